What follows belongs to an exercise in optimizing a design on an open flow for small area, a short achievable clock period and few clock cycles per item; a production flow would make more cautious choices.
At most, simulation tests tie the RTL to the original design; equivalence was not proved.
Runs are listed by start time; runs that overlapped did not see each other's results, and the first one shown may already differ from the original design.
Not every run is shown, and edits may drop behaviour that the tests do not exercise.
Function not checked in runs 2 to 4: the RTL went through the layout flow alone.
No activity file was given, so power comes from the tool's default toggle rates.

[design.v]
module cp_xu (
    input  wire        clk,
    input  wire        rst,
    input  wire        in_valid,
    output wire        in_ready,
    input  wire [5:0]  in_op,
    input  wire [31:0] in_ra,
    input  wire [31:0] in_rb,
    input  wire        in_c,
    input  wire [1:0]  in_qrm,
    input  wire        in_acc,
    output reg         out_valid,
    output reg  [31:0] out_rd,
    output reg  [31:0] out_hi,
    output reg         out_n,
    output reg         out_z,
    output reg         out_c,
    output reg         out_v,
    output reg         out_q,
    output reg         out_dz
);
    localparam [1:0] G_ALU = 2'd0, G_MULDIV = 2'd1, G_FIX = 2'd2, G_ACC = 2'd3;
    localparam [3:0] F_ADD = 4'h0, F_ADDC = 4'h1, F_SUB = 4'h2, F_SUBC = 4'h3,
                     F_AND = 4'h4, F_OR = 4'h5, F_XOR = 4'h6, F_ANDN = 4'h7,
                     F_SHL = 4'h8, F_SHR = 4'h9, F_SAR = 4'hA, F_CMP = 4'hB,
                     F_TST = 4'hC, F_NEG = 4'hD, F_NEGS = 4'hE, F_CLZ = 4'hF;
    localparam [3:0] F_MUL = 4'h0, F_MULW = 4'h1, F_MULWU = 4'h2, F_DIV = 4'h3,
                     F_DIVU = 4'h4, F_REM = 4'h5, F_REMU = 4'h6, F_DIVS = 4'h7;
    localparam [3:0] F_QADD = 4'h0, F_QSUB = 4'h1, F_QMUL = 4'h2, F_MAC = 4'h3,
                     F_MSU = 4'h4, F_MULA = 4'h5, F_ACLR = 4'h6, F_EXT = 4'h7;
    localparam [3:0] F_AWL = 4'h0, F_AWG = 4'h1, F_ARD = 4'h2;
    wire [1:0] grp = in_op[5:4];
    wire [3:0] fn  = in_op[3:0];
    wire [31:0] ra = in_ra;
    wire [31:0] rb = in_rb;
    reg  [39:0] acc0, acc1;
    wire [39:0] acc_cur = in_acc ? acc1 : acc0;
    reg         busy;           
    reg  [5:0]  div_cnt;        
    reg  [3:0]  div_fn;
    reg  [31:0] div_ra, div_rb;
    reg  [31:0] div_den;        
    reg  [31:0] div_quo;        
    reg  [32:0] div_rem;
    assign in_ready = !busy;
    wire accept  = in_valid && in_ready;
    wire is_div  = (grp == G_MULDIV) && (fn >= F_DIV) && (fn <= F_DIVS);
    wire        sub_op  = (fn == F_SUB) || (fn == F_SUBC) || (fn == F_CMP);
    wire        add_cin = (fn == F_ADDC || fn == F_SUBC) ? in_c : sub_op;
    wire [31:0] add_b   = sub_op ? ~rb : rb;
    wire [32:0] add_sum = {1'b0, ra} + {1'b0, add_b} + {32'd0, add_cin};
    wire        add_v   = (ra[31] == add_b[31]) && (add_sum[31] != ra[31]);
    wire [7:0]  sh_n   = rb[7:0];
    wire        sh_big = (sh_n > 8'd32);
    wire [63:0] shl_t  = {32'd0, ra} << sh_n[5:0];
    wire [63:0] shr_t  = {ra, 32'd0} >> sh_n[5:0];
    wire [63:0] sar_t  = $signed({ra, 32'd0}) >>> sh_n[5:0];
    reg [5:0] clz;
    integer i;
    always @(*) begin
        clz = 6'd32;
        for (i = 0; i < 32; i = i + 1)
            if (ra[i]) clz = 6'd31 - i[5:0];
    end
    wire signed [63:0] prod_s = $signed(ra) * $signed(rb);
    wire        [63:0] prod_u = ra * rb;
    function round_inc;
        input [1:0] mode;
        input       t_odd;
        input       x_neg;
        input       f_nz;
        input       f_half;    
        input       f_above;   
        begin
            case (mode)
                2'd0: round_inc = 1'b0;
                2'd1: round_inc = f_half;
                2'd2: round_inc = f_above || (f_half && !f_above && t_odd);
                default: round_inc = x_neg && f_nz;
            endcase
        end
    endfunction
    wire [32:0] qs_sum = (fn == F_QSUB) ? ({ra[31], ra} - {rb[31], rb})
                                        : ({ra[31], ra} + {rb[31], rb});
    wire        qs_sat = qs_sum[32] != qs_sum[31];
    wire [31:0] qs_r   = qs_sat ? (qs_sum[32] ? 32'h8000_0000 : 32'h7FFF_FFFF)
                                : qs_sum[31:0];
    wire [32:0] qm_t    = prod_s[63:31];
    wire [30:0] qm_f    = prod_s[30:0];
    wire        qm_inc  = round_inc(in_qrm, qm_t[0], prod_s[63], |qm_f,
                                    qm_f[30], qm_f[30] && (|qm_f[29:0]));
    wire [33:0] qm_rnd  = {qm_t[32], qm_t} + {33'd0, qm_inc};
    wire        qm_sat  = (qm_rnd[33:31] != 3'b000) && (qm_rnd[33:31] != 3'b111);
    wire [31:0] qm_r    = qm_sat ? (qm_rnd[33] ? 32'h8000_0000 : 32'h7FFF_FFFF)
                                 : qm_rnd[31:0];
    wire [36:0] mac_p   = prod_s[63:27];
    wire [40:0] mac_sum = (fn == F_MSU) ? ({acc_cur[39], acc_cur} - {{4{mac_p[36]}}, mac_p})
                                        : ({acc_cur[39], acc_cur} + {{4{mac_p[36]}}, mac_p});
    wire        mac_sat = (fn != F_MULA) && (mac_sum[40] != mac_sum[39]);
    wire [39:0] mac_a   = (fn == F_MULA) ? {{3{mac_p[36]}}, mac_p} :
                          mac_sat ? (mac_sum[40] ? 40'h80_0000_0000 : 40'h7F_FFFF_FFFF)
                                  : mac_sum[39:0];
    wire [35:0] ex_t    = acc_cur[39:4];
    wire [3:0]  ex_f    = acc_cur[3:0];
    wire        ex_inc  = round_inc(in_qrm, ex_t[0], acc_cur[39], |ex_f,
                                    ex_f[3], ex_f[3] && (|ex_f[2:0]));
    wire [36:0] ex_rnd  = {ex_t[35], ex_t} + {36'd0, ex_inc};
    wire        ex_sat  = (ex_rnd[36:31] != 6'b000000) && (ex_rnd[36:31] != 6'b111111);
    wire [31:0] ex_r    = ex_sat ? (ex_rnd[36] ? 32'h8000_0000 : 32'h7FFF_FFFF)
                                 : ex_rnd[31:0];
    reg  [31:0] r_rd, r_hi;
    reg         r_n, r_z, r_c, r_v, r_q;
    reg         r_nz_from_rd;    
    reg         acc_we;
    reg  [39:0] acc_new;
    always @(*) begin
        r_rd = 32'd0;
        r_hi = 32'd0;
        r_n = 1'b0; r_z = 1'b0; r_c = 1'b0; r_v = 1'b0; r_q = 1'b0;
        r_nz_from_rd = 1'b1;
        acc_we  = 1'b0;
        acc_new = acc_cur;
        case (grp)
        G_ALU: begin
            case (fn)
                F_ADD, F_ADDC, F_SUB, F_SUBC, F_CMP: begin
                    r_rd = add_sum[31:0];
                    r_c  = add_sum[32];
                    r_v  = add_v;
                end
                F_AND, F_TST: r_rd = ra & rb;
                F_OR:         r_rd = ra | rb;
                F_XOR:        r_rd = ra ^ rb;
                F_ANDN:       r_rd = ra & ~rb;
                F_SHL: if (!sh_big) begin
                    r_rd = shl_t[31:0];
                    r_c  = shl_t[32];
                end
                F_SHR: if (!sh_big) begin
                    r_rd = shr_t[63:32];
                    r_c  = shr_t[31];
                end
                F_SAR: if (sh_n >= 8'd32) begin
                    r_rd = {32{ra[31]}};
                    r_c  = ra[31];
                end else begin
                    r_rd = sar_t[63:32];
                    r_c  = sar_t[31];
                end
                F_NEG, F_NEGS: begin
                    r_rd = 32'd0 - ra;
                    r_c  = (ra == 32'd0);
                    r_v  = (ra == 32'h8000_0000);
                    if (fn == F_NEGS && ra == 32'h8000_0000) begin
                        r_rd = 32'h7FFF_FFFF;
                        r_q  = 1'b1;
                    end
                end
                default: begin  
                    r_rd = {26'd0, clz};
                    r_c  = (ra == 32'd0);
                    r_nz_from_rd = 1'b0;
                    r_n  = 1'b0;
                    r_z  = ra[31];
                end
            endcase
        end
        G_MULDIV: begin
            case (fn)
                F_MUL: begin
                    r_rd = prod_s[31:0];
                    r_c  = |prod_u[63:32];
                    r_v  = (prod_s[63:31] != {33{1'b0}}) && (prod_s[63:31] != {33{1'b1}});
                end
                F_MULW: begin
                    r_rd = prod_s[31:0];
                    r_hi = prod_s[63:32];
                    r_nz_from_rd = 1'b0;
                    r_n  = prod_s[63];
                    r_z  = (prod_s == 64'd0);
                end
                default: begin  
                    r_rd = prod_u[31:0];
                    r_hi = prod_u[63:32];
                    r_nz_from_rd = 1'b0;
                    r_n  = prod_u[63];
                    r_z  = (prod_u == 64'd0);
                end
            endcase
        end
        G_FIX: begin
            case (fn)
                F_QADD, F_QSUB: begin
                    r_rd = qs_r;
                    r_v  = qs_sat;
                    r_q  = qs_sat;
                end
                F_QMUL: begin
                    r_rd = qm_r;
                    r_c  = |qm_f;
                    r_v  = qm_sat;
                    r_q  = qm_sat;
                end
                F_MAC, F_MSU, F_MULA: begin
                    acc_we  = 1'b1;
                    acc_new = mac_a;
                    r_rd = mac_a[31:0];
                    r_hi = {{24{mac_a[39]}}, mac_a[39:32]};
                    r_nz_from_rd = 1'b0;
                    r_n  = mac_a[39];
                    r_z  = (mac_a == 40'd0);
                    r_c  = |prod_s[26:0];
                    r_v  = mac_sat;
                    r_q  = mac_sat;
                end
                F_ACLR: begin
                    acc_we  = 1'b1;
                    acc_new = 40'd0;
                    r_nz_from_rd = 1'b0;
                    r_z  = 1'b1;
                end
                default: begin  
                    r_rd = ex_r;
                    r_c  = |ex_f;
                    r_v  = ex_sat;
                    r_q  = ex_sat;
                end
            endcase
        end
        default: begin  
            if (fn == F_AWL) begin
                acc_we  = 1'b1;
                acc_new = {acc_cur[39:32], ra};
            end else if (fn == F_AWG) begin
                acc_we  = 1'b1;
                acc_new = {ra[7:0], acc_cur[31:0]};
            end
            r_rd = acc_new[31:0];
            r_hi = {{24{acc_new[39]}}, acc_new[39:32]};
            r_nz_from_rd = 1'b0;
        end
        endcase
        if (r_nz_from_rd) begin
            r_n = r_rd[31];
            r_z = (r_rd == 32'd0);
        end
    end
    wire        d_signed  = (div_fn == F_DIV) || (div_fn == F_REM) || (div_fn == F_DIVS);
    wire        d_is_rem  = (div_fn == F_REM) || (div_fn == F_REMU);
    wire [32:0] d_shift   = {div_rem[31:0], div_quo[31]};
    wire [33:0] d_diff    = {1'b0, d_shift} - {2'b00, div_den};
    wire        d_ge      = !d_diff[33];
    wire        d_zero    = (div_rb == 32'd0);
    wire        d_ovf     = d_signed && (div_ra == 32'h8000_0000) && (div_rb == 32'hFFFF_FFFF);
    wire        d_qneg    = d_signed && (div_ra[31] ^ div_rb[31]);
    wire        d_rneg    = d_signed && div_ra[31];
    wire [31:0] d_quo     = d_qneg ? (32'd0 - div_quo) : div_quo;
    wire [31:0] d_rem     = d_rneg ? (32'd0 - div_rem[31:0]) : div_rem[31:0];
    reg  [31:0] d_r;
    reg         d_v, d_q;
    always @(*) begin
        d_v = 1'b0;
        d_q = 1'b0;
        if (d_zero) begin
            if (d_is_rem)
                d_r = div_ra;
            else if (div_fn == F_DIVU)
                d_r = 32'hFFFF_FFFF;
            else
                d_r = div_ra[31] ? 32'h8000_0000 : 32'h7FFF_FFFF;
        end else if (d_ovf && !d_is_rem) begin
            d_v = 1'b1;
            if (div_fn == F_DIVS) begin
                d_r = 32'h7FFF_FFFF;
                d_q = 1'b1;
            end else begin
                d_r = 32'h8000_0000;
            end
        end else begin
            d_r = d_is_rem ? d_rem : d_quo;
        end
    end
    always @(posedge clk) begin
        if (rst) begin
            out_valid <= 1'b0;
            busy      <= 1'b0;
            acc0      <= 40'd0;
            acc1      <= 40'd0;
        end else begin
            out_valid <= 1'b0;
            if (busy) begin
                if (div_cnt != 6'd32) begin
                    div_cnt <= div_cnt + 6'd1;
                    if (d_ge) begin
                        div_rem <= d_diff[32:0];
                        div_quo <= {div_quo[30:0], 1'b1};
                    end else begin
                        div_rem <= d_shift;
                        div_quo <= {div_quo[30:0], 1'b0};
                    end
                end else begin
                    busy      <= 1'b0;
                    out_valid <= 1'b1;
                    out_rd    <= d_r;
                    out_hi    <= 32'd0;
                    out_n     <= d_r[31];
                    out_z     <= (d_r == 32'd0);
                    out_c     <= d_zero;
                    out_v     <= d_v;
                    out_q     <= d_q;
                    out_dz    <= d_zero;
                end
            end else if (accept) begin
                if (is_div) begin
                    busy    <= 1'b1;
                    div_cnt <= 6'd0;
                    div_fn  <= fn;
                    div_ra  <= ra;
                    div_rb  <= rb;
                    div_rem <= 33'd0;
                    if ((fn == F_DIV || fn == F_REM || fn == F_DIVS) && ra[31])
                        div_quo <= 32'd0 - ra;
                    else
                        div_quo <= ra;
                    if ((fn == F_DIV || fn == F_REM || fn == F_DIVS) && rb[31])
                        div_den <= 32'd0 - rb;
                    else
                        div_den <= rb;
                end else begin
                    out_valid <= 1'b1;
                    out_rd    <= r_rd;
                    out_hi    <= r_hi;
                    out_n     <= r_n;
                    out_z     <= r_z;
                    out_c     <= r_c;
                    out_v     <= r_v;
                    out_q     <= r_q;
                    out_dz    <= 1'b0;
                    if (acc_we) begin
                        if (in_acc) acc1 <= acc_new;
                        else        acc0 <= acc_new;
                    end
                end
            end
        end
    end
endmodule
[constraint.sdc]
create_clock -name core_clock -period 17.0 [get_ports {clk}]
set_input_delay 3.4000 -clock core_clock [delete_from_list [all_inputs] [get_ports {clk}]]
set_output_delay 3.4000 -clock core_clock [all_outputs]
set_load 0.01 [all_outputs]
[run.sh]
#!/bin/bash
# synth_recipe.tcl (not shown) runs the flow's synth.tcl, then flattens the netlist and writes it again
# the make line also repeats each setting of config.mk as NAME=value (left out here)
make -C /OpenROAD-flow-scripts/flow DESIGN_CONFIG=/design/flow/config.mk WORK_HOME=/design/flow/orfs CLKGATE_MAP_FILE= SYNTH_SCRIPT=/design/flow/synth_recipe.tcl finish
[config.mk]
export PLATFORM = sky130hd
export DESIGN_NAME = cp_xu
export DESIGN_NICKNAME = cp_xu
export VERILOG_FILES = /design/flow/design.v
export SDC_FILE = /design/flow/constraint.sdc
export NUM_CORES = 4
export LEC_CHECK = 0
export CAP_MARGIN = 20
export CORE_MARGIN = 2
export CORE_UTILIZATION = 40
export SLEW_MARGIN = 20
==> results by group, run 1 <==
Outcome
  • Status: timing/DRC/antenna clean

Timing
  • Hold WS: 0.454 ns
  • Final period utilization: 0.975
  • Final Hold Violating Endpoints: 0
  • Final setup viols: 0
  • Skew final: approximately 0.059 ns
  • Fmax: 60.3 MHz
  • Setup WS post-layout: 0.421 ns
  • Unrepaired setup endpoints after global routing: yes
  • Tmin final: 16.58 ns
  • Worst-margin pin slew: 1.20 ns
  • Max Slew Vio Count: 0
  • Slew HR: 0.189

GRT
  • Number of antenna violations at the first check in global routing: between 60 and 70
  • Vias in the first global route: 85100
  • First-pass GRT wire length: between 600000 and 700000 um
  • GRT Residual Overflow: 0
  • Tot GR Track Use: 0.415
  • Largest net degree at the start of global routing: 93

Logic synthesis
  • Most used DFF post-synth: edfxtp_1
  • Area leader, netlist: fa_1
  • Distinct cell type count after synthesis: 122
  • Post-synth top area share: 0.338
  • Share of flip-flops with an asynchronous set or reset: 0
  • Synth warn: 1
  • Post-synth EDFFs: between 200 and 250
  • Syn avg cell area: 8.33 um2
  • Seq cells post-synth: 321
  • Gate Count Post-Synth: roughly 11000
  • Sequential area share after synthesis: 0.101
  • Most area-consuming cells after synthesis: fa_1 (34%), ha_1 (8.7%), edfxtp_1 (8.2%), inv_1 (6.9%), nand2_1 (5.5%)
  • Synth cell count leaders: inv_1 (1612), fa_1 (1477), nand2_1 (1291), nor2_1 (1080), ha_1 (607)
  • Post-Syn Area: a little under 90000 um2
  • Syn nets: roughly 13000
  • Most common cell in the netlist: inv_1

Clock tree
  • Clock sinks: between 300 and 400
  • Clk slew on worst S/H paths: 0.08 ns
  • H-tree Lvls: 2
  • Worst skew pair latency: 0.64 ns
  • CTS tree: built
  • CTS Buf Count: 39
  • Root Buffer: clkbuf_16
  • Clock Path Buffers: 3

Floorplanning
  • Die footprint: 223000 um2
  • Die W: 472 um
  • # rows: 171
  • Die Span Y: approximately 470 um
  • Initial Utilization: 0.403
  • I/O pin count: 149
  • Core ar.: 217000 um2

Placement
  • I/O Buffers: 148
  • Gpl congestion: 1.09
  • Placed cell area: 99400 um2
  • Detail Placement HPWL: 389000 um
  • Pre-CTS setup slack: -0.606 ns

Routing
  • DRC Markers: 0
  • DRT Pass-1 Iters: 8
  • DRT iter0 DRCs: around 11000
  • Final ANT Viol Nets: 0
  • Vias per cell: 6.00
  • DR WL/cell: 33.1 um
  • Total number of vias: 84700
  • Drt total wl: 467000 um

Run
  • Max Cap Viol: 0

Setup path
  • WP data required: about 17 ns
  • Critical Path End Type: flip-flop
  • Worst Path Max Fanout: 10
  • Register-to-register setup slack: about 9.2 ns
  • CP max stage delay: between 0.6 and 0.7 ns
  • CP dominant cell by count: fa_1
  • CP max stage cell: nor2_1
  • Crit path launch type: input port
  • FF-to-FF path depth: 24
  • CP arrival: 17.04 ns
  • R2r startpoint: acc1[1]
  • Crit Path Class: in2reg
  • Crit Reg-Reg Endpoint: out_z

Min path
  • Class of the worst hold path: reg2reg
  • Hold path cells: 2
  • Hold wc startpoint: acc1[36]
  • Worst Hold Path EP: acc1[36]

Finish
  • Nets: between 10000 and 15000
  • Final instance area: 101000 um2
  • Post-layout util: 0.464
  • Fraction of layout cells with a size suffix above 1: 0.125
  • Syn-to-layout area delta: 15.2%
==> repair_timing <==
action | 4_1_cts | 5_1_grt
hold buffers | 0 | 0
gates resized for setup | 1 | 22
setup buffers | 0 | 3
setup endpoints to repair | 1 | 123
pin swaps | 0 | 4
==> registers in the layout, summed over array words and instances (netlist names) <==
name / cells
out_hi: 32
div_cnt: 6
div_den: 31
out_rd: 32
acc0: 40
out_dz: 1
out_c: 1
div_fn: 4
div_rem: 32
out_valid: 1
out_q: 1
acc1: 40
div_quo: 32
busy: 1
out_n: 1
out_z: 1
out_v: 1
div_ra: 32
div_rb: 32
==> logic make-up (layout without fill, tap and decap cells) <==
group	count (synthesis)	after routing	synth area share
fa+ha+maj	2096	2096	0.426
flops	321	321	0.101
other cells	0	20	0
simple gates	3142	3142	0.156
compound gates	2031	2031	0.147
xor+xnor	531	531	0.0533
mux	165	165	0.0209
buf+inv	2224	2956	0.0961
==> placed cells by master, fill, tap and decap left out, drive strengths merged, types with 35 or more instances in the layout <==
master / instances
clkdlybuf4s50: 93
a31oi: 53
nor4: 73
nor3: 136
edfxtp: 239
nand2: 1293
nand4: 77
nand2b: 51
nand3: 131
ha: 607
buf: 1154
clkbuf: 47
a211oi: 73
dfxtp: 82
nor2: 1080
mux2i: 120
and2: 48
a21oi: 612
or3: 45
a221oi: 43
a21o: 115
and3: 58
o21ai: 549
nor2b: 45
a22o: 35
o211ai: 92
o21a: 60
xnor2: 388
xor2: 143
o22ai: 38
inv: 1624
fa: 1477
o21bai: 50
==> cell type report <==
class / count / area, um2
Fill cell: 21500 / 116000
Multi-Input combinational cell: 7965 / 70600
Antenna cell: 20 / 50.0
Sequential cell: 321 / 8820
Clock buffer: 46 / 1030
Inverter: 1633 / 6140
Clock inverter: 26 / 303
Timing Repair Buffer: 1251 / 10400
Tap cell: 2854 / 3570
==> metal layers <==
layer / share of wire / GRT usage / vias to the layer above / routed length (um)
met5: 0.00059 / 0 / - / 276
met4: 0.072 / 0.241 / 28 / 33400
met3: 0.10 / 0.0885 / 1027 / 48500
met2: 0.42 / 0.616 / 5181 / 196000
met1: 0.40 / 0.558 / 42800 / 188000
li1: - / - / 35700 / -
==> worst max-delay path by stage <==
stage | start | to | cells after the start
2_1_floorplan | in_rb[1] | out_z | 51
3_3_place_gp | in_rb[14] | out_z | 54
3_5_place_dp | in_rb[14] | out_z | 54
4_1_cts | in_rb[9] | out_z | 54
5_1_grt | in_rb[15] | out_z | 53
6_report | in_ra[25] | out_z | 51
==> worst max-delay path: cells and delay by family <==
family	cells	cell delay [ns]
and+or+nand+nor	9	2.42
xor gates and xnor gates	2	0.44
AOI/OAI and AO/OA	20	4.44
buffers and inverters	10	1.87
adders and majority gates	10	4.44
==> stage by stage <==
stage               setup TNS [ns]  cells
floorplan                        0  10500
global route               -0.0703  14100
finish                           0  14100
detailed placement           -8.86  14000
CTS                              0  14100
global placement            -22.43  14000
Testbench counts, summed over its fixed seeds: cycles 75,040, ops 32,000.
Power of run 1 is left out: the tool's default activity adds up to more than one toggle a clock period on the data nets, which glitch-free logic cannot reach.
## Run 2: large edit since run 1, in outline
design.v: 347 -> 2676 lines; modules unchanged: 0
  cp_xu: edited, 347 -> 395 lines
  cp_xu_mul: new, 2281 lines, shown in part
==> module cp_xu as of run 2 <==
module cp_xu (
    input  wire        clk,
    input  wire        rst,
    input  wire        in_valid,
    output wire        in_ready,
    input  wire [5:0]  in_op,
    input  wire [31:0] in_ra,
    input  wire [31:0] in_rb,
    input  wire        in_c,
    input  wire [1:0]  in_qrm,
    input  wire        in_acc,
    output reg         out_valid,
    output reg  [31:0] out_rd,
    output reg  [31:0] out_hi,
    output reg         out_n,
    output reg         out_z,
    output reg         out_c,
    output reg         out_v,
    output reg         out_q,
    output reg         out_dz
);
    reg         rdy;             
    reg         v1;
    reg  [5:0]  op1;
    reg  [31:0] a1, b1;          
    reg         c1;
    reg  [1:0]  qrm1;
    reg         acc1;
    reg  [31:0] rem;             
    reg         dsetup;          
    reg         dbusy;           
    reg  [3:0]  dcnt;            
    reg         dneg;            
    reg         dovf;            
    assign in_ready = rdy;
    wire [1:0] g1  = op1[5:4];
    wire [3:0] f1  = op1[3:0];
    wire g1_alu = (g1 == 2'd0);
    wire g1_md  = (g1 == 2'd1);
    wire g1_fix = (g1 == 2'd2);
    wire is_div1  = g1_md && !f1[3] && (f1[2:0] >= 3'd3);
    wire d_signed = g1_md && ((f1[2:0] == 3'd3) || (f1[2:0] == 3'd5) || (f1[2:0] == 3'd7));
    wire d_rem    = (f1[2:0] == 3'd5) || (f1[2:0] == 3'd6);
    wire d_divu   = (f1[2:0] == 3'd4);
    wire d_divs   = (f1[2:0] == 3'd7);
    wire is_mul1  = (g1_md && !f1[3] && (f1[2:0] <= 3'd2)) ||
                    (g1_fix && !f1[3] && (f1[2:0] >= 3'd2) && (f1[2:0] <= 3'd5));
    wire mul_uns  = g1_md && (f1[2:0] == 3'd2);    
    wire sa = d_signed & a1[31];
    wire sb = d_signed & b1[31];
    reg  [31:0] ad_x, ad_y;
    reg         ad_ci;
    always @(*) begin
        ad_x = a1; ad_y = b1; ad_ci = 1'b0;
        if (g1_alu) begin
            case (f1)
                4'h1:       begin ad_ci = c1; end
                4'h2, 4'hB: begin ad_y = ~b1; ad_ci = 1'b1; end
                4'h3:       begin ad_y = ~b1; ad_ci = c1; end
                4'hD, 4'hE: begin ad_x = ~a1; ad_y = 32'd0; ad_ci = 1'b1; end
                default: ;
            endcase
        end else if (g1_md) begin
            if (f1[2:0] == 3'd0) begin           
                ad_x = a1[31] ? b1 : 32'd0;
                ad_y = b1[31] ? a1 : 32'd0;
            end else begin                       
                ad_x = a1 ^ {32{sa}};
                ad_y = 32'd0;
                ad_ci = sa;
            end
        end else if (f1[0]) begin                
            ad_y = ~b1; ad_ci = 1'b1;
        end
    end
    wire [32:0] ad_s = {1'b0, ad_x} + {1'b0, ad_y} + {32'd0, ad_ci};
    wire        ad_v = (ad_x[31] == ad_y[31]) && (ad_s[31] != ad_x[31]);
    function [5:0] clz32;
        input [31:0] x;
        integer k;
        begin
            clz32 = 6'd32;
            for (k = 0; k < 32; k = k + 1)
                if (x[k]) clz32 = 6'd31 - k[5:0];
        end
    endfunction
    wire [5:0] clz_a = clz32(a1 ^ {32{sa}});
    wire [5:0] clz_b = clz32(b1 ^ {32{sb}});
    wire [31:0] da = ad_s[31:0];
    wire [31:0] db = (b1 ^ {32{sb}}) + {31'd0, sb};
    wire        b_zero = (b1 == 32'd0);
    wire        d_imm  = b_zero || (da < db);
    wire [6:0]  s_raw  = 7'd31 + {1'b0, clz_a} - {6'd0, sa} - {1'b0, clz_b};
    wire [4:0]  s_est  = s_raw[6] ? 5'd0 : {s_raw[4:1], 1'b0};
    wire [7:0]  sh_n  = b1[7:0];
    wire        sh_l  = (f1 == 4'h8);
    reg  [4:0]  rot_k;
    always @(*) begin
        if (dsetup)    rot_k = {dcnt, 1'b0};
        else if (sh_l) rot_k = sh_n[4:0];
        else           rot_k = 5'd0 - sh_n[4:0];
    end
    wire [63:0] rot_d  = {a1, a1} << rot_k;
    wire [31:0] rot    = rot_d[63:32];
    wire [4:0]  msk_k  = dsetup ? {dcnt, 1'b0} : sh_n[4:0];
    wire [31:0] hmask  = 32'hFFFF_FFFF << msk_k;    
    reg  [31:0] lmask;                              
    integer r;
    always @(*)
        for (r = 0; r < 32; r = r + 1) lmask[r] = hmask[31 - r];
    wire        sh_z   = (sh_n == 8'd0);
    wire        sh_32  = (sh_n == 8'd32);
    wire        sh_big = (sh_n > 8'd32);
    reg  [31:0] r1;
    reg         r1_c, r1_v, r1_q, r1_dz;
    always @(*) begin
        r1 = a1;
        r1_c = 1'b0; r1_v = 1'b0; r1_q = 1'b0; r1_dz = 1'b0;
        if (g1_alu) begin
            case (f1)
                4'h0, 4'h1, 4'h2, 4'h3, 4'hB: begin
                    r1 = ad_s[31:0]; r1_c = ad_s[32]; r1_v = ad_v;
                end
                4'h4, 4'hC: r1 = a1 & b1;
                4'h5:       r1 = a1 | b1;
                4'h6:       r1 = a1 ^ b1;
                4'h7:       r1 = a1 & ~b1;
                4'h8: begin
                    r1   = (sh_32 || sh_big) ? 32'd0 : (rot & hmask);
                    r1_c = !(sh_z || sh_big) && rot[0];
                end
                4'h9: begin
                    r1   = (sh_32 || sh_big) ? 32'd0 : (rot & lmask);
                    r1_c = !(sh_z || sh_big) && rot[31];
                end
                4'hA: begin
                    if (sh_32 || sh_big) begin
                        r1   = {32{a1[31]}};
                        r1_c = a1[31];
                    end else begin
                        r1   = (rot & lmask) | ({32{a1[31]}} & ~lmask);
                        r1_c = !sh_z && rot[31];
                    end
                end
                4'hD, 4'hE: begin
                    r1 = ad_s[31:0]; r1_c = ad_s[32]; r1_v = ad_v;
                    if ((f1 == 4'hE) && ad_v) begin
                        r1 = 32'h7FFF_FFFF; r1_q = 1'b1;
                    end
                end
                default: begin                   
                    r1 = {26'd0, clz_a};
                    r1_c = clz_a[5];
                end
            endcase
        end else if (g1_md) begin                
            r1_c = b_zero; r1_dz = b_zero;
            if (d_rem)                 r1 = a1;
            else if (!b_zero)          r1 = 32'd0;
            else if (d_divu)           r1 = 32'hFFFF_FFFF;
            else                       r1 = a1[31] ? 32'h8000_0000 : 32'h7FFF_FFFF;
        end else if (g1_fix && (f1[2:1] == 2'b00)) begin    
            r1 = ad_v ? (ad_x[31] ? 32'h8000_0000 : 32'h7FFF_FFFF) : ad_s[31:0];
            r1_v = ad_v; r1_q = ad_v;
        end
    end
    wire [63:0] m_s, m_c;
    cp_xu_mul u_mul (
        .a({a1[31] & !mul_uns, a1}),
        .b({b1[31] & !mul_uns, b1}),
        .s(m_s),
        .c(m_c)
    );
    wire [32:0] st1_sh = {rem, a1[31]};
    wire [33:0] st1_df = {1'b0, st1_sh} - {2'b00, b1};
    wire        st1_q  = !st1_df[33];
    wire [31:0] st1_r  = st1_q ? st1_df[31:0] : st1_sh[31:0];
    wire [32:0] st2_sh = {st1_r, a1[30]};
    wire [33:0] st2_df = {1'b0, st2_sh} - {2'b00, b1};
    wire        st2_q  = !st2_df[33];
    wire [31:0] st2_r  = st2_q ? st2_df[31:0] : st2_sh[31:0];
    wire [31:0] quo_n  = {a1[29:0], st1_q, st2_q};
    wire        dlast  = dbusy && (dcnt == 4'd0);
    wire [31:0] d_res  = d_rem ? st2_r : quo_n;
    wire        d_sat  = dovf && d_divs;
    wire first_div = v1 && is_div1 && !dbusy && !dsetup;
    wire start_div = first_div && !d_imm;
    wire s1_go = v1 && (!is_div1 || (first_div && d_imm) || dlast);
    wire use_mul = is_mul1;
    reg         v2;
    reg  [5:0]  op2;
    reg  [1:0]  qrm2;
    reg         acc2;
    reg  [63:0] s2, k2;          
    reg  [31:0] m2;              
    reg         f2_c, f2_v, f2_q, f2_dz;
    always @(posedge clk) begin
        if (rst) begin
            rdy   <= 1'b1;
            v1    <= 1'b0;
            dbusy <= 1'b0;
            dsetup <= 1'b0;
            v2    <= 1'b0;
        end else begin
            v2 <= s1_go;
            if (rdy) begin
                v1 <= in_valid;
                rdy <= !(in_valid && (in_op[5:4] == 2'd1) && !in_op[3] && (in_op[2:0] >= 3'd3));
            end else if (first_div) begin
                if (d_imm) begin
                    v1  <= 1'b0;
                    rdy <= 1'b1;
                end else begin
                    dsetup <= 1'b1;
                end
            end else if (dsetup) begin
                dsetup <= 1'b0;
                dbusy  <= 1'b1;
                rdy    <= (dcnt == 4'hF);
            end else begin
                rdy <= (dcnt == 4'd1);
            end
            if (dlast) dbusy <= 1'b0;
        end
        if (rdy) begin
            op1  <= in_op;
            a1   <= in_ra;
            b1   <= in_rb;
            c1   <= in_c;
            qrm1 <= in_qrm;
            acc1 <= in_acc;
        end else if (start_div) begin
            a1   <= da;
            b1   <= db;
        end else if (dsetup) begin
            a1   <= rot & hmask;
        end else if (dbusy) begin
            a1   <= quo_n;
        end
        if (start_div) begin
            dcnt <= s_est[4:1];
            dneg <= d_rem ? sa : (sa ^ sb);
            dovf <= (a1 == 32'h8000_0000) && (b1 == 32'hFFFF_FFFF) && d_signed;
        end else if (dsetup) begin
            rem  <= rot & ~hmask;
            dcnt <= ~dcnt;
        end else begin
            rem  <= st2_r;
            dcnt <= dcnt - 4'd1;
        end
        op2  <= op1;
        qrm2 <= qrm1;
        acc2 <= acc1;
        m2   <= ad_s[31:0];
        if (use_mul) begin
            s2 <= m_s;
            k2 <= m_c;
        end else if (dbusy) begin
            s2 <= {32'd0, d_sat ? 32'h7FFF_FFFF : (d_res ^ {32{dneg}})};
            k2 <= {63'd0, dneg && !d_sat};
        end else begin
            s2 <= {32'd0, r1};
            k2 <= 64'd0;
        end
        if (dbusy) begin
            f2_c <= 1'b0; f2_v <= dovf && !d_rem; f2_q <= d_sat; f2_dz <= 1'b0;
        end else begin
            f2_c <= r1_c; f2_v <= r1_v; f2_q <= r1_q; f2_dz <= r1_dz;
        end
    end
    wire [1:0] g2 = op2[5:4];
    wire [3:0] f2 = op2[3:0];
    reg  [39:0] acc0_r, acc1_r;
    wire [39:0] acc_cur = acc2 ? acc1_r : acc0_r;
    wire [63:0] p = s2 + k2;
    function round_inc;
        input [1:0] mode;
        input       t_odd;
        input       x_neg;
        input       f_nz;
        input       f_half;    
        input       f_above;   
        begin
            case (mode)
                2'd0: round_inc = 1'b0;
                2'd1: round_inc = f_half;
                2'd2: round_inc = f_above || (f_half && !f_above && t_odd);
                default: round_inc = x_neg && f_nz;
            endcase
        end
    endfunction
    wire        mul_v  = !((&p[63:31]) || !(|p[63:31]));
    wire [31:0] mz_x   = p[63:32] ^ m2;
    wire [31:0] mz_c   = {p[62:32] | m2[30:0], 1'b0};
    wire        mul_c  = (mz_x != mz_c);
    wire        qm_inc = round_inc(qrm2, p[31], p[63], |p[30:0], p[30], p[30] && (|p[29:0]));
    wire [33:0] qm_rnd = {p[63], p[63:31]} + {33'd0, qm_inc};
    wire        qm_sat = (qm_rnd[33:31] != 3'b000) && (qm_rnd[33:31] != 3'b111);
    wire [31:0] qm_r   = qm_sat ? (qm_rnd[33] ? 32'h8000_0000 : 32'h7FFF_FFFF) : qm_rnd[31:0];
    wire        mac_sub = (f2[2:0] == 3'd4);
    wire        mac_mla = (f2[2:0] == 3'd5);
    wire [40:0] mac_pe  = {{4{p[63]}}, p[63:27]};
    wire [40:0] mac_sum = {acc_cur[39], acc_cur} + (mac_pe ^ {41{mac_sub}}) + {40'd0, mac_sub};
    wire        mac_sat = !mac_mla && (mac_sum[40] != mac_sum[39]);
    wire [39:0] mac_a   = mac_mla ? mac_pe[39:0] :
                          mac_sat ? (mac_sum[40] ? 40'h80_0000_0000 : 40'h7F_FFFF_FFFF)
                                  : mac_sum[39:0];
    wire        ex_inc = round_inc(qrm2, acc_cur[4], acc_cur[39], |acc_cur[3:0],
                                   acc_cur[3], acc_cur[3] && (|acc_cur[2:0]));
    wire [36:0] ex_rnd = {acc_cur[39], acc_cur[39:4]} + {36'd0, ex_inc};
    wire        ex_sat = (ex_rnd[36:31] != 6'b000000) && (ex_rnd[36:31] != 6'b111111);
    wire [31:0] ex_r   = ex_sat ? (ex_rnd[36] ? 32'h8000_0000 : 32'h7FFF_FFFF) : ex_rnd[31:0];
    reg  [31:0] o_rd, o_hi;
    reg         o_nhi, o_nzoff, o_c, o_v, o_q, o_dz;
    reg         acc_we;
    reg  [39:0] acc_new;
    always @(*) begin
        o_rd = p[31:0];
        o_hi = 32'd0;
        o_nhi = 1'b0; o_nzoff = 1'b0;
        o_c = f2_c; o_v = f2_v; o_q = f2_q; o_dz = f2_dz;
        acc_we = 1'b0;
        acc_new = acc_cur;
        case (g2)
            2'd0: ;
            2'd1: begin
                case (f2[2:0])
                    3'd0: begin o_c = mul_c; o_v = mul_v; o_q = 1'b0; o_dz = 1'b0; end
                    3'd1, 3'd2: begin
                        o_hi = p[63:32]; o_nhi = 1'b1;
                        o_c = 1'b0; o_v = 1'b0; o_q = 1'b0; o_dz = 1'b0;
                    end
                    default: ;
                endcase
            end
            2'd2: begin
                case (f2[2:0])
                    3'd0, 3'd1: ;
                    3'd2: begin
                        o_rd = qm_r; o_c = |p[30:0]; o_v = qm_sat; o_q = qm_sat;
                    end
                    3'd3, 3'd4, 3'd5: begin
                        acc_we = 1'b1; acc_new = mac_a;
                        o_c = |p[26:0]; o_v = mac_sat; o_q = mac_sat;
                    end
                    3'd6: begin
                        acc_we = 1'b1; acc_new = 40'd0;
                        o_c = 1'b0; o_v = 1'b0; o_q = 1'b0;
                    end
                    default: begin
                        o_rd = ex_r; o_c = |acc_cur[3:0]; o_v = ex_sat; o_q = ex_sat;
                    end
                endcase
                o_dz = 1'b0;
                if ((f2[2:0] >= 3'd3) && (f2[2:0] <= 3'd6)) begin
                    o_rd = acc_new[31:0];
                    o_hi = {{24{acc_new[39]}}, acc_new[39:32]};
                    o_nhi = 1'b1;
                end
            end
            default: begin
                if (f2[1:0] == 2'd0) begin
                    acc_we = 1'b1; acc_new = {acc_cur[39:32], s2[31:0]};
                end else if (f2[1:0] == 2'd1) begin
                    acc_we = 1'b1; acc_new = {s2[7:0], acc_cur[31:0]};
                end
                o_rd = acc_new[31:0];
                o_hi = {{24{acc_new[39]}}, acc_new[39:32]};
                o_nzoff = 1'b1;
                o_c = 1'b0; o_v = 1'b0; o_q = 1'b0; o_dz = 1'b0;
            end
        endcase
    end
    always @(posedge clk) begin
        if (rst) begin
            out_valid <= 1'b0;
            acc0_r    <= 40'd0;
            acc1_r    <= 40'd0;
        end else begin
            out_valid <= v2;
            if (v2 && acc_we) begin
                if (acc2) acc1_r <= acc_new;
                else      acc0_r <= acc_new;
            end
        end
        out_rd <= o_rd;
        out_hi <= o_hi;
        out_n  <= !o_nzoff && (o_nhi ? o_hi[31] : o_rd[31]);
        out_z  <= !o_nzoff && (o_rd == 32'd0) && (o_hi == 32'd0);
        out_c  <= o_c;
        out_v  <= o_v;
        out_q  <= o_q;
        out_dz <= o_dz;
    end
endmodule
==> module cp_xu_mul as of run 2, first 122 of 2281 lines <==
module cp_xu_mul (
    input  wire [32:0] a,
    input  wire [32:0] b,
    output wire [63:0] s,
    output wire [63:0] c
);
    wire [34:0] ax = {{2{a[32]}}, a};
    wire [33:0] bx = {b[32], b};
    wire s1;
    wire c2;
    wire s3;
    wire c4;
    wire s5;
    wire c6;
    wire s7;
    wire c8;
    wire s9;
    wire c10;
    wire s11;
    wire c12;
    wire s13;
    wire c14;
    wire s15;
    wire c16;
    wire s17;
    wire c18;
    wire s19;
    wire c20;
    wire s21;
    wire c22;
    wire s23;
    wire c24;
    wire s25;
    wire c26;
    wire s27;
    wire c28;
    wire s29;
    wire c30;
    wire s31;
    wire c32;
    wire s33;
    wire c34;
    wire s35;
    wire c36;
    wire s37;
    wire c38;
    wire s39;
    wire c40;
    wire s41;
    wire c42;
    wire s43;
    wire c44;
    wire s45;
    wire c46;
    wire s47;
    wire c48;
    wire s49;
    wire c50;
    wire s51;
    wire c52;
    wire s53;
    wire c54;
    wire s55;
    wire c56;
    wire s57;
    wire c58;
    wire s59;
    wire c60;
    wire s61;
    wire c62;
    wire s63;
    wire c64;
    wire s65;
    wire c66;
    wire s67;
    wire c68;
    wire s69;
    wire c70;
    wire s71;
    wire c72;
    wire s73;
    wire c74;
    wire s75;
    wire c76;
    wire s77;
    wire c78;
    wire s79;
    wire c80;
    wire s81;
    wire c82;
    wire s83;
    wire c84;
    wire s85;
    wire c86;
    wire s87;
    wire c88;
    wire s89;
    wire c90;
    wire s91;
    wire c92;
    wire s93;
    wire c94;
    wire s95;
    wire c96;
    wire s97;
    wire c98;
    wire s99;
    wire c100;
    wire s101;
    wire c102;
    wire s103;
    wire c104;
    wire s105;
    wire c106;
    wire s107;
    wire c108;
    wire s109;
    wire c110;
    wire s111;
    wire c112;
    wire s113;
    wire c114;
==> run 2 against run 1 <==
Setup slack better by 5.1 ns. Global-route usage grew 5.9 points. Routed wire length rose by 11%. Cell count up 1.7%. Area after synthesis is 6.3% lower. Critical endpoint is now b1[11]. Largest cell class unchanged.
==> results by group, run 2 <==
Outcome
  • Status: timing/DRC/antenna clean

Logic synthesis
  • Adder-cell area share of the yosys netlist: 0.176
  • Simple-gate share of the synthesized area: 0.185
  • Distinct cell type count after synthesis: 99
  • Syn avg cell area: 6.71 um2
  • Synth warn: 1
  • Synth cell count leaders: a21oi_1 (1754), o21ai_0 (1279), nand2_1 (1239), nor2_1 (1053), clkbuf_1 (986)
  • Main combinational cell family by area after synthesis: compound AO/OA/AOI/OAI gates
  • Sequential area share after synthesis: 0.120
  • Seq cells post-synth: about 440
  • Mux contribution to synthesized area: 0.0327
  • Gate Count Post-Synth: around 12000
  • Most used DFF post-synth: dfxtp_1
  • Compound-Gate Fraction of Synth Area: 0.332
  • Post-synth top area share: 0.116
  • Syn nets: 13200
  • Area leader, netlist: fa_1
  • XOR/XNOR Fraction of Synth Area: 0.0600
  • Post-Syn Area: 82100 um2
  • Most common cell in the netlist: a21oi_1
  • Share of flip-flops with an asynchronous set or reset: 0
  • Post-synth EDFFs: 108
  • Most area-consuming cells after synthesis: fa_1 (12%), a21oi_1 (11%), dfxtp_1 (8.1%), o21ai_0 (7.8%), ha_1 (5.9%)

Clock tree
  • Clk slew on worst S/H paths: 0.07 ns
  • Root Buffer: clkbuf_16
  • H-tree Lvls: 2
  • Worst skew pair latency: between 0.7 and 0.8 ns
  • CTS Buf Count: 54
  • CTS tree: built
  • Clock Path Buffers: 3
  • Clock sinks: 439
  • CTS resizes: 0
  • Setup repair bufs after CTS: 0
  • Hold Buf Count CTS: 0

Finish
  • Top Registers: s2 x64, k2 x63
  • Most common cell after layout, fill and taps aside: a21oi_1
  • Fillers: 21400
  • Fraction of layout cells with a size suffix above 1: 0.0633
  • Nets: 12500
  • Final instance area: 87700 um2
  • Register bank with the most flops: s2
  • Max reg flops: 64
  • Syn-to-layout area delta: 6.86%
  • Most frequent cells in the layout: a21oi_1 (1753), o21ai_0 (1271), nand2_1 (1236)

GRT
  • Vias in the first global route: ~90000
  • Number of antenna violations at the first check in global routing: 64
  • Largest net degree at the start of global routing: 168
  • Tot GR Track Use: 0.474
  • First-pass GRT wire length: 712000 um
  • GRT Residual Overflow: 0

Timing
  • Slew HR: 0.142
  • Final Hold Violating Endpoints: 0
  • Fmax: between 80 and 90 MHz
  • Setup WS post-layout: around 5.5 ns
  • Tmin final: about 11 ns
  • Unrepaired setup endpoints after global routing: no
  • Final period utilization: 0.676
  • Skew final: 0.0790 ns
  • Max Slew Vio Count: 0
  • Worst-margin pin slew: 1.28 ns
  • Total negative setup slack: 0 ns
  • Final setup viols: 0

Routing
  • Wl on met1: 194000 um
  • DR WL/cell: 36.1 um
  • Vias per cell: between 6 and 7
  • Total number of vias: 99400
  • Final ANT Viol Nets: 0
  • Drt total wl: just over 500000 um
  • Highest metal used: met5
  • DRT iter0 DRCs: 15100
  • Met3 routed WL: 65900 um
  • DRT Pass-1 Iters: 9
  • DRC Markers: 0
  • Routed wl met2: roughly 210000 um

Setup path
  • Register-to-register setup slack: approximately 5.5 ns
  • FF-to-FF path depth: 35
  • Critical Path End Type: flip-flop
  • CP arrival: around 12 ns
  • WP data required: 17.44 ns
  • Crit path launch type: flip-flop
  • R2r startpoint: op1[0]
  • CP max stage delay: 0.70 ns
  • CP max stage cell: or2_4
  • Crit Path Class: reg2reg
  • Crit Reg-Reg Endpoint: b1[11]
  • Worst Path Max Fanout: 62

Floorplanning
  • I/O pin count: 149
  • Initial Utilization: 0.402
  • Die W: 457 um
  • Core ar.: 204000 um2
  • Die footprint: 209000 um2
  • # rows: 166
  • Die Span Y: 457 um

Placement
  • Placed cell area: between 80000 and 90000 um2
  • I/O Buffers: 148
  • Pre-CTS setup slack: 5.70 ns
  • Gpl congestion: 1.09
  • Detail Placement HPWL: 386000 um

Min path
  • Hold path cells: 0
  • Worst Hold Path EP: acc2
  • Hold wc startpoint: acc1
  • Class of the worst hold path: reg2reg

Run
  • Max Cap Viol: 0
## run 2: logic make-up after synthesis
logic type               Yosys count
adder cells (fa/ha/maj)          871
buffers and inverters           2039
XOR/XNOR                         563
AND/OR/NAND/NOR                 3457
multiplexers                     262
AO/OA/AOI/OAI                   4613
flip-flops                       439
## run 2: worst max-delay path: cells and delay by family, from the launching register on
kind	cells	cell delay [ns]
AOI/OAI and AO/OA	18	4.54
and+or+nand+nor	9	2.75
buffers and inverters	5	2.10
adders and majority gates	3	1.33
DFF	1	0.33
## run 2: cell type report
type | instances | area (um2) | share of cell area
clock buffers | 67 | 1480 | 0.0169
flip-flops and latches | 439 | 9880 | 0.113
well taps | 2688 | 3360 | 0.0383
clock inverters | 35 | 339 | 0.00386
diodes | 21 | 52.6 | 0.000599
multi-input cells | 9766 | 64900 | 0.739
inverters | 783 | 2940 | 0.0335
repair buffers | 561 | 4820 | 0.0549
## run 2: worst max path at each step
stage / startpoint / end / slack [ns] / cells after the start
2_1_floorplan: op1[4] / a1[0] / 7.70 / 35
4_1_cts: op1[0] / a1[12] / 5.64 / 34
6_report: op1[0] / b1[11] / 5.51 / 35
3_3_place_gp: op1[0] / a1[10] / 5.57 / 34
5_1_grt: op1[0] / b1[11] / 5.22 / 35
3_5_place_dp: op1[0] / a1[4] / 5.70 / 34
## run 2: layer usage
metal	up-vias	global-route usage
met1	47700	0.586
li1	42000	-
met2	7676	0.685
met5	-	0
met3	1979	0.149
met4	34	0.355
## run 2: per-stage QoR
stage / cells / hold WS, ns / util
detailed placement: 14200 / 0.335 / 0.420
global placement: 14200 / 0.338 / 0.420
global route: 14300 / 0.361 / 0.429
CTS: 14300 / 0.351 / 0.429
floorplan: 12200 / 0.323 / -
finish: 14400 / 0.346 / 0.429
Power of run 2 is not shown: the default activity estimate is doubtful for this run.
==> inputs of run 3 (changes only) <==
--- a/config.mk
+++ b/config.mk
@@ -7,2 +7,3 @@
 export LEC_CHECK = 0
+export ABC_AREA = 1
 export CAP_MARGIN = 20
==> run 3 against run 2 <==
Hold slack improved by 0.012 ns. Clock skew increased by 0.0033 ns. Largest cell class unchanged. Non-clock buffer count down 141. First-iteration DRC count is 27% lower. Clock-buffer cell count increased by 1. Still clean. Routed wire length decreased by 20%. Sequential share of layout area rose by 1.5 points. Highest routed layer unchanged. Fmax shrank 6.8%.
==> results by group, run 3 <==
Logic synthesis
  • Most common cell in the netlist: nand2_1
  • Synth cell count leaders: nand2_1 (1955), inv_1 (1639), o21ai_0 (929), xor2_1 (860), nor2_1 (797)
  • Post-Syn Area: 71300 um2
  • Most used DFF post-synth: dfxtp_1
  • Seq cells post-synth: 439
  • Distinct cell type count after synthesis: 71
  • Area leader, netlist: fa_1
  • Sequential area share after synthesis: 0.138
  • Syn avg cell area: 6.68 um2
  • Post-synth EDFFs: 108
  • Syn nets: ~12000
  • Share of flip-flops with an asynchronous set or reset: 0
  • Synth warn: 1
  • Post-synth top area share: 0.134
  • Gate Count Post-Synth: between 10000 and 15000
  • Most area-consuming cells after synthesis: fa_1 (13%), xor2_1 (11%), nand2_1 (10%), dfxtp_1 (9.3%), inv_1 (8.6%)

Clock tree
  • Clk slew on worst S/H paths: 0.06 ns
  • CTS resizes: 0
  • Setup repair bufs after CTS: 0
  • Clock sinks: 439
  • Hold Buf Count CTS: 0
  • CTS tree: built
  • CTS Buf Count: between 50 and 60
  • Clock Path Buffers: 3
  • Root Buffer: clkbuf_16
  • H-tree Lvls: 2
  • Worst skew pair latency: roughly 0.74 ns

Setup path
  • Worst Path Max Fanout: 56
  • Crit Reg-Reg Endpoint: a1[23]
  • CP arrival: 12.74 ns
  • CP max stage delay: 0.58 ns
  • Setup crit start: op1[0]
  • CP max stage cell: buf_4
  • Crit path launch type: flip-flop
  • WP data required: ~17 ns
  • CP dominant cell by count: nand2_1
  • Register-to-register setup slack: 4.67 ns
  • Crit Path Class: reg2reg
  • R2r startpoint: op1[0]
  • Critical Path End Type: flip-flop
  • FF-to-FF path depth: 43
  • Setup crit end: a1[23]

Floorplanning
  • Die W: approximately 430 um
  • Die Span Y: between 400 and 500 um
  • I/O pin count: approximately 150
  • # rows: 154
  • Core ar.: 177000 um2
  • Die footprint: 182000 um2
  • Initial Utilization: 0.403

Finish
  • Most frequent cells in the layout: nand2_1 (1952), inv_1 (1620), o21ai_0 (924)
  • Number of cells in the finished layout apart from fillers: 12900
  • Syn-to-layout area delta: 8.42%
  • Post-layout util: 0.437
  • Most common cell after layout, fill and taps aside: nand2_1
  • Fraction of layout cells with a size suffix above 1: 0.0599
  • Max reg flops: 64
  • Top Registers: s2 x64, k2 x63
  • Register bank with the most flops: s2
  • Nets: around 11000

Timing
  • Tmin final: 12.33 ns
  • Setup WS post-layout: 4.67 ns
  • Unrepaired setup endpoints after global routing: no
  • Final Hold Violating Endpoints: 0
  • Worst-margin pin slew: 1.31 ns
  • Skew final: 0.0823 ns
  • Fmax: around 81 MHz
  • Slew HR: 0.125
  • Final period utilization: 0.725
  • Max Slew Vio Count: 0
  • Total negative setup slack: 0 ns
  • Final setup viols: 0

GRT
  • Number of antenna violations at the first check in global routing: between 40 and 50
  • Tot GR Track Use: 0.439
  • GRT Residual Overflow: 0
  • Largest net degree at the start of global routing: 97
  • First-pass GRT wire length: around 570000 um
  • Vias in the first global route: 74800

Placement
  • Detail Placement HPWL: 314000 um
  • Pre-CTS setup slack: slightly below 5 ns
  • Placed insts: 12800
  • Gpl congestion: 1.08
  • I/O Buffers: 148

Routing
  • Total number of vias: 79000
  • DRT Pass-1 Iters: 9
  • Vias per cell: 6.13
  • DRC Markers: 0
  • Drt total wl: 412000 um
  • DR WL/cell: between 30 and 40 um
  • DRT iter0 DRCs: 11100
  • Final ANT Viol Nets: 0

Min path
  • Class of the worst hold path: reg2reg

Run
  • Max Cap Viol: 0

Outcome
  • Status: timing/DRC/antenna clean
## run 3: kinds of logic (layout without fill, tap and decap cells)
| logic type | after synthesis | after routing | share of synthesized area |
|---|---|---|---|
| and+or+nand+nor | 3472 | 3472 | 0.203 |
| other | 0 | 23 | 0 |
| adders and majority gates | 866 | 866 | 0.202 |
| buffers and inverters | 2364 | 2229 | 0.127 |
| xor gates and xnor gates | 1011 | 1011 | 0.126 |
| DFF | 439 | 439 | 0.138 |
| AOI/OAI and AO/OA | 2513 | 2513 | 0.204 |
## run 3: worst max-delay path: cells and delay by family, from the launching register on
family / cells / cell delay (ns)
flip-flops: 1 / 0.35
adder cells (fa/ha/maj): 3 / 1.20
AND/OR/NAND/NOR: 15 / 3.15
XOR/XNOR: 1 / 0.53
buffers and inverters: 12 / 4.14
AO/OA/AOI/OAI: 12 / 2.60
## run 3: cell type report
type,instances,area [um2]
Antenna cell,23,57.6
Clock buffer,68,1490
Clock inverter,37,433
Fill cell,18700,99400
Inverter,1704,6400
Multi-Input combinational cell,7862,52600
Sequential cell,439,9880
Tap cell,2340,2930
Timing Repair Buffer,420,3530
## run 3: layer usage
layer | share of wire | up-vias | track usage | wire (um)
li1 | - | 34200 | - | -
met1 | 0.37 | 37400 | 0.523 | 152000
met2 | 0.41 | 5723 | 0.637 | 168000
met3 | 0.13 | 1647 | 0.166 | 53500
met4 | 0.094 | 42 | 0.336 | 38800
met5 | 0.00074 | - | 0.00265 | 304
## run 3: worst min path at each step
| stage | from | end | slack [ns] | cells after the start |
|---|---|---|---|---|
| after floorplan | acc1 | acc2 | 0.32 | 0 |
| after global placement | acc1 | acc2 | 0.33 | 0 |
| after detailed placement | acc1 | acc2 | 0.35 | 0 |
| after CTS | acc1 | acc2 | 0.37 | 0 |
| after global routing | acc1 | acc2 | 0.36 | 0 |
| final | acc1 | acc2 | 0.36 | 0 |
## run 3: metrics by stage
stage / hold WS, ns / instance area (um2)
floorplan: 0.323 / 71300
global placement: 0.330 / 75300
detailed placement: 0.352 / 75300
CTS: 0.366 / 77200
global route: 0.363 / 77200
finish: 0.357 / 77300
Power of run 3 is not shown: the default activity estimate is doubtful for this run.
==> inputs of run 4 (changes only) <==
--- a/design.v
+++ b/design.v
@@ -34,2 +34,3 @@
     reg         dovf;            
+    reg  [33:0] d3;              
     assign in_ready = rdy;
@@ -40,4 +41,3 @@
     wire g1_fix = (g1 == 2'd2);
-    wire is_div1  = g1_md && !f1[3] && (f1[2:0] >= 3'd3);
-    wire d_signed = g1_md && ((f1[2:0] == 3'd3) || (f1[2:0] == 3'd5) || (f1[2:0] == 3'd7));
+    reg  is_div1, d_signed, is_mul1, mul_uns;
     wire d_rem    = (f1[2:0] == 3'd5) || (f1[2:0] == 3'd6);
@@ -45,7 +45,6 @@
     wire d_divs   = (f1[2:0] == 3'd7);
-    wire is_mul1  = (g1_md && !f1[3] && (f1[2:0] <= 3'd2)) ||
-                    (g1_fix && !f1[3] && (f1[2:0] >= 3'd2) && (f1[2:0] <= 3'd5));
-    wire mul_uns  = g1_md && (f1[2:0] == 3'd2);    
-    wire sa = d_signed & a1[31];
-    wire sb = d_signed & b1[31];
+    wire [1:0] gi = in_op[5:4];
+    wire [3:0] fi = in_op[3:0];
+    wire in_div   = (gi == 2'd1) && !fi[3] && (fi[2:0] >= 3'd3);
+    reg  sa, sb;                 
     reg  [31:0] ad_x, ad_y;
@@ -91,5 +90,15 @@
     wire        b_zero = (b1 == 32'd0);
-    wire        d_imm  = b_zero || (da < db);
-    wire [6:0]  s_raw  = 7'd31 + {1'b0, clz_a} - {6'd0, sa} - {1'b0, clz_b};
-    wire [4:0]  s_est  = s_raw[6] ? 5'd0 : {s_raw[4:1], 1'b0};
+    wire [6:0]  s_raw  = 7'd31 + {1'b0, rem[5:0]} - {6'd0, rem[12]} - {1'b0, rem[11:6]};
+    wire [31:0] bx     = b1 ^ {32{sb}};
+    reg  [31:0] bsm;                                
+    integer m;
+    always @(*) begin
+        bsm = bx;
+        for (m = 1; m < 32; m = m * 2) bsm = bsm | (bsm >> m);
+    end
+    wire [31:0] blim   = sa ? {2'b00, bsm[31:2]} : {1'b0, bsm[31:1]};
+    wire        d_imm  = b_zero ||
+                         ((sa ? (bx[31:1] != 31'd0) : (bx != 32'd0)) &&
+                          (((a1 ^ {32{sa}}) & ~blim) == 32'd0));
+    wire [3:0]  s_half = s_raw[6] ? 4'd0 : s_raw[4:1];
     wire [7:0]  sh_n  = b1[7:0];
@@ -98,3 +107,3 @@
     always @(*) begin
-        if (dsetup)    rot_k = {dcnt, 1'b0};
+        if (dsetup)    rot_k = {s_half, 1'b0};
         else if (sh_l) rot_k = sh_n[4:0];
@@ -104,3 +113,3 @@
     wire [31:0] rot    = rot_d[63:32];
-    wire [4:0]  msk_k  = dsetup ? {dcnt, 1'b0} : sh_n[4:0];
+    wire [4:0]  msk_k  = dsetup ? {s_half, 1'b0} : sh_n[4:0];
     wire [31:0] hmask  = 32'hFFFF_FFFF << msk_k;    
@@ -173,18 +182,19 @@
     );
-    wire [32:0] st1_sh = {rem, a1[31]};
-    wire [33:0] st1_df = {1'b0, st1_sh} - {2'b00, b1};
-    wire        st1_q  = !st1_df[33];
-    wire [31:0] st1_r  = st1_q ? st1_df[31:0] : st1_sh[31:0];
-    wire [32:0] st2_sh = {st1_r, a1[30]};
-    wire [33:0] st2_df = {1'b0, st2_sh} - {2'b00, b1};
-    wire        st2_q  = !st2_df[33];
-    wire [31:0] st2_r  = st2_q ? st2_df[31:0] : st2_sh[31:0];
-    wire [31:0] quo_n  = {a1[29:0], st1_q, st2_q};
-    wire        dlast  = dbusy && (dcnt == 4'd0);
-    wire [31:0] d_res  = d_rem ? st2_r : quo_n;
-    wire        d_sat  = dovf && d_divs;
+    wire [33:0] dv_r4 = {rem, a1[31:30]};
+    wire [34:0] dv_t1 = {1'b0, dv_r4} - {3'b000, b1};
+    wire [34:0] dv_t2 = {1'b0, dv_r4} - {2'b00, b1, 1'b0};
+    wire [34:0] dv_t3 = {1'b0, dv_r4} - {1'b0, d3};
+    reg  [31:0] dv_rn;
+    reg  [1:0]  dv_q;
+    always @(*) begin
+        if (!dv_t3[34])      begin dv_rn = dv_t3[31:0]; dv_q = 2'd3; end
+        else if (!dv_t2[34]) begin dv_rn = dv_t2[31:0]; dv_q = 2'd2; end
+        else if (!dv_t1[34]) begin dv_rn = dv_t1[31:0]; dv_q = 2'd1; end
+        else                 begin dv_rn = dv_r4[31:0]; dv_q = 2'd0; end
+    end
+    wire [31:0] quo_n = {a1[29:0], dv_q};
+    wire        dlast = dbusy && (dcnt == 4'd0);
+    wire        d_sat = dovf && d_divs;
     wire first_div = v1 && is_div1 && !dbusy && !dsetup;
-    wire start_div = first_div && !d_imm;
     wire s1_go = v1 && (!is_div1 || (first_div && d_imm) || dlast);
-    wire use_mul = is_mul1;
     reg         v2;
@@ -194,3 +204,3 @@
     reg  [63:0] s2, k2;          
-    reg  [31:0] m2;              
+    reg         neg2;            
     reg         f2_c, f2_v, f2_q, f2_dz;
@@ -198,7 +208,7 @@
         if (rst) begin
-            rdy   <= 1'b1;
-            v1    <= 1'b0;
-            dbusy <= 1'b0;
+            rdy    <= 1'b1;
+            v1     <= 1'b0;
             dsetup <= 1'b0;
-            v2    <= 1'b0;
+            dbusy  <= 1'b0;
+            v2     <= 1'b0;
         end else begin
@@ -207,3 +217,3 @@
                 v1 <= in_valid;
-                rdy <= !(in_valid && (in_op[5:4] == 2'd1) && !in_op[3] && (in_op[2:0] >= 3'd3));
+                rdy <= !(in_valid && in_div);
             end else if (first_div) begin
@@ -218,3 +228,3 @@
                 dbusy  <= 1'b1;
-                rdy    <= (dcnt == 4'hF);
+                rdy    <= (s_half == 4'hF);
             end else begin
@@ -231,5 +241,9 @@
             acc1 <= in_acc;
-        end else if (start_div) begin
-            a1   <= da;
-            b1   <= db;
+            is_div1  <= in_div;
+            d_signed <= (gi == 2'd1) && ((fi == 4'd3) || (fi == 4'd5) || (fi == 4'd7));
+            is_mul1  <= ((gi == 2'd1) && (fi <= 4'd2)) ||
+                        ((gi == 2'd2) && (fi >= 4'd2) && (fi <= 4'd5));
+            mul_uns  <= (gi == 2'd1) && (fi == 4'd2);    
+            sa <= (gi == 2'd1) && ((fi == 4'd3) || (fi == 4'd5) || (fi == 4'd7)) && in_ra[31];
+            sb <= (gi == 2'd1) && ((fi == 4'd3) || (fi == 4'd5) || (fi == 4'd7)) && in_rb[31];
         end else if (dsetup) begin
@@ -238,13 +252,18 @@
             a1   <= quo_n;
+        end else begin
+            a1   <= da;
+            b1   <= db;
         end
-        if (start_div) begin
-            dcnt <= s_est[4:1];
-            dneg <= d_rem ? sa : (sa ^ sb);
-            dovf <= (a1 == 32'h8000_0000) && (b1 == 32'hFFFF_FFFF) && d_signed;
-        end else if (dsetup) begin
+        if (dsetup) begin
             rem  <= rot & ~hmask;
-            dcnt <= ~dcnt;
-        end else begin
-            rem  <= st2_r;
+            dcnt <= ~s_half;
+            d3   <= {2'b00, b1} + {1'b0, b1, 1'b0};
+        end else if (dbusy) begin
+            rem  <= dv_rn;
             dcnt <= dcnt - 4'd1;
+        end else begin
+            rem[12:0] <= {sa, clz_b, clz_a};
+            dneg <= d_rem ? sa : (sa ^ sb);
+            dovf <= (a1 == 32'h8000_0000) && (b1 == 32'hFFFF_FFFF) && d_signed;
+            d3   <= {2'b00, ad_s[31:0]};
         end
@@ -253,13 +272,10 @@
         acc2 <= acc1;
-        m2   <= ad_s[31:0];
-        if (use_mul) begin
+        if (is_mul1) begin
             s2 <= m_s;
             k2 <= m_c;
-        end else if (dbusy) begin
-            s2 <= {32'd0, d_sat ? 32'h7FFF_FFFF : (d_res ^ {32{dneg}})};
-            k2 <= {63'd0, dneg && !d_sat};
         end else begin
-            s2 <= {32'd0, r1};
+            s2 <= {32'd0, dbusy ? (d_sat ? 32'h7FFF_FFFF : (d_rem ? dv_rn : quo_n)) : r1};
             k2 <= 64'd0;
         end
+        neg2 <= dbusy && dneg && !d_sat;
         if (dbusy) begin
@@ -270,7 +286,43 @@
     end
+    wire [63:0] p2 = (s2 ^ {64{neg2}}) + (k2 ^ {64{neg2}}) + {62'd0, neg2, 1'b0};
+    wire [32:0] lo_sum = {1'b0, s2[31:0]} + {1'b0, k2[31:0]};
+    wire [31:0] mz_u   = s2[63:32] ^ k2[63:32] ^ d3[31:0];
+    wire [31:0] mz_w   = (s2[63:32] & k2[63:32]) | (s2[63:32] & d3[31:0]) | (k2[63:32] & d3[31:0]);
+    wire [31:0] mz_v   = {mz_w[30:0], 1'b0};
+    wire [31:0] mz_x   = mz_u ^ mz_v;
+    wire [31:0] mz_c   = {mz_u[30:0] | mz_v[30:0], lo_sum[32]};
+    wire        mul_c2 = (mz_x != mz_c);
     wire [1:0] g2 = op2[5:4];
     wire [3:0] f2 = op2[3:0];
+    reg         v3;
+    reg  [1:0]  qrm3;
+    reg         acc3;
+    reg  [63:0] p3;
+    reg         f3_c, f3_v, f3_q, f3_dz;
+    reg         k_qmul, k_ext, k_msu, k_mula, k_mac;    
+    reg         k_mul, k_mulw, k_aclr, k_acc;
+    reg  [1:0]  k_aw;                                   
+    always @(posedge clk) begin
+        if (rst) v3 <= 1'b0;
+        else     v3 <= v2;
+        qrm3 <= qrm2;
+        acc3 <= acc2;
+        p3   <= p2;
+        f3_c <= (op2 == 6'h10) ? mul_c2 : f2_c;
+        f3_v <= f2_v;
+        f3_q <= f2_q;
+        f3_dz <= f2_dz;
+        k_qmul <= (g2 == 2'd2) && (f2 == 4'd2);
+        k_ext  <= (g2 == 2'd2) && (f2 == 4'd7);
+        k_mac  <= (g2 == 2'd2) && (f2 >= 4'd3) && (f2 <= 4'd5);
+        k_msu  <= (g2 == 2'd2) && (f2 == 4'd4);
+        k_mula <= (g2 == 2'd2) && (f2 == 4'd5);
+        k_aclr <= (g2 == 2'd2) && (f2 == 4'd6);
+        k_mul  <= (g2 == 2'd1) && (f2 == 4'd0);
+        k_mulw <= (g2 == 2'd1) && ((f2 == 4'd1) || (f2 == 4'd2));
+        k_acc  <= (g2 == 2'd3);
+        k_aw   <= {(g2 == 2'd3) && (f2 == 4'd1), (g2 == 2'd3) && (f2 == 4'd0)};
+    end
     reg  [39:0] acc0_r, acc1_r;
-    wire [39:0] acc_cur = acc2 ? acc1_r : acc0_r;
-    wire [63:0] p = s2 + k2;
+    wire [39:0] acc_cur = acc3 ? acc1_r : acc0_r;
     function round_inc;
@@ -291,83 +343,52 @@
     endfunction
-    wire        mul_v  = !((&p[63:31]) || !(|p[63:31]));
-    wire [31:0] mz_x   = p[63:32] ^ m2;
-    wire [31:0] mz_c   = {p[62:32] | m2[30:0], 1'b0};
-    wire        mul_c  = (mz_x != mz_c);
-    wire        qm_inc = round_inc(qrm2, p[31], p[63], |p[30:0], p[30], p[30] && (|p[29:0]));
-    wire [33:0] qm_rnd = {p[63], p[63:31]} + {33'd0, qm_inc};
-    wire        qm_sat = (qm_rnd[33:31] != 3'b000) && (qm_rnd[33:31] != 3'b111);
-    wire [31:0] qm_r   = qm_sat ? (qm_rnd[33] ? 32'h8000_0000 : 32'h7FFF_FFFF) : qm_rnd[31:0];
-    wire        mac_sub = (f2[2:0] == 3'd4);
-    wire        mac_mla = (f2[2:0] == 3'd5);
-    wire [40:0] mac_pe  = {{4{p[63]}}, p[63:27]};
-    wire [40:0] mac_sum = {acc_cur[39], acc_cur} + (mac_pe ^ {41{mac_sub}}) + {40'd0, mac_sub};
-    wire        mac_sat = !mac_mla && (mac_sum[40] != mac_sum[39]);
-    wire [39:0] mac_a   = mac_mla ? mac_pe[39:0] :
-                          mac_sat ? (mac_sum[40] ? 40'h80_0000_0000 : 40'h7F_FFFF_FFFF)
-                                  : mac_sum[39:0];
-    wire        ex_inc = round_inc(qrm2, acc_cur[4], acc_cur[39], |acc_cur[3:0],
+    wire        qm_fnz = |p3[30:0];
+    wire        qm_inc = round_inc(qrm3, p3[31], p3[63], qm_fnz, p3[30], p3[30] && (|p3[29:0]));
+    wire        ex_fnz = |acc_cur[3:0];
+    wire        ex_inc = round_inc(qrm3, acc_cur[4], acc_cur[39], ex_fnz,
                                    acc_cur[3], acc_cur[3] && (|acc_cur[2:0]));
-    wire [36:0] ex_rnd = {acc_cur[39], acc_cur[39:4]} + {36'd0, ex_inc};
-    wire        ex_sat = (ex_rnd[36:31] != 6'b000000) && (ex_rnd[36:31] != 6'b111111);
-    wire [31:0] ex_r   = ex_sat ? (ex_rnd[36] ? 32'h8000_0000 : 32'h7FFF_FFFF) : ex_rnd[31:0];
-    reg  [31:0] o_rd, o_hi;
-    reg         o_nhi, o_nzoff, o_c, o_v, o_q, o_dz;
-    reg         acc_we;
-    reg  [39:0] acc_new;
+    wire [40:0] ax3 = k_qmul ? {{8{p3[63]}}, p3[63:31]} :
+                      k_ext  ? {{5{acc_cur[39]}}, acc_cur[39:4]} :
+                      k_mula ? 41'd0 : {acc_cur[39], acc_cur};
+    wire [40:0] ay3 = {41{k_mac}} & ({{4{p3[63]}}, p3[63:27]} ^ {41{k_msu}});
+    wire        ac3 = k_qmul ? qm_inc : k_ext ? ex_inc : k_msu;
+    wire [40:0] sum3  = ax3 + ay3 + {40'd0, ac3};
+    wire [40:0] zs_x  = ax3 ^ ay3;
+    wire [40:0] zs_c  = {ax3[39:0] | ay3[39:0], ac3};
+    wire        z3    = (zs_x == zs_c);
+    wire        sat40 = !k_mula && (sum3[40] != sum3[39]);
+    wire        sat32 = (sum3[40:31] != 10'h000) && (sum3[40:31] != 10'h3FF);
+    wire [39:0] mac_a = sat40 ? (sum3[40] ? 40'h80_0000_0000 : 40'h7F_FFFF_FFFF) : sum3[39:0];
+    wire [31:0] q_r   = sat32 ? (sum3[40] ? 32'h8000_0000 : 32'h7FFF_FFFF) : sum3[31:0];
+    wire        acc_we  = k_mac || k_aclr || (|k_aw);
+    wire [39:0] acc_new = k_mac   ? mac_a :
+                          k_aclr  ? 40'd0 :
+                          k_aw[0] ? {acc_cur[39:32], p3[31:0]} :
+                          k_aw[1] ? {p3[7:0], acc_cur[31:0]} : acc_cur;
+    wire        hi_acc  = k_mac || k_aclr || k_acc;       
+    reg  [31:0] o_rd;
+    reg         o_n, o_z, o_c, o_v, o_q, o_dz;
     always @(*) begin
-        o_rd = p[31:0];
-        o_hi = 32'd0;
-        o_nhi = 1'b0; o_nzoff = 1'b0;
-        o_c = f2_c; o_v = f2_v; o_q = f2_q; o_dz = f2_dz;
-        acc_we = 1'b0;
-        acc_new = acc_cur;
-        case (g2)
-            2'd0: ;
-            2'd1: begin
-                case (f2[2:0])
-                    3'd0: begin o_c = mul_c; o_v = mul_v; o_q = 1'b0; o_dz = 1'b0; end
-                    3'd1, 3'd2: begin
-                        o_hi = p[63:32]; o_nhi = 1'b1;
-                        o_c = 1'b0; o_v = 1'b0; o_q = 1'b0; o_dz = 1'b0;
-                    end
-                    default: ;
-                endcase
-            end
-            2'd2: begin
-                case (f2[2:0])
-                    3'd0, 3'd1: ;
-                    3'd2: begin
-                        o_rd = qm_r; o_c = |p[30:0]; o_v = qm_sat; o_q = qm_sat;
-                    end
-                    3'd3, 3'd4, 3'd5: begin
-                        acc_we = 1'b1; acc_new = mac_a;
-                        o_c = |p[26:0]; o_v = mac_sat; o_q = mac_sat;
-                    end
-                    3'd6: begin
-                        acc_we = 1'b1; acc_new = 40'd0;
-                        o_c = 1'b0; o_v = 1'b0; o_q = 1'b0;
-                    end
-                    default: begin
-                        o_rd = ex_r; o_c = |acc_cur[3:0]; o_v = ex_sat; o_q = ex_sat;
-                    end
-                endcase
-                o_dz = 1'b0;
-                if ((f2[2:0] >= 3'd3) && (f2[2:0] <= 3'd6)) begin
-                    o_rd = acc_new[31:0];
-                    o_hi = {{24{acc_new[39]}}, acc_new[39:32]};
-                    o_nhi = 1'b1;
-                end
-            end
-            default: begin
-                if (f2[1:0] == 2'd0) begin
-                    acc_we = 1'b1; acc_new = {acc_cur[39:32], s2[31:0]};
-                end else if (f2[1:0] == 2'd1) begin
-                    acc_we = 1'b1; acc_new = {s2[7:0], acc_cur[31:0]};
-                end
-                o_rd = acc_new[31:0];
-                o_hi = {{24{acc_new[39]}}, acc_new[39:32]};
-                o_nzoff = 1'b1;
-                o_c = 1'b0; o_v = 1'b0; o_q = 1'b0; o_dz = 1'b0;
-            end
-        endcase
+        o_rd = p3[31:0];
+        o_n  = p3[31];
+        o_z  = (p3[31:0] == 32'd0);
+        o_c = f3_c; o_v = f3_v; o_q = f3_q; o_dz = f3_dz;
+        if (k_qmul || k_ext) begin
+            o_rd = q_r; o_n = sum3[40]; o_z = z3;
+            o_c = k_qmul ? qm_fnz : ex_fnz; o_v = sat32; o_q = sat32; o_dz = 1'b0;
+        end else if (k_mac) begin
+            o_rd = mac_a[31:0]; o_n = sum3[40]; o_z = z3;
+            o_c = |p3[26:0]; o_v = sat40; o_q = sat40; o_dz = 1'b0;
+        end else if (k_aclr) begin
+            o_rd = 32'd0; o_n = 1'b0; o_z = 1'b1;
+            o_c = 1'b0; o_v = 1'b0; o_q = 1'b0; o_dz = 1'b0;
+        end else if (k_acc) begin
+            o_rd = acc_new[31:0]; o_n = 1'b0; o_z = 1'b0;
+            o_c = 1'b0; o_v = 1'b0; o_q = 1'b0; o_dz = 1'b0;
+        end else if (k_mulw) begin
+            o_n = p3[63]; o_z = (p3 == 64'd0);
+            o_c = 1'b0; o_v = 1'b0; o_q = 1'b0; o_dz = 1'b0;
+        end else if (k_mul) begin
+            o_v = !((&p3[63:31]) || !(|p3[63:31]));
+            o_q = 1'b0; o_dz = 1'b0;
+        end
     end
@@ -379,5 +400,5 @@
         end else begin
-            out_valid <= v2;
-            if (v2 && acc_we) begin
-                if (acc2) acc1_r <= acc_new;
+            out_valid <= v3;
+            if (v3 && acc_we) begin
+                if (acc3) acc1_r <= acc_new;
                 else      acc0_r <= acc_new;
@@ -386,5 +407,6 @@
         out_rd <= o_rd;
-        out_hi <= o_hi;
-        out_n  <= !o_nzoff && (o_nhi ? o_hi[31] : o_rd[31]);
-        out_z  <= !o_nzoff && (o_rd == 32'd0) && (o_hi == 32'd0);
+        out_hi <= hi_acc ? {{24{acc_new[39]}}, acc_new[39:32]} :
+                  k_mulw ? p3[63:32] : 32'd0;
+        out_n  <= o_n;
+        out_z  <= o_z;
         out_c  <= o_c;
@@ -1490,5 +1512,6 @@
     wire two0 = (b0_2 & ~b0_1 & ~b0_0) | (~b0_2 & b0_1 & b0_0);
-    wire neg0 = b0_2;
+    wire neg0 = b0_2 & ~(b0_1 & b0_0);
+    wire [34:0] an0 = ax ^ {35{neg0}};
     wire [34:0] pp0;
-    assign pp0 = ({35{one0}} & ax) ^ ({35{two0}} & {ax[33:0], 1'b0}) ^ {35{neg0}};
+    assign pp0 = ({35{one0}} & an0) | ({35{two0}} & {an0[33:0], neg0});
     wire b1_2 = bx[3], b1_1 = bx[2], b1_0 = bx[1];
@@ -1496,5 +1519,6 @@
     wire two1 = (b1_2 & ~b1_1 & ~b1_0) | (~b1_2 & b1_1 & b1_0);
-    wire neg1 = b1_2;
+    wire neg1 = b1_2 & ~(b1_1 & b1_0);
+    wire [34:0] an1 = ax ^ {35{neg1}};
     wire [34:0] pp1;
-    assign pp1 = ({35{one1}} & ax) ^ ({35{two1}} & {ax[33:0], 1'b0}) ^ {35{neg1}};
+    assign pp1 = ({35{one1}} & an1) | ({35{two1}} & {an1[33:0], neg1});
     wire b2_2 = bx[5], b2_1 = bx[4], b2_0 = bx[3];
@@ -1502,5 +1526,6 @@
     wire two2 = (b2_2 & ~b2_1 & ~b2_0) | (~b2_2 & b2_1 & b2_0);
-    wire neg2 = b2_2;
+    wire neg2 = b2_2 & ~(b2_1 & b2_0);
+    wire [34:0] an2 = ax ^ {35{neg2}};
     wire [34:0] pp2;
-    assign pp2 = ({35{one2}} & ax) ^ ({35{two2}} & {ax[33:0], 1'b0}) ^ {35{neg2}};
+    assign pp2 = ({35{one2}} & an2) | ({35{two2}} & {an2[33:0], neg2});
     wire b3_2 = bx[7], b3_1 = bx[6], b3_0 = bx[5];
@@ -1508,5 +1533,6 @@
     wire two3 = (b3_2 & ~b3_1 & ~b3_0) | (~b3_2 & b3_1 & b3_0);
-    wire neg3 = b3_2;
+    wire neg3 = b3_2 & ~(b3_1 & b3_0);
+    wire [34:0] an3 = ax ^ {35{neg3}};
     wire [34:0] pp3;
-    assign pp3 = ({35{one3}} & ax) ^ ({35{two3}} & {ax[33:0], 1'b0}) ^ {35{neg3}};
+    assign pp3 = ({35{one3}} & an3) | ({35{two3}} & {an3[33:0], neg3});
     wire b4_2 = bx[9], b4_1 = bx[8], b4_0 = bx[7];
@@ -1514,5 +1540,6 @@
     wire two4 = (b4_2 & ~b4_1 & ~b4_0) | (~b4_2 & b4_1 & b4_0);
-    wire neg4 = b4_2;
+    wire neg4 = b4_2 & ~(b4_1 & b4_0);
+    wire [34:0] an4 = ax ^ {35{neg4}};
     wire [34:0] pp4;
-    assign pp4 = ({35{one4}} & ax) ^ ({35{two4}} & {ax[33:0], 1'b0}) ^ {35{neg4}};
+    assign pp4 = ({35{one4}} & an4) | ({35{two4}} & {an4[33:0], neg4});
     wire b5_2 = bx[11], b5_1 = bx[10], b5_0 = bx[9];
@@ -1520,5 +1547,6 @@
     wire two5 = (b5_2 & ~b5_1 & ~b5_0) | (~b5_2 & b5_1 & b5_0);
-    wire neg5 = b5_2;
+    wire neg5 = b5_2 & ~(b5_1 & b5_0);
+    wire [34:0] an5 = ax ^ {35{neg5}};
     wire [34:0] pp5;
-    assign pp5 = ({35{one5}} & ax) ^ ({35{two5}} & {ax[33:0], 1'b0}) ^ {35{neg5}};
+    assign pp5 = ({35{one5}} & an5) | ({35{two5}} & {an5[33:0], neg5});
     wire b6_2 = bx[13], b6_1 = bx[12], b6_0 = bx[11];
@@ -1526,5 +1554,6 @@
     wire two6 = (b6_2 & ~b6_1 & ~b6_0) | (~b6_2 & b6_1 & b6_0);
-    wire neg6 = b6_2;
+    wire neg6 = b6_2 & ~(b6_1 & b6_0);
+    wire [34:0] an6 = ax ^ {35{neg6}};
     wire [34:0] pp6;
-    assign pp6 = ({35{one6}} & ax) ^ ({35{two6}} & {ax[33:0], 1'b0}) ^ {35{neg6}};
+    assign pp6 = ({35{one6}} & an6) | ({35{two6}} & {an6[33:0], neg6});
     wire b7_2 = bx[15], b7_1 = bx[14], b7_0 = bx[13];
@@ -1532,5 +1561,6 @@
     wire two7 = (b7_2 & ~b7_1 & ~b7_0) | (~b7_2 & b7_1 & b7_0);
-    wire neg7 = b7_2;
+    wire neg7 = b7_2 & ~(b7_1 & b7_0);
+    wire [34:0] an7 = ax ^ {35{neg7}};
     wire [34:0] pp7;
-    assign pp7 = ({35{one7}} & ax) ^ ({35{two7}} & {ax[33:0], 1'b0}) ^ {35{neg7}};
+    assign pp7 = ({35{one7}} & an7) | ({35{two7}} & {an7[33:0], neg7});
     wire b8_2 = bx[17], b8_1 = bx[16], b8_0 = bx[15];
@@ -1538,5 +1568,6 @@
     wire two8 = (b8_2 & ~b8_1 & ~b8_0) | (~b8_2 & b8_1 & b8_0);
-    wire neg8 = b8_2;
+    wire neg8 = b8_2 & ~(b8_1 & b8_0);
+    wire [34:0] an8 = ax ^ {35{neg8}};
     wire [34:0] pp8;
-    assign pp8 = ({35{one8}} & ax) ^ ({35{two8}} & {ax[33:0], 1'b0}) ^ {35{neg8}};
+    assign pp8 = ({35{one8}} & an8) | ({35{two8}} & {an8[33:0], neg8});
     wire b9_2 = bx[19], b9_1 = bx[18], b9_0 = bx[17];
@@ -1544,5 +1575,6 @@
     wire two9 = (b9_2 & ~b9_1 & ~b9_0) | (~b9_2 & b9_1 & b9_0);
-    wire neg9 = b9_2;
+    wire neg9 = b9_2 & ~(b9_1 & b9_0);
+    wire [34:0] an9 = ax ^ {35{neg9}};
     wire [34:0] pp9;
-    assign pp9 = ({35{one9}} & ax) ^ ({35{two9}} & {ax[33:0], 1'b0}) ^ {35{neg9}};
+    assign pp9 = ({35{one9}} & an9) | ({35{two9}} & {an9[33:0], neg9});
     wire b10_2 = bx[21], b10_1 = bx[20], b10_0 = bx[19];
@@ -1550,5 +1582,6 @@
     wire two10 = (b10_2 & ~b10_1 & ~b10_0) | (~b10_2 & b10_1 & b10_0);
-    wire neg10 = b10_2;
+    wire neg10 = b10_2 & ~(b10_1 & b10_0);
+    wire [34:0] an10 = ax ^ {35{neg10}};
     wire [34:0] pp10;
-    assign pp10 = ({35{one10}} & ax) ^ ({35{two10}} & {ax[33:0], 1'b0}) ^ {35{neg10}};
+    assign pp10 = ({35{one10}} & an10) | ({35{two10}} & {an10[33:0], neg10});
     wire b11_2 = bx[23], b11_1 = bx[22], b11_0 = bx[21];
@@ -1556,5 +1589,6 @@
     wire two11 = (b11_2 & ~b11_1 & ~b11_0) | (~b11_2 & b11_1 & b11_0);
-    wire neg11 = b11_2;
+    wire neg11 = b11_2 & ~(b11_1 & b11_0);
+    wire [34:0] an11 = ax ^ {35{neg11}};
     wire [34:0] pp11;
-    assign pp11 = ({35{one11}} & ax) ^ ({35{two11}} & {ax[33:0], 1'b0}) ^ {35{neg11}};
+    assign pp11 = ({35{one11}} & an11) | ({35{two11}} & {an11[33:0], neg11});
     wire b12_2 = bx[25], b12_1 = bx[24], b12_0 = bx[23];
@@ -1562,5 +1596,6 @@
     wire two12 = (b12_2 & ~b12_1 & ~b12_0) | (~b12_2 & b12_1 & b12_0);
-    wire neg12 = b12_2;
+    wire neg12 = b12_2 & ~(b12_1 & b12_0);
+    wire [34:0] an12 = ax ^ {35{neg12}};
     wire [34:0] pp12;
-    assign pp12 = ({35{one12}} & ax) ^ ({35{two12}} & {ax[33:0], 1'b0}) ^ {35{neg12}};
+    assign pp12 = ({35{one12}} & an12) | ({35{two12}} & {an12[33:0], neg12});
     wire b13_2 = bx[27], b13_1 = bx[26], b13_0 = bx[25];
@@ -1568,5 +1603,6 @@
     wire two13 = (b13_2 & ~b13_1 & ~b13_0) | (~b13_2 & b13_1 & b13_0);
-    wire neg13 = b13_2;
+    wire neg13 = b13_2 & ~(b13_1 & b13_0);
+    wire [34:0] an13 = ax ^ {35{neg13}};
     wire [34:0] pp13;
-    assign pp13 = ({35{one13}} & ax) ^ ({35{two13}} & {ax[33:0], 1'b0}) ^ {35{neg13}};
+    assign pp13 = ({35{one13}} & an13) | ({35{two13}} & {an13[33:0], neg13});
     wire b14_2 = bx[29], b14_1 = bx[28], b14_0 = bx[27];
@@ -1574,5 +1610,6 @@
     wire two14 = (b14_2 & ~b14_1 & ~b14_0) | (~b14_2 & b14_1 & b14_0);
-    wire neg14 = b14_2;
+    wire neg14 = b14_2 & ~(b14_1 & b14_0);
+    wire [34:0] an14 = ax ^ {35{neg14}};
     wire [34:0] pp14;
-    assign pp14 = ({35{one14}} & ax) ^ ({35{two14}} & {ax[33:0], 1'b0}) ^ {35{neg14}};
+    assign pp14 = ({35{one14}} & an14) | ({35{two14}} & {an14[33:0], neg14});
     wire b15_2 = bx[31], b15_1 = bx[30], b15_0 = bx[29];
@@ -1580,5 +1617,6 @@
     wire two15 = (b15_2 & ~b15_1 & ~b15_0) | (~b15_2 & b15_1 & b15_0);
-    wire neg15 = b15_2;
+    wire neg15 = b15_2 & ~(b15_1 & b15_0);
+    wire [34:0] an15 = ax ^ {35{neg15}};
     wire [34:0] pp15;
-    assign pp15 = ({35{one15}} & ax) ^ ({35{two15}} & {ax[33:0], 1'b0}) ^ {35{neg15}};
+    assign pp15 = ({35{one15}} & an15) | ({35{two15}} & {an15[33:0], neg15});
     wire b16_2 = bx[33], b16_1 = bx[32], b16_0 = bx[31];
@@ -1586,5 +1624,6 @@
     wire two16 = (b16_2 & ~b16_1 & ~b16_0) | (~b16_2 & b16_1 & b16_0);
-    wire neg16 = b16_2;
+    wire neg16 = b16_2 & ~(b16_1 & b16_0);
+    wire [34:0] an16 = ax ^ {35{neg16}};
     wire [34:0] pp16;
-    assign pp16 = ({35{one16}} & ax) ^ ({35{two16}} & {ax[33:0], 1'b0}) ^ {35{neg16}};
+    assign pp16 = ({35{one16}} & an16) | ({35{two16}} & {an16[33:0], neg16});
     assign s1 = pp0[24] ^ pp1[22];
==> flow/run.sh (new file) <==
#!/bin/bash
# The standard layout, with timing repair asked to leave 12 ns of setup
# slack at the design's clock period, i.e. to aim at a 5 ns cycle.
set -euo pipefail
bash standard.sh SETUP_SLACK_MARGIN=12 finish > standard.log 2>&1
==> standard.sh (new file) <==
#!/bin/bash
# synth_recipe.tcl (not shown) runs the flow's synth.tcl, then flattens the netlist and writes it again
# the make line also repeats each setting of config.mk as NAME=value (left out here)
make -C /OpenROAD-flow-scripts/flow DESIGN_CONFIG=/design/flow/config.mk WORK_HOME=/design/flow/orfs CLKGATE_MAP_FILE= SYNTH_SCRIPT=/design/flow/synth_recipe.tcl "${@:-finish}"
--- a/config.mk
+++ b/config.mk
@@ -7,6 +7,5 @@
 export LEC_CHECK = 0
-export ABC_AREA = 1
 export CAP_MARGIN = 20
 export CORE_MARGIN = 2
-export CORE_UTILIZATION = 40
+export CORE_UTILIZATION = 60
 export SLEW_MARGIN = 20
removed: run.sh
==> run 4 against run 3 <==
The run now fails in global routing. Area after synthesis rose by 7.8%. Synthesized cell count shrank 9.1%.
==> results by group, run 4 <==
Logic synthesis
  • Share of flip-flops with an asynchronous set or reset: 0
  • Syn nets: 10900
  • Post-synth top area share: 0.135
  • Seq cells post-synth: about 530
  • Gate Count Post-Synth: 9690
  • Most used DFF post-synth: dfxtp_1
  • Syn avg cell area: 7.93 um2
  • Synth cell count leaders: inv_1 (935), nor2_1 (756), xnor2_1 (748), a21oi_1 (692), nand2_1 (630)
  • Post-Syn Area: 76900 um2
  • Area leader, netlist: fa_1
  • Most common cell in the netlist: inv_1
  • Distinct cell type count after synthesis: approximately 110
  • Synth warn: 1
  • Sequential area share after synthesis: 0.152
  • Post-synth EDFFs: 107
  • Most area-consuming cells after synthesis: fa_1 (13%), dfxtp_1 (11%), ha_1 (9.6%), xnor2_1 (8.5%), inv_1 (4.6%)

GRT
  • Vias in the first global route: 91000
  • First-pass GRT wire length: 663000 um
  • Largest net degree at the start of global routing: 96
  • GRT Residual Overflow: 4
  • Tot GR Track Use: 0.708

Floorplanning
  • # rows: 131
  • Die W: 362 um
  • Die Span Y: around 360 um
  • Initial Utilization: 0.604
  • I/O pin count: around 150

Clock tree
  • Hold Buf Count CTS: 0
  • CTS Buf Count: 67
  • Root Buffer: clkbuf_16
  • Clock sinks: 532
  • H-tree Lvls: 3
  • Clock Path Buffers: 3

Outcome
  • Status: did not finish
  • Exit stage: global routing
  • Err: [ERROR GRT-0116] Global routing finished with congestion. Check the congestion regions in the DRC Viewer.

Placement
  • I/O Buffers: 148
  • Placed insts: 11100
  • Detail Placement HPWL: 300000 um
  • Gpl congestion: 1.17
## run 4: changes by cell type after synthesis, sizes merged, moves of 133 or more
cell	before	now
a21o	17	163
xor2	869	314
a22oi	7	140
o22ai	467	271
xnor2	142	749
o21ai	993	537
a211oi	39	175
inv	1680	945
mux2i	0	192
nand3	390	127
nand2	1995	631
ha	388	589
## run 4: stage by stage
| stage | cell area (um2) | setup slack [ns] |
|---|---|---|
| CTS | 90900 | 11.56 |
| detailed placement | 80300 | 9.85 |
| floorplan | 77400 | 11.91 |
| global placement | 80300 | 9.88 |
## run 4: worst max path at each step
stage | from | depth (start not counted) | endpoint
floorplan | b1[8] | 19 | s2[31]
CTS | b1[9] | 19 | s2[31]
detailed placement | acc3 | 26 | out_rd[28]
global placement | acc3 | 25 | out_rd[28]
## run 4: cells by family after synthesis
| logic type | synth area share |
|---|---|
| muxes | 0.0381 |
| adders and majority gates | 0.231 |
| DFF | 0.152 |
| and+or+nand+nor | 0.130 |
| AOI/OAI and AO/OA | 0.243 |
| other | 0.0000488 |
| buffers and inverters | 0.0837 |
| xor gates and xnor gates | 0.122 |
## run 4: metal layers
| metal | global-route usage | overflow |
|---|---|---|
| met5 | 0.342 | 0 |
| met4 | 0.666 | 3 |
| met3 | 0.545 | 0 |
| met2 | 0.860 | 1 |
| met1 | 0.731 | 0 |
## run 4: timing repair
action | in CTS
setup buffers | 372
pin swaps | 202
setup endpoints to repair | 384
cloned | 51
hold endpoints to repair | 0
resized for setup | 955
==> inputs of run 5 (changes only) <==
--- a/design.v
+++ b/design.v
@@ -34,3 +34,3 @@
     reg         dovf;            
-    reg  [33:0] d3;              
+    reg  [34:0] d3;              
     assign in_ready = rdy;
@@ -41,3 +41,3 @@
     wire g1_fix = (g1 == 2'd2);
-    reg  is_div1, d_signed, is_mul1, mul_uns;
+    reg  is_div1, d_signed, is_mul1;
     wire d_rem    = (f1[2:0] == 3'd5) || (f1[2:0] == 3'd6);
@@ -48,28 +48,45 @@
     wire in_div   = (gi == 2'd1) && !fi[3] && (fi[2:0] >= 3'd3);
-    reg  sa, sb;                 
-    reg  [31:0] ad_x, ad_y;
-    reg         ad_ci;
+    wire in_uns   = (gi == 2'd1) && (fi == 4'd2);    
+    wire in_sdiv  = (gi == 2'd1) && ((fi == 4'd3) || (fi == 4'd5) || (fi == 4'd7));
+    reg in_xm, in_xi, in_ym, in_yi, in_ci;
     always @(*) begin
-        ad_x = a1; ad_y = b1; ad_ci = 1'b0;
-        if (g1_alu) begin
-            case (f1)
-                4'h1:       begin ad_ci = c1; end
-                4'h2, 4'hB: begin ad_y = ~b1; ad_ci = 1'b1; end
-                4'h3:       begin ad_y = ~b1; ad_ci = c1; end
-                4'hD, 4'hE: begin ad_x = ~a1; ad_y = 32'd0; ad_ci = 1'b1; end
+        in_xm = 1'b1; in_xi = 1'b0; in_ym = 1'b1; in_yi = 1'b0; in_ci = 1'b0;
+        if (gi == 2'd0) begin
+            case (fi)
+                4'h1:       in_ci = in_c;                                    
+                4'h2, 4'hB: begin in_yi = 1'b1; in_ci = 1'b1; end            
+                4'h3:       begin in_yi = 1'b1; in_ci = in_c; end            
+                4'hD, 4'hE: begin in_xi = 1'b1; in_ym = 1'b0; in_ci = 1'b1; end   
                 default: ;
             endcase
-        end else if (g1_md) begin
-            if (f1[2:0] == 3'd0) begin           
-                ad_x = a1[31] ? b1 : 32'd0;
-                ad_y = b1[31] ? a1 : 32'd0;
-            end else begin                       
-                ad_x = a1 ^ {32{sa}};
-                ad_y = 32'd0;
-                ad_ci = sa;
+        end else if (gi == 2'd1) begin
+            if (fi == 4'd0) begin            
+                in_xm = in_rb[31];
+                in_ym = in_ra[31];
+            end else begin                   
+                in_xi = in_sdiv && in_ra[31];
+                in_ym = 1'b0;
+                in_ci = in_sdiv && in_ra[31];
             end
-        end else if (f1[0]) begin                
-            ad_y = ~b1; ad_ci = 1'b1;
+        end else if (fi == 4'd1) begin       
+            in_yi = 1'b1; in_ci = 1'b1;
         end
     end
+    reg  [16:0] bo1, bt1, bn1;   
+    reg         asx1;            
+    wire [34:0] in_bx = {{2{in_rb[31] & !in_uns}}, in_rb, 1'b0};
+    reg  [16:0] in_bo, in_bt, in_bn;
+    integer q;
+    always @(*)
+        for (q = 0; q < 17; q = q + 1) begin
+            in_bo[q] = in_bx[2*q+1] ^ in_bx[2*q];
+            in_bt[q] = (in_bx[2*q+2] & !in_bx[2*q+1] & !in_bx[2*q]) |
+                       (!in_bx[2*q+2] & in_bx[2*q+1] & in_bx[2*q]);
+            in_bn[q] = in_bx[2*q+2] & !(in_bx[2*q+1] & in_bx[2*q]);
+        end
+    reg  sa, sb;                 
+    reg         xm1, xi1, ym1, yi1, ci1;
+    wire [31:0] ad_x = (a1 & {32{xm1}}) ^ {32{xi1}};
+    wire [31:0] ad_y = (b1 & {32{ym1}}) ^ {32{yi1}};
+    wire        ad_ci = ci1;
     wire [32:0] ad_s = {1'b0, ad_x} + {1'b0, ad_y} + {32'd0, ad_ci};
@@ -78,7 +95,15 @@
         input [31:0] x;
-        integer k;
+        reg   [15:0] x16;
+        reg   [7:0]  x8;
+        reg   [3:0]  x4;
+        reg   [1:0]  x2;
+        reg          z16, z8, z4, z2, z1;
         begin
-            clz32 = 6'd32;
-            for (k = 0; k < 32; k = k + 1)
-                if (x[k]) clz32 = 6'd31 - k[5:0];
+            z16 = (x[31:16] == 16'd0);  x16 = z16 ? x[15:0]  : x[31:16];
+            z8  = (x16[15:8] == 8'd0);  x8  = z8  ? x16[7:0] : x16[15:8];
+            z4  = (x8[7:4] == 4'd0);    x4  = z4  ? x8[3:0]  : x8[7:4];
+            z2  = (x4[3:2] == 2'd0);    x2  = z2  ? x4[1:0]  : x4[3:2];
+            z1  = !x2[1];
+            if (z16 && z8 && z4 && z2 && (x2 == 2'd0)) clz32 = 6'd32;
+            else                                       clz32 = {1'b0, z16, z8, z4, z2, z1};
         end
@@ -88,3 +113,2 @@
     wire [31:0] da = ad_s[31:0];
-    wire [31:0] db = (b1 ^ {32{sb}}) + {31'd0, sb};
     wire        b_zero = (b1 == 32'd0);
@@ -177,4 +201,6 @@
     cp_xu_mul u_mul (
-        .a({a1[31] & !mul_uns, a1}),
-        .b({b1[31] & !mul_uns, b1}),
+        .a({asx1, a1}),
+        .one(bo1),
+        .two(bt1),
+        .neg(bn1),
         .s(m_s),
@@ -182,6 +208,7 @@
     );
+    wire [34:0] d_bx  = {{3{sb}}, b1};
     wire [33:0] dv_r4 = {rem, a1[31:30]};
-    wire [34:0] dv_t1 = {1'b0, dv_r4} - {3'b000, b1};
-    wire [34:0] dv_t2 = {1'b0, dv_r4} - {2'b00, b1, 1'b0};
-    wire [34:0] dv_t3 = {1'b0, dv_r4} - {1'b0, d3};
+    wire [34:0] dv_t1 = {1'b0, dv_r4} + {3'b111, b1} + {34'd0, !sb};
+    wire [34:0] dv_t2 = {1'b0, dv_r4} + {2'b11, b1, !sb} + {34'd0, !sb};
+    wire [34:0] dv_t3 = {1'b0, dv_r4} + d3 + {34'd0, !sb};
     reg  [31:0] dv_rn;
@@ -242,8 +269,12 @@
             is_div1  <= in_div;
-            d_signed <= (gi == 2'd1) && ((fi == 4'd3) || (fi == 4'd5) || (fi == 4'd7));
+            d_signed <= in_sdiv;
             is_mul1  <= ((gi == 2'd1) && (fi <= 4'd2)) ||
                         ((gi == 2'd2) && (fi >= 4'd2) && (fi <= 4'd5));
-            mul_uns  <= (gi == 2'd1) && (fi == 4'd2);    
-            sa <= (gi == 2'd1) && ((fi == 4'd3) || (fi == 4'd5) || (fi == 4'd7)) && in_ra[31];
-            sb <= (gi == 2'd1) && ((fi == 4'd3) || (fi == 4'd5) || (fi == 4'd7)) && in_rb[31];
+            bo1  <= in_bo;
+            bt1  <= in_bt;
+            bn1  <= in_bn;
+            asx1 <= in_ra[31] & !in_uns;
+            sa <= in_sdiv && in_ra[31];
+            sb <= in_sdiv && in_rb[31];
+            xm1 <= in_xm; xi1 <= in_xi; ym1 <= in_ym; yi1 <= in_yi; ci1 <= in_ci;
         end else if (dsetup) begin
@@ -254,3 +285,3 @@
             a1   <= da;
-            b1   <= db;
+            b1   <= b1 ^ {32{!sb}};
         end
@@ -259,3 +290,2 @@
             dcnt <= ~s_half;
-            d3   <= {2'b00, b1} + {1'b0, b1, 1'b0};
         end else if (dbusy) begin
@@ -267,3 +297,3 @@
             dovf <= (a1 == 32'h8000_0000) && (b1 == 32'hFFFF_FFFF) && d_signed;
-            d3   <= {2'b00, ad_s[31:0]};
+            d3   <= is_div1 ? ((d_bx + {d_bx[33:0], 1'b0}) ^ {35{!sb}}) : {3'b000, ad_s[31:0]};
         end
@@ -287,3 +317,3 @@
     wire [63:0] p2 = (s2 ^ {64{neg2}}) + (k2 ^ {64{neg2}}) + {62'd0, neg2, 1'b0};
-    wire [32:0] lo_sum = {1'b0, s2[31:0]} + {1'b0, k2[31:0]};
+    wire        lo_c   = p2[32] ^ s2[32] ^ k2[32];    
     wire [31:0] mz_u   = s2[63:32] ^ k2[63:32] ^ d3[31:0];
@@ -292,3 +322,3 @@
     wire [31:0] mz_x   = mz_u ^ mz_v;
-    wire [31:0] mz_c   = {mz_u[30:0] | mz_v[30:0], lo_sum[32]};
+    wire [31:0] mz_c   = {mz_u[30:0] | mz_v[30:0], lo_c};
     wire        mul_c2 = (mz_x != mz_c);
@@ -296,6 +326,13 @@
     wire [3:0] f2 = op2[3:0];
+    wire q2_qmul = (g2 == 2'd2) && (f2 == 4'd2);
+    wire q2_ext  = (g2 == 2'd2) && (f2 == 4'd7);
+    wire q2_mac  = (g2 == 2'd2) && (f2 >= 4'd3) && (f2 <= 4'd5);
+    wire q2_msu  = (g2 == 2'd2) && (f2 == 4'd4);
+    wire q2_mula = (g2 == 2'd2) && (f2 == 4'd5);
     reg         v3;
-    reg  [1:0]  qrm3;
     reg         acc3;
     reg  [63:0] p3;
+    reg  [40:0] x3;              
+    reg  [1:0]  qrm3;
+    reg         ci3;             
     reg         f3_c, f3_v, f3_q, f3_dz;
@@ -304,25 +341,5 @@
     reg  [1:0]  k_aw;                                   
-    always @(posedge clk) begin
-        if (rst) v3 <= 1'b0;
-        else     v3 <= v2;
-        qrm3 <= qrm2;
-        acc3 <= acc2;
-        p3   <= p2;
-        f3_c <= (op2 == 6'h10) ? mul_c2 : f2_c;
-        f3_v <= f2_v;
-        f3_q <= f2_q;
-        f3_dz <= f2_dz;
-        k_qmul <= (g2 == 2'd2) && (f2 == 4'd2);
-        k_ext  <= (g2 == 2'd2) && (f2 == 4'd7);
-        k_mac  <= (g2 == 2'd2) && (f2 >= 4'd3) && (f2 <= 4'd5);
-        k_msu  <= (g2 == 2'd2) && (f2 == 4'd4);
-        k_mula <= (g2 == 2'd2) && (f2 == 4'd5);
-        k_aclr <= (g2 == 2'd2) && (f2 == 4'd6);
-        k_mul  <= (g2 == 2'd1) && (f2 == 4'd0);
-        k_mulw <= (g2 == 2'd1) && ((f2 == 4'd1) || (f2 == 4'd2));
-        k_acc  <= (g2 == 2'd3);
-        k_aw   <= {(g2 == 2'd3) && (f2 == 4'd1), (g2 == 2'd3) && (f2 == 4'd0)};
-    end
     reg  [39:0] acc0_r, acc1_r;
-    wire [39:0] acc_cur = acc3 ? acc1_r : acc0_r;
+    wire        acc_we;
+    wire [39:0] acc_new;
     function round_inc;
@@ -343,15 +360,37 @@
     endfunction
-    wire        qm_fnz = |p3[30:0];
-    wire        qm_inc = round_inc(qrm3, p3[31], p3[63], qm_fnz, p3[30], p3[30] && (|p3[29:0]));
-    wire        ex_fnz = |acc_cur[3:0];
-    wire        ex_inc = round_inc(qrm3, acc_cur[4], acc_cur[39], ex_fnz,
-                                   acc_cur[3], acc_cur[3] && (|acc_cur[2:0]));
-    wire [40:0] ax3 = k_qmul ? {{8{p3[63]}}, p3[63:31]} :
-                      k_ext  ? {{5{acc_cur[39]}}, acc_cur[39:4]} :
-                      k_mula ? 41'd0 : {acc_cur[39], acc_cur};
-    wire [40:0] ay3 = {41{k_mac}} & ({{4{p3[63]}}, p3[63:27]} ^ {41{k_msu}});
-    wire        ac3 = k_qmul ? qm_inc : k_ext ? ex_inc : k_msu;
-    wire [40:0] sum3  = ax3 + ay3 + {40'd0, ac3};
-    wire [40:0] zs_x  = ax3 ^ ay3;
-    wire [40:0] zs_c  = {ax3[39:0] | ay3[39:0], ac3};
+    wire        acc_fw  = v3 && acc_we && (acc3 == acc2);
+    wire [39:0] acc_f   = acc_fw ? acc_new : (acc2 ? acc1_r : acc0_r);
+    wire        qm_fnz  = |p2[30:0];
+    wire        qm_inc  = round_inc(qrm2, p2[31], p2[63], qm_fnz, p2[30], p2[30] && (|p2[29:0]));
+    always @(posedge clk) begin
+        if (rst) v3 <= 1'b0;
+        else     v3 <= v2;
+        acc3 <= acc2;
+        p3   <= p2;
+        x3   <= q2_qmul ? {{8{p2[63]}}, p2[63:31]} :
+                q2_mula ? 41'd0 : {acc_f[39], acc_f};
+        ci3  <= q2_qmul ? qm_inc : q2_msu;
+        qrm3 <= qrm2;
+        f3_c <= (op2 == 6'h10) ? mul_c2 :
+                q2_qmul ? qm_fnz :
+                q2_mac  ? (|p2[26:0]) : f2_c;
+        f3_v <= f2_v;
+        f3_q <= f2_q;
+        f3_dz <= f2_dz;
+        k_qmul <= q2_qmul;
+        k_ext  <= q2_ext;
+        k_mac  <= q2_mac;
+        k_msu  <= q2_msu;
+        k_mula <= q2_mula;
+        k_aclr <= (g2 == 2'd2) && (f2 == 4'd6);
+        k_mul  <= (g2 == 2'd1) && (f2 == 4'd0);
+        k_mulw <= (g2 == 2'd1) && ((f2 == 4'd1) || (f2 == 4'd2));
+        k_acc  <= (g2 == 2'd3);
+        k_aw   <= {(g2 == 2'd3) && (f2 == 4'd1), (g2 == 2'd3) && (f2 == 4'd0)};
+    end
+    wire [39:0] acc_cur = x3[39:0];
+    wire [40:0] ay3   = {41{k_mac}} & ({{4{p3[63]}}, p3[63:27]} ^ {41{k_msu}});
+    wire [40:0] sum3  = x3 + ay3 + {40'd0, ci3};
+    wire [40:0] zs_x  = x3 ^ ay3;
+    wire [40:0] zs_c  = {x3[39:0] | ay3[39:0], ci3};
     wire        z3    = (zs_x == zs_c);
@@ -361,7 +400,14 @@
     wire [31:0] q_r   = sat32 ? (sum3[40] ? 32'h8000_0000 : 32'h7FFF_FFFF) : sum3[31:0];
-    wire        acc_we  = k_mac || k_aclr || (|k_aw);
-    wire [39:0] acc_new = k_mac   ? mac_a :
-                          k_aclr  ? 40'd0 :
-                          k_aw[0] ? {acc_cur[39:32], p3[31:0]} :
-                          k_aw[1] ? {p3[7:0], acc_cur[31:0]} : acc_cur;
+    wire        ex_fnz = |acc_cur[3:0];
+    wire        ex_inc = round_inc(qrm3, acc_cur[4], acc_cur[39], ex_fnz,
+                                   acc_cur[3], acc_cur[3] && (|acc_cur[2:0]));
+    wire [36:0] ex_rnd = {acc_cur[39], acc_cur[39:4]} + {36'd0, ex_inc};
+    wire        ex_sat = (ex_rnd[36:31] != 6'b000000) && (ex_rnd[36:31] != 6'b111111);
+    wire [31:0] ex_r   = ex_sat ? (ex_rnd[36] ? 32'h8000_0000 : 32'h7FFF_FFFF) : ex_rnd[31:0];
+    wire        ex_z   = ex_inc ? (acc_cur[39:4] == 36'hF_FFFF_FFFF) : (acc_cur[39:4] == 36'd0);
+    assign acc_we  = k_mac || k_aclr || (|k_aw);
+    assign acc_new = k_mac   ? mac_a :
+                     k_aclr  ? 40'd0 :
+                     k_aw[0] ? {acc_cur[39:32], p3[31:0]} :
+                     k_aw[1] ? {p3[7:0], acc_cur[31:0]} : acc_cur;
     wire        hi_acc  = k_mac || k_aclr || k_acc;       
@@ -374,8 +420,11 @@
         o_c = f3_c; o_v = f3_v; o_q = f3_q; o_dz = f3_dz;
-        if (k_qmul || k_ext) begin
+        if (k_qmul) begin
             o_rd = q_r; o_n = sum3[40]; o_z = z3;
-            o_c = k_qmul ? qm_fnz : ex_fnz; o_v = sat32; o_q = sat32; o_dz = 1'b0;
+            o_v = sat32; o_q = sat32; o_dz = 1'b0;
+        end else if (k_ext) begin
+            o_rd = ex_r; o_n = ex_rnd[36]; o_z = ex_z;
+            o_c = ex_fnz; o_v = ex_sat; o_q = ex_sat; o_dz = 1'b0;
         end else if (k_mac) begin
             o_rd = mac_a[31:0]; o_n = sum3[40]; o_z = z3;
-            o_c = |p3[26:0]; o_v = sat40; o_q = sat40; o_dz = 1'b0;
+            o_v = sat40; o_q = sat40; o_dz = 1'b0;
         end else if (k_aclr) begin
@@ -419,3 +468,5 @@
     input  wire [32:0] a,
-    input  wire [32:0] b,
+    input  wire [16:0] one,
+    input  wire [16:0] two,
+    input  wire [16:0] neg,
     output wire [63:0] s,
@@ -424,3 +475,2 @@
     wire [34:0] ax = {{2{a[32]}}, a};
-    wire [33:0] bx = {b[32], b};
     wire s1;
@@ -1509,6 +1559,3 @@
     wire c1084;
-    wire b0_2 = bx[1], b0_1 = bx[0], b0_0 = 1'b0;
-    wire one0 = b0_1 ^ b0_0;
-    wire two0 = (b0_2 & ~b0_1 & ~b0_0) | (~b0_2 & b0_1 & b0_0);
-    wire neg0 = b0_2 & ~(b0_1 & b0_0);
+    wire one0 = one[0], two0 = two[0], neg0 = neg[0];
     wire [34:0] an0 = ax ^ {35{neg0}};
@@ -1516,6 +1563,3 @@
     assign pp0 = ({35{one0}} & an0) | ({35{two0}} & {an0[33:0], neg0});
-    wire b1_2 = bx[3], b1_1 = bx[2], b1_0 = bx[1];
-    wire one1 = b1_1 ^ b1_0;
-    wire two1 = (b1_2 & ~b1_1 & ~b1_0) | (~b1_2 & b1_1 & b1_0);
-    wire neg1 = b1_2 & ~(b1_1 & b1_0);
+    wire one1 = one[1], two1 = two[1], neg1 = neg[1];
     wire [34:0] an1 = ax ^ {35{neg1}};
@@ -1523,6 +1567,3 @@
     assign pp1 = ({35{one1}} & an1) | ({35{two1}} & {an1[33:0], neg1});
-    wire b2_2 = bx[5], b2_1 = bx[4], b2_0 = bx[3];
-    wire one2 = b2_1 ^ b2_0;
-    wire two2 = (b2_2 & ~b2_1 & ~b2_0) | (~b2_2 & b2_1 & b2_0);
-    wire neg2 = b2_2 & ~(b2_1 & b2_0);
+    wire one2 = one[2], two2 = two[2], neg2 = neg[2];
     wire [34:0] an2 = ax ^ {35{neg2}};
@@ -1530,6 +1571,3 @@
     assign pp2 = ({35{one2}} & an2) | ({35{two2}} & {an2[33:0], neg2});
-    wire b3_2 = bx[7], b3_1 = bx[6], b3_0 = bx[5];
-    wire one3 = b3_1 ^ b3_0;
-    wire two3 = (b3_2 & ~b3_1 & ~b3_0) | (~b3_2 & b3_1 & b3_0);
-    wire neg3 = b3_2 & ~(b3_1 & b3_0);
+    wire one3 = one[3], two3 = two[3], neg3 = neg[3];
     wire [34:0] an3 = ax ^ {35{neg3}};
@@ -1537,6 +1575,3 @@
     assign pp3 = ({35{one3}} & an3) | ({35{two3}} & {an3[33:0], neg3});
-    wire b4_2 = bx[9], b4_1 = bx[8], b4_0 = bx[7];
-    wire one4 = b4_1 ^ b4_0;
-    wire two4 = (b4_2 & ~b4_1 & ~b4_0) | (~b4_2 & b4_1 & b4_0);
-    wire neg4 = b4_2 & ~(b4_1 & b4_0);
+    wire one4 = one[4], two4 = two[4], neg4 = neg[4];
     wire [34:0] an4 = ax ^ {35{neg4}};
@@ -1544,6 +1579,3 @@
     assign pp4 = ({35{one4}} & an4) | ({35{two4}} & {an4[33:0], neg4});
-    wire b5_2 = bx[11], b5_1 = bx[10], b5_0 = bx[9];
-    wire one5 = b5_1 ^ b5_0;
-    wire two5 = (b5_2 & ~b5_1 & ~b5_0) | (~b5_2 & b5_1 & b5_0);
-    wire neg5 = b5_2 & ~(b5_1 & b5_0);
+    wire one5 = one[5], two5 = two[5], neg5 = neg[5];
     wire [34:0] an5 = ax ^ {35{neg5}};
@@ -1551,6 +1583,3 @@
     assign pp5 = ({35{one5}} & an5) | ({35{two5}} & {an5[33:0], neg5});
-    wire b6_2 = bx[13], b6_1 = bx[12], b6_0 = bx[11];
-    wire one6 = b6_1 ^ b6_0;
-    wire two6 = (b6_2 & ~b6_1 & ~b6_0) | (~b6_2 & b6_1 & b6_0);
-    wire neg6 = b6_2 & ~(b6_1 & b6_0);
+    wire one6 = one[6], two6 = two[6], neg6 = neg[6];
     wire [34:0] an6 = ax ^ {35{neg6}};
@@ -1558,6 +1587,3 @@
     assign pp6 = ({35{one6}} & an6) | ({35{two6}} & {an6[33:0], neg6});
-    wire b7_2 = bx[15], b7_1 = bx[14], b7_0 = bx[13];
-    wire one7 = b7_1 ^ b7_0;
-    wire two7 = (b7_2 & ~b7_1 & ~b7_0) | (~b7_2 & b7_1 & b7_0);
-    wire neg7 = b7_2 & ~(b7_1 & b7_0);
+    wire one7 = one[7], two7 = two[7], neg7 = neg[7];
     wire [34:0] an7 = ax ^ {35{neg7}};
@@ -1565,6 +1591,3 @@
     assign pp7 = ({35{one7}} & an7) | ({35{two7}} & {an7[33:0], neg7});
-    wire b8_2 = bx[17], b8_1 = bx[16], b8_0 = bx[15];
-    wire one8 = b8_1 ^ b8_0;
-    wire two8 = (b8_2 & ~b8_1 & ~b8_0) | (~b8_2 & b8_1 & b8_0);
-    wire neg8 = b8_2 & ~(b8_1 & b8_0);
+    wire one8 = one[8], two8 = two[8], neg8 = neg[8];
     wire [34:0] an8 = ax ^ {35{neg8}};
@@ -1572,6 +1595,3 @@
     assign pp8 = ({35{one8}} & an8) | ({35{two8}} & {an8[33:0], neg8});
-    wire b9_2 = bx[19], b9_1 = bx[18], b9_0 = bx[17];
-    wire one9 = b9_1 ^ b9_0;
-    wire two9 = (b9_2 & ~b9_1 & ~b9_0) | (~b9_2 & b9_1 & b9_0);
-    wire neg9 = b9_2 & ~(b9_1 & b9_0);
+    wire one9 = one[9], two9 = two[9], neg9 = neg[9];
     wire [34:0] an9 = ax ^ {35{neg9}};
@@ -1579,6 +1599,3 @@
     assign pp9 = ({35{one9}} & an9) | ({35{two9}} & {an9[33:0], neg9});
-    wire b10_2 = bx[21], b10_1 = bx[20], b10_0 = bx[19];
-    wire one10 = b10_1 ^ b10_0;
-    wire two10 = (b10_2 & ~b10_1 & ~b10_0) | (~b10_2 & b10_1 & b10_0);
-    wire neg10 = b10_2 & ~(b10_1 & b10_0);
+    wire one10 = one[10], two10 = two[10], neg10 = neg[10];
     wire [34:0] an10 = ax ^ {35{neg10}};
@@ -1586,6 +1603,3 @@
     assign pp10 = ({35{one10}} & an10) | ({35{two10}} & {an10[33:0], neg10});
-    wire b11_2 = bx[23], b11_1 = bx[22], b11_0 = bx[21];
-    wire one11 = b11_1 ^ b11_0;
-    wire two11 = (b11_2 & ~b11_1 & ~b11_0) | (~b11_2 & b11_1 & b11_0);
-    wire neg11 = b11_2 & ~(b11_1 & b11_0);
+    wire one11 = one[11], two11 = two[11], neg11 = neg[11];
     wire [34:0] an11 = ax ^ {35{neg11}};
@@ -1593,6 +1607,3 @@
     assign pp11 = ({35{one11}} & an11) | ({35{two11}} & {an11[33:0], neg11});
-    wire b12_2 = bx[25], b12_1 = bx[24], b12_0 = bx[23];
-    wire one12 = b12_1 ^ b12_0;
-    wire two12 = (b12_2 & ~b12_1 & ~b12_0) | (~b12_2 & b12_1 & b12_0);
-    wire neg12 = b12_2 & ~(b12_1 & b12_0);
+    wire one12 = one[12], two12 = two[12], neg12 = neg[12];
     wire [34:0] an12 = ax ^ {35{neg12}};
@@ -1600,6 +1611,3 @@
     assign pp12 = ({35{one12}} & an12) | ({35{two12}} & {an12[33:0], neg12});
-    wire b13_2 = bx[27], b13_1 = bx[26], b13_0 = bx[25];
-    wire one13 = b13_1 ^ b13_0;
-    wire two13 = (b13_2 & ~b13_1 & ~b13_0) | (~b13_2 & b13_1 & b13_0);
-    wire neg13 = b13_2 & ~(b13_1 & b13_0);
+    wire one13 = one[13], two13 = two[13], neg13 = neg[13];
     wire [34:0] an13 = ax ^ {35{neg13}};
@@ -1607,6 +1615,3 @@
     assign pp13 = ({35{one13}} & an13) | ({35{two13}} & {an13[33:0], neg13});
-    wire b14_2 = bx[29], b14_1 = bx[28], b14_0 = bx[27];
-    wire one14 = b14_1 ^ b14_0;
-    wire two14 = (b14_2 & ~b14_1 & ~b14_0) | (~b14_2 & b14_1 & b14_0);
-    wire neg14 = b14_2 & ~(b14_1 & b14_0);
+    wire one14 = one[14], two14 = two[14], neg14 = neg[14];
     wire [34:0] an14 = ax ^ {35{neg14}};
@@ -1614,6 +1619,3 @@
     assign pp14 = ({35{one14}} & an14) | ({35{two14}} & {an14[33:0], neg14});
-    wire b15_2 = bx[31], b15_1 = bx[30], b15_0 = bx[29];
-    wire one15 = b15_1 ^ b15_0;
-    wire two15 = (b15_2 & ~b15_1 & ~b15_0) | (~b15_2 & b15_1 & b15_0);
-    wire neg15 = b15_2 & ~(b15_1 & b15_0);
+    wire one15 = one[15], two15 = two[15], neg15 = neg[15];
     wire [34:0] an15 = ax ^ {35{neg15}};
@@ -1621,6 +1623,3 @@
     assign pp15 = ({35{one15}} & an15) | ({35{two15}} & {an15[33:0], neg15});
-    wire b16_2 = bx[33], b16_1 = bx[32], b16_0 = bx[31];
-    wire one16 = b16_1 ^ b16_0;
-    wire two16 = (b16_2 & ~b16_1 & ~b16_0) | (~b16_2 & b16_1 & b16_0);
-    wire neg16 = b16_2 & ~(b16_1 & b16_0);
+    wire one16 = one[16], two16 = two[16], neg16 = neg[16];
     wire [34:0] an16 = ax ^ {35{neg16}};
==> flow/run.sh (replaced) <==
#!/bin/bash
# The standard layout, with timing repair asked to leave 11.5 ns of setup
# slack at the design's clock period (i.e. to aim at a 5.5 ns cycle), and the
# port buffers made plain buf_2 cells instead of the default delay buffers.
set -euo pipefail
bash standard.sh SETUP_SLACK_MARGIN=11.5 "BUFFER_PORTS_ARGS=-buffer_cell sky130_fd_sc_hd__buf_2" finish > standard.log 2>&1
--- a/config.mk
+++ b/config.mk
@@ -9,3 +9,3 @@
 export CORE_MARGIN = 2
-export CORE_UTILIZATION = 60
+export CORE_UTILIZATION = 40
 export SLEW_MARGIN = 20
==> run 5 against run 4 <==
Now clean on timing, DRC and antenna. Synthesized cell count increased by 5.2%. Area after synthesis increased by 6.6%.
==> results by group, run 5 <==
Finish
  • Fraction of layout cells with a size suffix above 1: 0.107
  • Final instance area: between 90000 and 100000 um2
  • Syn-to-layout area delta: 11.2%
  • Top Registers: p3 x64, s2 x64, k2 x63
  • Most common cell after layout, fill and taps aside: inv_1
  • Nets: 11100
  • Most frequent cells in the layout: inv_1 (865), nand2_1 (824), xor2_1 (712)

Setup path
  • Crit path max-delay family: compound AO/OA/AOI/OAI gates
  • CP max stage delay: 0.79 ns
  • WP data required: 17.61 ns
  • Buffer and inverter count on the worst path: 5
  • CP arrival: 6.34 ns
  • Crit Path Class: reg2reg
  • Crit path launch type: flip-flop
  • CP max stage cell: nand4_1
  • Critical Path End Type: flip-flop
  • CP dominant cell by count: buf_4
  • Worst Path Max Fanout: 20
  • CP Cell Sequence: buf_4 > inv_1 > ha_1 > nand4_1 > nor4_2 > buf_4 > o21ai_0 > buf_4 > o21ai_1 > buf_4 > a211oi_1 > o221ai_1 > nor4_1 > o311ai_4 > a32oi_2 > o21ai_1

Logic synthesis
  • Area leader, netlist: fa_1
  • Sequential area share after synthesis: 0.173
  • Share of flip-flops with an asynchronous set or reset: 0
  • Most common cell in the netlist: inv_1
  • Synth warn: 1
  • Gate Count Post-Synth: 10200
  • Seq cells post-synth: 628
  • Syn avg cell area: between 8 and 9 um2
  • Most used DFF post-synth: dfxtp_1
  • Post-Syn Area: 81900 um2
  • Distinct cell type count after synthesis: 100
  • Syn nets: 11300
  • Post-synth EDFFs: roughly 160
  • Synth cell count leaders: inv_1 (876), nand2_1 (829), xor2_1 (721), clkbuf_1 (704), a21oi_1 (676)
  • Most area-consuming cells after synthesis: fa_1 (13%), dfxtp_1 (11%), ha_1 (8.3%), xor2_1 (7.7%), edfxtp_1 (5.9%)
  • Post-synth top area share: 0.127

Routing
  • Total number of vias: between 80000 and 90000
  • DRT iter0 DRCs: 13800
  • Vias per cell: between 6 and 7
  • Drt total wl: 499000 um
  • DRT Pass-1 Iters: 8
  • DR WL/cell: 38.9 um
  • DRC Markers: 0
  • Final ANT Viol Nets: 0

Clock tree
  • Hold Buf Count CTS: 0
  • H-tree Lvls: 3
  • Worst skew pair latency: around 0.8 ns
  • Clock Path Buffers: 3
  • Clk slew on worst S/H paths: 0.06 ns
  • Root Buffer: clkbuf_16
  • CTS Buf Count: just over 80
  • CTS tree: built
  • Clock sinks: between 600 and 700

Timing
  • Total negative setup slack: 0 ns
  • Worst-margin pin slew: 1.34 ns
  • Max Slew Vio Count: 0
  • Fmax: 174 MHz
  • Skew final: 0.0552 ns
  • Tmin final: 5.73 ns
  • Final setup viols: 0
  • Final Hold Violating Endpoints: 0
  • Final period utilization: 0.337
  • Slew HR: 0.100
  • Unrepaired setup endpoints after global routing: yes

Floorplanning
  • Die W: between 400 and 500 um
  • Die Span Y: 457 um
  • Core ar.: approximately 200000 um2
  • I/O pin count: 149
  • Die footprint: 208000 um2
  • Initial Utilization: 0.401
  • # rows: 166

Placement
  • Gpl congestion: 1.13
  • I/O Buffers: 148
  • Detail Placement HPWL: around 380000 um
  • Placed cell area: 85900 um2

Power and ir drop
  • Worst VDD drop: 283 uV
  • Pwr/cell area: 162 nW/um2
  • Leakage power: 40.7 nW

GRT
  • Vias in the first global route: between 80000 and 90000
  • Tot GR Track Use: 0.459
  • GRT Residual Overflow: 0
  • First-pass GRT wire length: 675000 um
  • Number of antenna violations at the first check in global routing: 85
  • Largest net degree at the start of global routing: between 80 and 90

Run
  • Max Cap Viol: 0

Outcome
  • Status: timing/DRC/antenna clean

Min path
  • Class of the worst hold path: reg2reg
## run 5: cell types whose count changed after synthesis, moves of 193 or more
cell / delta
a22o_1: +193
nand2_1: +199
nor2_1: -212
o22ai_1: -198
xnor2_1: -433
xor2_1: +408
## run 5: final timing paths
check | start | endpoint | slack [ns] | depth (start not counted)
worst max-delay path | b1[2] | s2[13] | 11.27 | 16
worst min-delay path | f2_v | f3_v | 0.33 | 0
worst min register to register | f2_v | f3_v | 0.33 | 0
worst max register to register | b1[2] | s2[13] | 11.27 | 16
## run 5: layer usage
metal,track usage,vias to the layer above,part of all wire
li1,-,35900,-
met5,0.00528,-,0.00093
met1,0.606,43100,0.40
met3,0.172,1609,0.14
met2,0.629,6948,0.39
met4,0.279,60,0.075
## run 5: logic make-up after synthesis
logic type,synth area share
AND/OR/NAND/NOR,0.137
buffers and inverters,0.0799
multiplexers,0.0251
XOR/XNOR,0.111
flip-flops,0.173
AO/OA/AOI/OAI,0.264
adder cells (fa/ha/maj),0.210
other,0.0000458
## run 5: layout make-up
class                           count  area (um2)
Antenna cell                       40         100
Multi-Input combinational cell   7830       62500
Inverter                          896        3420
Clock inverter                     43         578
Timing Repair inverter              2        10.0
Tap cell                         2688        3360
Timing Repair Buffer              569        4460
Sequential cell                   628       14300
Fill cell                       20300      113000
Clock buffer                      111        2350
## run 5: power by group
group          total [W]  internal (W)  switching [W]  leakage, nW
clock network    0.00194       0.00110       0.000840         1.43
registers        0.00241       0.00182       0.000596         5.55
logic             0.0104       0.00360        0.00681         33.7
## run 5: timing repair
item | 4_1_cts | 5_1_grt
gates resized for setup | 192 | 148
gates cloned | 5 | 4
setup endpoints to repair | 326 | 222
setup buffers | 23 | 37
pin swaps | 9 | 28
## run 5: per-stage QoR
stage | setup WS, ns | utilization | power (W) | hold WS (ns) | instances
finish | 11.27 | 0.446 | 0.0148 | 0.332 | 12800
global route | 11.43 | 0.446 | 0.0154 | 0.344 | 12800
global placement | 10.06 | 0.421 | 0.0120 | 0.318 | 12500
detailed placement | 10.00 | 0.421 | 0.0121 | 0.320 | 12500
CTS | 11.49 | 0.441 | 0.0142 | 0.334 | 12700
floorplan | 11.57 | - | 0.00759 | 0.310 | 10200
Testbench counts for the RTL of run 5, summed over its fixed seeds: cycles 37,074, ops 32,000.
==> inputs of run 6 (changes only) <==
--- a/design.v
+++ b/design.v
@@ -368,5 +368,6 @@
         acc3 <= acc2;
-        p3   <= p2;
-        x3   <= q2_qmul ? {{8{p2[63]}}, p2[63:31]} :
-                q2_mula ? 41'd0 : {acc_f[39], acc_f};
+        p3[26:0]  <= p2[26:0];
+        p3[63:27] <= q2_qmul ? {{4{p2[63]}}, p2[63:31]} :
+                     q2_msu  ? ~p2[63:27] : p2[63:27];
+        x3   <= (q2_qmul || q2_mula) ? 41'd0 : {acc_f[39], acc_f};
         ci3  <= q2_qmul ? qm_inc : q2_msu;
@@ -391,3 +392,3 @@
     wire [39:0] acc_cur = x3[39:0];
-    wire [40:0] ay3   = {41{k_mac}} & ({{4{p3[63]}}, p3[63:27]} ^ {41{k_msu}});
+    wire [40:0] ay3   = {{4{p3[63]}}, p3[63:27]};
     wire [40:0] sum3  = x3 + ay3 + {40'd0, ci3};
==> flow/run.sh (replaced) <==
#!/bin/bash
# The standard layout, with timing repair asked to leave 12 ns of setup
# slack at the design's clock period (i.e. to aim at a 5 ns cycle), and the
# port buffers made plain buf_2 cells instead of the default delay buffers.
set -euo pipefail
bash standard.sh SETUP_SLACK_MARGIN=12 "BUFFER_PORTS_ARGS=-buffer_cell sky130_fd_sc_hd__buf_2" finish > standard.log 2>&1
--- a/config.mk
+++ b/config.mk
@@ -9,3 +9,3 @@
 export CORE_MARGIN = 2
-export CORE_UTILIZATION = 40
+export CORE_UTILIZATION = 42
 export SLEW_MARGIN = 20
==> run 6 against run 5 <==
Combinational power up 13%. Clock power is 2% higher. Final area increased by 1.1%. Cell count down 2.8%. Core utilization increased by 3.9 points. Non-clock buffer count grew 101. Global-route usage increased by 0.25 points. Setup slack better by 0.68 ns. Fmax is 13% higher. First-iteration DRC count shrank 4.9%. Area after synthesis decreased by 2.2%. Largest cell class unchanged.
==> results by group, run 6 <==
Outcome
  • Status: timing/DRC/antenna clean

Logic synthesis
  • Seq cells post-synth: 627
  • Most area-consuming cells after synthesis: fa_1 (13%), dfxtp_1 (12%), ha_1 (8.5%), xor2_1 (7.5%), edfxtp_1 (6.1%)
  • Synth warn: 1
  • Syn nets: 11100
  • Share of flip-flops with an asynchronous set or reset: 0
  • Gate Count Post-Synth: 9913
  • Synth cell count leaders: inv_1 (856), nand2_1 (774), clkbuf_1 (712), xor2_1 (685), a21oi_1 (661)
  • Post-synth top area share: 0.130
  • Most used DFF post-synth: dfxtp_1
  • Area leader, netlist: fa_1
  • Post-Syn Area: 80100 um2
  • Distinct cell type count after synthesis: 89
  • Syn avg cell area: between 8 and 9 um2
  • Most common cell in the netlist: inv_1
  • Post-synth EDFFs: about 160
  • Sequential area share after synthesis: 0.177

Placement
  • Detail Placement HPWL: 343000 um
  • I/O Buffers: 148
  • Placed cell area: 83500 um2
  • Gpl congestion: 1.11
  • Placed insts: 12000

Routing
  • Drt total wl: 471000 um
  • Vias per cell: 6.78
  • DR WL/cell: 37.8 um
  • Total number of vias: 84400
  • DRT Pass-1 Iters: 11
  • Final ANT Viol Nets: 0
  • DRT iter0 DRCs: 13100
  • DRC Markers: 0

Setup path
  • Crit Path Class: reg2reg
  • WP data required: 17.59 ns
  • Critical Path End Type: flip-flop
  • FF-to-FF path depth: 12
  • CP arrival: roughly 5.6 ns
  • Worst Path Max Fanout: 35
  • Crit path launch type: flip-flop

Floorplanning
  • # rows: 160
  • Die Span Y: 441 um
  • I/O pin count: 149
  • Die footprint: 194000 um2
  • Die W: 441 um
  • Core ar.: between 150000 and 200000 um2
  • Initial Utilization: 0.422

Finish
  • Fraction of layout cells with a size suffix above 1: 0.129
  • Seq. cell area: 14300 um2
  • Post-layout util: 0.485
  • Fillers: roughly 19000
  • Most common cell after layout, fill and taps aside: inv_1
  • Syn-to-layout area delta: 15.0%
  • Final instance area: roughly 90000 um2
  • Top Registers: p3 x64, s2 x64, k2 x63
  • Area occupied by multi-input gates: 61500 um2
  • Number of cells in the finished layout apart from fillers: 12500
  • Most frequent cells in the layout: inv_1 (838), nand2_1 (769), xor2_1 (673)
  • Nets: 11000

GRT
  • GRT Residual Overflow: 0
  • Number of antenna violations at the first check in global routing: 59
  • Tot GR Track Use: 0.462
  • First-pass GRT wire length: 632000 um
  • Largest net degree at the start of global routing: 93
  • Vias in the first global route: 78900

Timing
  • Max Slew Vio Count: 0
  • Slew HR: 0.105
  • Fmax: about 200 MHz
  • Unrepaired setup endpoints after global routing: yes
  • Final setup viols: 0
  • Total negative setup slack: 0 ns
  • Worst-margin pin slew: around 1.3 ns
  • Skew final: 0.0531 ns
  • Final Hold Violating Endpoints: 0
  • Tmin final: 5.05 ns
  • Final period utilization: 0.297

Clock tree
  • Clock Path Buffers: 3
  • CTS tree: built
  • H-tree Lvls: 3
  • Clock sinks: 627
  • Worst skew pair latency: 0.77 ns
  • CTS Buf Count: 83
  • Clk slew on worst S/H paths: 0.06 ns
  • Hold Buf Count CTS: 0
  • Root Buffer: clkbuf_16

Min path
  • Class of the worst hold path: reg2reg
  • Hold path cells: 0

Power and ir drop
  • Pwr/cell area: around 180 nW/um2
  • Leakage power: 40.4 nW
  • Worst VDD drop: around 500 uV

Run
  • Max Cap Viol: 0
run 6: cell families (layout without fill, tap and decap cells):
family	after synthesis	in the layout	synth area share
other	1	38	0.0000468
adders and majority gates	1063	1063	0.215
muxes	211	211	0.0271
xor gates and xnor gates	1033	1033	0.113
buffers and inverters	1713	1698	0.0805
DFF	627	627	0.177
AOI/OAI and AO/OA	2977	2980	0.253
and+or+nand+nor	2288	2290	0.134
run 6: what timing repair did:
action,CTS,global route
gates resized for setup,414,265
setup endpoints to repair,349,260
pin swaps,16,50
hold endpoints to repair,0,0
gates cloned,16,25
setup buffers,78,99
run 6: routing by layer:
metal / track usage / up-vias / wire length, um
met5: 0.0107 / - / 497
met2: 0.654 / 6294 / 188000
met1: 0.582 / 41400 / 180000
li1: - / 34900 / -
met4: 0.313 / 40 / 40000
met3: 0.167 / 1733 / 61700
run 6: path summary, 6_finish.rpt:
path / startpoint / to / slack (ns)
setup / recovery: sa / rem[3] / 11.95
hold / removal: f2_q / f3_q / 0.33
setup reg to reg: sa / rem[3] / 11.95
hold reg to reg: f2_q / f3_q / 0.33
run 6: through the flow:
step	hold WS, ns	setup WS (ns)	power (W)
floorplan	0.310	12.00	0.00763
global placement	0.319	10.40	0.0127
detailed placement	0.312	10.50	0.0128
CTS	0.331	11.92	0.0151
global route	0.338	11.82	0.0168
finish	0.330	11.95	0.0162
run 6: power by group:
| part | leakage (nW) | switching, W | internal, W | total, W |
|---|---|---|---|---|
| Clock | 1.47 | 0.000860 | 0.00112 | 0.00198 |
| Sequential | 5.55 | 0.000617 | 0.00182 | 0.00244 |
| Combinational | 33.4 | 0.00758 | 0.00415 | 0.0117 |
| Total | 40.4 | 0.00906 | 0.00709 | 0.0162 |
run 6: final cells by class:
class | count | share of cell area
timing repair buffer | 670 | 0.0728
antenna | 37 | 0.00101
clock buffer | 104 | 0.0257
multi-input combinational | 7578 | 0.668
sequential | 627 | 0.155
inverter | 872 | 0.0364
tap | 2511 | 0.0341
clock inverter | 52 | 0.00655
run 6: critical path, cell delays in order (launching register included):
cell and delay, ns:
edfxtp_1 0.39, buf_4 0.28, or2_2 0.49, o22ai_1 0.28, and4_2 0.55, a211oi_1 0.13
o2bb2ai_1 0.22, o22ai_1 0.61, o21ai_1 0.38, or2_2 0.47, nand2_1 0.32, o22a_1 0.45
o21ai_1 0.21
Testbench counts for the RTL of run 6, summed over its fixed seeds: cycles 37,074, ops 32,000.

[separate check: timing with driven ports]
No port has a modelled driver above. Below, the same layouts with a new extraction and two added sets of constraints. Step 1 assumes that a clkbuf_16 drives the clock port and a buf_2 every other input. Step 2 times the ports against the registers' clock, not the clock port: input delays grow and output delays shrink by t, the midpoint of the rising clock arrivals with the driver on. a / b / c = ideal ports / drivers / drivers and shift; a / b = the first two.
| run | t (ns) | setup slack, ns | worst data-port slew with drivers (ns) | cell pins on the clock port's net |
|---|---|---|---|---|
| run 1 | 0.688 | 0.421 / 0.358 / -0.330 | 0.28 | 1 |
| run 2 | 0.803 | 5.513 / 5.513 / 5.513 | 0.19 | 1 |
| run 3 | 0.789 | 4.669 / 4.669 / 4.669 | 0.06 | 1 |
| run 5 | 0.853 | 11.268 / 11.268 / 11.268 | 0.13 | 1 |
| run 6 | 0.845 | 11.946 / 11.946 / 11.609 | 0.08 | 1 |
Met with ideal ports but missed after step 2: setup timing in run 1. For run 1, which loses most, drivers alone change the setup slack by -0.063 ns; drivers and shift together by -0.751 ns.
